Source: an optimization exercise on an open RTL-to-GDS flow (aim: small area, a short achievable clock period and few clock cycles per item). Production flows keep margins and buffers that such runs may drop.
Function was checked by simulation only, so behaviour that the tests miss may differ from the original.
Runs are listed by start time; runs that overlapped did not see each other's results, and the first one shown may already differ from the original design.
Some runs may be left out. An edit can pass the tests and still lose a function that they never use.
Power and IR drop assume default switching activity.

<file path="design/flow/design.v">
module cooper_coder (
    input  wire        clk,
    input  wire        rst,
    input  wire        in_valid,
    output wire        in_ready,
    input  wire [31:0] in_data,
    input  wire        in_count,    
    input  wire        in_last,     
    input  wire        in_end,      
    output wire        out_valid,
    input  wire        out_ready,
    output wire [31:0] out_data,
    output wire        out_last
);
    localparam NB = 40;          
    localparam NS = 8;           
    function [31:0] zigzag;
        input [31:0] r;
        input        cnt;
        begin
            if (cnt)
                zigzag = {r[30:0], 1'b0} ^ {32{r[31]}};
            else
                zigzag = {8'd0, {r[22:0], 1'b0} ^ {24{r[23]}}};
        end
    endfunction
    reg  [5:0]  occ;             
    reg  [3:0]  segs;            
    reg  [4:0]  fcnt;            
    reg         seq_first;       
    reg         lane_cur;
    reg  [7:0]  hf;              
    reg         fm_acc;          
    wire seg_start = (fcnt == 5'd0);
    assign in_ready = (occ != NB[5:0]) && (!seg_start || segs != NS[3:0]);
    wire accept  = in_valid && in_ready;
    wire lane_in = seq_first ? in_count : lane_cur;
    wire [7:0] f_in  = lane_in ? 8'd0 : in_data[7:0];
    wire [7:0] f_ref = seq_first ? 8'd0 : hf;
    wire       f_chg = (f_in != f_ref);
    wire       seg_end_in = in_last || (fcnt == 5'd31);
    wire       fm_acc_eff_w = (seg_start ? 1'b0 : fm_acc) | f_chg;
    reg  [5:0]  sq_m    [0:NS-1];
    reg         sq_lane [0:NS-1];
    reg         sq_fm   [0:NS-1];
    reg         sq_sl   [0:NS-1];    
    reg         sq_be   [0:NS-1];    
    reg  [6:0]  sq_pk   [0:NS-1];
    reg  [3:0]  sq_mw, sq_pw, sq_hr;
    always @(posedge clk) begin
        if (accept && seg_end_in) begin
            sq_m[sq_mw[2:0]]    <= {1'b0, fcnt} + 6'd1;
            sq_lane[sq_mw[2:0]] <= lane_in;
            sq_fm[sq_mw[2:0]]   <= fm_acc_eff_w;
            sq_sl[sq_mw[2:0]]   <= in_last;
            sq_be[sq_mw[2:0]]   <= in_last && in_end;
        end
    end
    reg         f1_v, f1_lane, f1_sf, f1_gs, f1_ge;
    reg  [31:0] f1_d;            
    reg  [5:0]  wr;              
    wire [31:0] f1_x = f1_lane ? f1_d : {8'd0, f1_d[31:8]};
    always @(posedge clk) begin
        if (rst) begin
            f1_v      <= 1'b0;
            fcnt      <= 5'd0;
            seq_first <= 1'b1;
            lane_cur  <= 1'b0;
            hf        <= 8'd0;
            fm_acc    <= 1'b0;
            sq_mw     <= 4'd0;
        end else begin
            f1_v <= accept;
            if (accept) begin
                lane_cur  <= lane_in;
                seq_first <= in_last;
                hf        <= f_in;
                fm_acc    <= fm_acc_eff_w;
                fcnt      <= seg_end_in ? 5'd0 : fcnt + 5'd1;
                if (seg_end_in) sq_mw <= sq_mw + 4'd1;
            end
        end
        if (accept) begin
            f1_d    <= in_data;
            f1_lane <= lane_in;
            f1_sf   <= seq_first;
            f1_gs   <= seg_start;
            f1_ge   <= seg_end_in;
        end
    end
    reg [31:0] wbuf [0:NB-1];
    always @(posedge clk) begin
        if (f1_v) wbuf[wr] <= f1_d;
    end
    reg  [31:0] h1, h2, h3;
    wire [31:0] g1 = f1_sf ? 32'd0 : h1;
    wire [31:0] g2 = f1_sf ? 32'd0 : h2;
    wire [31:0] g3 = f1_sf ? 32'd0 : h3;
    wire [31:0] r1 = f1_x - g1;
    wire [31:0] r2 = f1_x - (g1 << 1) + g2;
    wire [31:0] r3 = f1_x - (g1 << 1) - g1 + (g2 << 1) + g2 - g3;
    reg         f2_v, f2_lane, f2_gs, f2_ge;
    reg  [31:0] f2_u [0:3];
    always @(posedge clk) begin
        if (rst) f2_v <= 1'b0;
        else     f2_v <= f1_v;
        if (f1_v) begin
            h1 <= f1_x; h2 <= g1; h3 <= g2;
            f2_u[0] <= zigzag(f1_x, f1_lane);
            f2_u[1] <= zigzag(r1, f1_lane);
            f2_u[2] <= zigzag(r2, f1_lane);
            f2_u[3] <= zigzag(r3, f1_lane);
            f2_lane <= f1_lane;
            f2_gs   <= f1_gs;
            f2_ge   <= f1_ge;
        end
    end
    wire [11*128-1:0] acc_all;
    genvar gp, gk;
    generate
        for (gp = 0; gp < 4; gp = gp + 1) begin : g_p
            wire [31:0] u = f2_u[gp];
            wire [32:0] hi;      
            assign hi[32] = 1'b0;
            for (gk = 0; gk < 32; gk = gk + 1) begin : g_hi
                assign hi[gk] = hi[gk+1] | u[gk];
            end
            for (gk = 0; gk < 32; gk = gk + 1) begin : g_k
                wire [4:0] q;
                wire       esc;
                if (gk + 5 <= 32) begin : g_q5
                    assign q = u[gk+4:gk];
                end else begin : g_qn
                    assign q = u[31:gk];
                end
                if (gk + 5 < 32) begin : g_e
                    assign esc = hi[gk+5] | (q[4] & q[3]);
                end else begin : g_ne
                    assign esc = (q[4] & q[3]);
                end
                wire [5:0] add = esc ? (f2_lane ? 6'd56 : 6'd48) : ({1'b0, q} + gk + 1);
                reg  [10:0] c;
                always @(posedge clk) begin
                    if (f2_v)
                        c <= (f2_gs ? 11'd0 : c) + {5'd0, add};
                end
                assign acc_all[(gp*32+gk)*11 +: 11] = c;
            end
        end
    endgenerate
    reg tree_go;
    always @(posedge clk) begin
        if (rst) tree_go <= 1'b0;
        else     tree_go <= f2_v && f2_ge;
    end
    reg  [10:0] t_c [0:15];
    reg  [2:0]  t_i [0:15];
    reg         t_v;
    integer gi, gj;
    reg  [10:0] m_c;
    reg  [2:0]  m_i;
    reg  [10:0] l1_c [0:3];
    reg  [1:0]  l1_i [0:3];
    reg  [10:0] l2_c [0:1];
    reg  [2:0]  l2_i [0:1];
    always @(posedge clk) begin
        if (rst) t_v <= 1'b0;
        else     t_v <= tree_go;
        if (tree_go) begin
            for (gi = 0; gi < 16; gi = gi + 1) begin
                for (gj = 0; gj < 4; gj = gj + 1) begin
                    if (acc_all[(gi*8+2*gj+1)*11 +: 11] < acc_all[(gi*8+2*gj)*11 +: 11]) begin
                        l1_c[gj] = acc_all[(gi*8+2*gj+1)*11 +: 11];
                        l1_i[gj] = 2'd1;
                    end else begin
                        l1_c[gj] = acc_all[(gi*8+2*gj)*11 +: 11];
                        l1_i[gj] = 2'd0;
                    end
                end
                for (gj = 0; gj < 2; gj = gj + 1) begin
                    if (l1_c[2*gj+1] < l1_c[2*gj]) begin
                        l2_c[gj] = l1_c[2*gj+1];
                        l2_i[gj] = {1'b1, l1_i[2*gj+1][0]};
                    end else begin
                        l2_c[gj] = l1_c[2*gj];
                        l2_i[gj] = {1'b0, l1_i[2*gj][0]};
                    end
                end
                if (l2_c[1] < l2_c[0]) begin
                    t_c[gi] <= l2_c[1];
                    t_i[gi] <= {1'b1, l2_i[1][1:0]};
                end else begin
                    t_c[gi] <= l2_c[0];
                    t_i[gi] <= {1'b0, l2_i[0][1:0]};
                end
            end
        end
    end
    reg  [10:0] s_c [0:15];
    reg  [6:0]  s_i [0:15];
    integer si, sl, sn;
    reg  [6:0] pick;
    always @(*) begin
        for (si = 0; si < 16; si = si + 1) begin
            s_c[si] = t_c[si];
            s_i[si] = {si[3:0], t_i[si]};
        end
        sn = 16;
        for (sl = 0; sl < 4; sl = sl + 1) begin
            sn = sn / 2;
            for (si = 0; si < 8; si = si + 1) begin
                if (si < sn) begin
                    if (s_c[2*si+1] < s_c[2*si]) begin
                        s_c[si] = s_c[2*si+1];
                        s_i[si] = s_i[2*si+1];
                    end else begin
                        s_c[si] = s_c[2*si];
                        s_i[si] = s_i[2*si];
                    end
                end
            end
        end
        pick = s_i[0];
    end
    always @(posedge clk) begin
        if (rst) sq_pw <= 4'd0;
        else if (t_v) sq_pw <= sq_pw + 4'd1;
        if (t_v) sq_pk[sq_pw[2:0]] <= pick;
    end
    reg  [5:0]  rd;              
    reg  [5:0]  ecnt;            
    reg         e_newseq;        
    wire        eadv;            
    wire [2:0]  hs = sq_hr[2:0];
    wire        head_ok = (sq_pw != sq_hr);
    wire        issue   = eadv && head_ok;
    wire        e_lastw = (ecnt + 6'd1 == sq_m[hs]);
    reg         e1_v, e1_first, e1_lastw, e1_lane, e1_fm, e1_ns, e1_be;
    reg  [6:0]  e1_pk;
    reg  [31:0] e1_d;
    always @(posedge clk) begin
        if (rst) begin
            occ      <= 6'd0;
            segs     <= 4'd0;
            wr       <= 6'd0;
            rd       <= 6'd0;
            ecnt     <= 6'd0;
            sq_hr    <= 4'd0;
            e_newseq <= 1'b1;
            e1_v     <= 1'b0;
        end else begin
            occ  <= occ + {5'd0, accept} - {5'd0, issue};
            segs <= segs + {3'd0, accept && seg_start} - {3'd0, issue && e_lastw};
            if (f1_v) wr <= (wr == NB - 1) ? 6'd0 : wr + 6'd1;
            if (eadv) e1_v <= head_ok;
            if (issue) begin
                rd <= (rd == NB - 1) ? 6'd0 : rd + 6'd1;
                if (e_lastw) begin
                    ecnt     <= 6'd0;
                    sq_hr    <= sq_hr + 4'd1;
                    e_newseq <= sq_sl[hs];
                end else begin
                    ecnt     <= ecnt + 6'd1;
                    e_newseq <= 1'b0;
                end
            end
        end
        if (issue) begin
            e1_d     <= wbuf[rd];
            e1_first <= (ecnt == 6'd0);
            e1_lastw <= e_lastw;
            e1_lane  <= sq_lane[hs];
            e1_fm    <= sq_fm[hs];
            e1_ns    <= e_newseq;
            e1_be    <= sq_be[hs] && e_lastw;
            e1_pk    <= sq_pk[hs];
        end
    end
    reg  [31:0] x1, x2, x3;      
    reg  [7:0]  xf;              
    wire [31:0] e1_x = e1_lane ? e1_d : {8'd0, e1_d[31:8]};
    wire [7:0]  e1_f = e1_lane ? 8'd0 : e1_d[7:0];
    wire [31:0] y1 = e1_ns ? 32'd0 : x1;
    wire [31:0] y2 = e1_ns ? 32'd0 : x2;
    wire [31:0] y3 = e1_ns ? 32'd0 : x3;
    wire [7:0]  yf = e1_ns ? 8'd0 : xf;
    reg  [31:0] e_pred;
    always @(*) begin
        case (e1_pk[6:5])
            2'd0: e_pred = 32'd0;
            2'd1: e_pred = y1;
            2'd2: e_pred = (y1 << 1) - y2;
            default: e_pred = (y1 << 1) + y1 - (y2 << 1) - y2 + y3;
        endcase
    end
    reg         e2_v, e2_first, e2_lane, e2_fm, e2_chg, e2_be;
    reg  [6:0]  e2_pk;
    reg  [31:0] e2_u;
    reg  [7:0]  e2_f;
    always @(posedge clk) begin
        if (rst) e2_v <= 1'b0;
        else if (eadv) e2_v <= e1_v;
        if (eadv && e1_v) begin
            x1 <= e1_x; x2 <= y1; x3 <= y2; xf <= e1_f;
            e2_u     <= zigzag(e1_x - e_pred, e1_lane);
            e2_f     <= e1_f;
            e2_chg   <= (e1_f != yf);
            e2_first <= e1_first;
            e2_lane  <= e1_lane;
            e2_fm    <= e1_fm;
            e2_be    <= e1_be;
            e2_pk    <= e1_pk;
        end
    end
    wire [4:0]  ek   = e2_pk[4:0];
    wire [31:0] eq   = e2_u >> ek;
    wire        eesc = (|eq[31:5]) | (eq[4] & eq[3]);
    wire [5:0]  ew   = e2_lane ? 6'd32 : 6'd24;
    wire [3:0]  efl  = e2_fm ? (e2_chg ? 4'd9 : 4'd1) : 4'd0;
    wire [8:0]  efb  = (e2_fm && e2_chg) ? {1'b1, e2_f} : 9'd0;
    wire [31:0] emask = (32'd1 << ek) - 32'd1;
    wire [31:0] edat  = eesc ? e2_u : (e2_u & emask);
    wire [6:0]  elo   = {3'd0, efl} + (eesc ? {1'b0, ew} : {2'd0, ek} + 7'd1);
    wire [6:0]  elw   = elo + (eesc ? 7'd24 : {2'd0, eq[4:0]});
    wire [64:0] eones = ((65'd1 << elw) - 65'd1) & ~((65'd1 << elo) - 65'd1);
    wire [64:0] ecw   = eones | ({33'd0, edat} << efl) | {56'd0, efb};
    wire [7:0]  ehdr  = e2_lane ? {1'b0, e2_pk} : {e2_pk, e2_fm};
    wire [3:0]  eh    = e2_first ? (e2_lane ? 4'd7 : 4'd8) : 4'd0;
    wire [64:0] ecode = e2_first ? (ecw | ({57'd0, ehdr} << elw)) : ecw;
    wire [6:0]  elen  = elw + {3'd0, eh};
    reg         cv, c_be;
    reg  [64:0] c_code;
    reg  [6:0]  c_len;
    reg  [95:0] pk_bits;
    reg  [6:0]  pk_cnt;
    reg  [2:0]  pk_last;         
    assign out_valid = pk_cnt[6] | pk_cnt[5];
    assign out_data  = pk_bits[95:64];
    assign out_last  = pk_last[0];
    wire        pop     = out_valid && out_ready;
    wire [6:0]  cnt_mid = pop ? pk_cnt - 7'd32 : pk_cnt;
    wire [95:0] bits_mid = pop ? {pk_bits[63:0], 32'd0} : pk_bits;
    wire [2:0]  last_mid = pop ? {1'b0, pk_last[2:1]} : pk_last;
    wire [7:0]  cnt_add = {1'b0, cnt_mid} + {1'b0, c_len};
    wire        push    = cv && (cnt_add <= 8'd96);
    assign eadv = !cv || push;
    wire [6:0]  sh      = 7'd96 - cnt_add[6:0];
    wire [6:0]  cnt_rnd = (cnt_add[4:0] == 5'd0) ? cnt_add[6:0]
                          : {cnt_add[6:5] + 2'd1, 5'd0};
    always @(posedge clk) begin
        if (rst) begin
            cv      <= 1'b0;
            pk_bits <= 96'd0;
            pk_cnt  <= 7'd0;
            pk_last <= 3'd0;
        end else begin
            if (eadv) cv <= e2_v;
            if (push) begin
                pk_bits <= bits_mid | ({31'd0, c_code} << sh);
                if (c_be) begin
                    pk_cnt  <= cnt_rnd;
                    pk_last <= last_mid | {cnt_rnd[6] & cnt_rnd[5],
                                           cnt_rnd[6] & !cnt_rnd[5],
                                           !cnt_rnd[6]};
                end else begin
                    pk_cnt  <= cnt_add[6:0];
                    pk_last <= last_mid;
                end
            end else begin
                pk_bits <= bits_mid;
                pk_cnt  <= cnt_mid;
                pk_last <= last_mid;
            end
        end
        if (eadv && e2_v) begin
            c_code <= ecode;
            c_len  <= elen;
            c_be   <= e2_be;
        end
    end
endmodule
</file>
<file path="design/flow/run.sh">
#!/bin/bash
# synth_recipe.tcl (not shown) runs the flow's synth.tcl, then flattens the netlist and writes it again
# the make line also repeats each setting of config.mk as NAME=value (left out here)
make -C /OpenROAD-flow-scripts/flow DESIGN_CONFIG=/design/flow/config.mk WORK_HOME=/design/flow/orfs CLKGATE_MAP_FILE= SYNTH_SCRIPT=/design/flow/synth_recipe.tcl finish
</file>
<file path="design/flow/config.mk">
export PLATFORM = sky130hd
export DESIGN_NAME = cooper_coder
export DESIGN_NICKNAME = cooper_coder
export VERILOG_FILES = /design/flow/design.v
export SDC_FILE = /design/flow/constraint.sdc
export NUM_CORES = 4
export LEC_CHECK = 0
export CAP_MARGIN = 20
export CORE_MARGIN = 2
export CORE_UTILIZATION = 30
export PLACE_DENSITY = 0.5
export SLEW_MARGIN = 20
</file>
<file path="design/flow/constraint.sdc">
create_clock -name core_clock -period 17.0 [get_ports {clk}]
set_input_delay 3.4000 -clock core_clock [delete_from_list [all_inputs] [get_ports {clk}]]
set_output_delay 3.4000 -clock core_clock [all_outputs]
set_load 0.01 [all_outputs]
</file>
==> metrics.md, run 1 <==
| Metric | Value |
|---|---|
| Min cycle time layout | `about 10 ns` |
| Instance area after placement | `274000 um^2` |
| Adder and majority cell fraction of the synthesized area | `0.145` |
| Post-synthesis cell type with the largest combined area | `sky130_fd_sc_hd__edfxtp_1` |
| Met2 layer usage reported by global route | `0.277` |
| Share of cells above drive strength 1 | `0.0920` |
| Total number of nets in the final design | `26700` |
| Cts-stage hold buffer count | `0` |
| Largest family of logic cells by synthesized area | `adder cells` |
| Maxcap violations | `0` |
| Standby leakage power | `116 nW` |
| Count of distinct cell types in the synthesized netlist | `98` |
| Iteration-0 DRC Markers | `12800` |
| Die span in y | `933 um` |
| Main flop type after synthesis | `sky130_fd_sc_hd__edfxtp_1` |
| Final instance count without filler cells | `~36000` |
| Cells after Synth | `23800` |
| Post-route antenna net violation count | `0` |
| Cell Rows | `341` |
| Fraction of the mapped netlist area in compound gates | `0.110` |
| Number of iterations in the first detailed-routing pass | `6` |
| Endpoints failing hold | `0` |
| Data arrival, critical path | `10.96 ns` |
| Clock latency (worst-skew pair) | `1.17 ns` |
| Count of yosys warnings during synthesis | `10` |
| Share of synthesized area spent on multiplexers | `0.100` |
| Port bufs | `73` |
| Estimated wirelength of the detail-placed design | `~540000 um` |
| Vias in the first global route | `177000` |
| Post-route clock period utilization | `0.594` |
| Maximum ir drop on the vdd rail | `0.272 mV` |
| Power per cell area | `121 nW/um^2` |
| Initial core utilization | `0.301` |
| Placeable core area | `861000 um^2` |
| Total via count in the routed design | `177000` |
| Wire length of the first global-routing pass | `~1100000 um` |
| Clock input transition at the sequential cells of the worst setup and hold paths | `0.06 ns` |
| Final worst slack | `6.90 ns` |
| Maximum number of pins on one net before global-route repair | `136` |
| Combined area of the multi-input logic cells | `between 100000 and 150000 um^2` |
| Highest-delay cell along the critical path | `sky130_fd_sc_hd__a21oi_4` |
| Number of slew-limit violations in the final report | `0` |
| Total wire length | `740000 um` |
| All-layer global routing usage | `0.164` |
| Capturing element type of the critical path | `flop` |
| Number of enable-type register cells in the synthesized netlist | `between 3000 and 4000` |
| Post-Synthesis Cell Area | `about 260000 um^2` |
| Largest stage delay, worst path | `0.80 ns` |
| Final total negative setup slack | `0 ns` |
| Post-route DRC violation count | `0` |
| Path type of the worst min-delay path | `flop to flop` |
| Outcome | `timing/DRC/antenna clean` |
| DIE WIDTH | `a little over 900 um` |
| Average detailed-routed wire length per instance | `slightly above 20 um` |
| Maximum clock rate | `99.0 MHz` |
| Met1 Track Usage GR | `0.228` |
| Buffer depth of the longest clock path | `4` |
| Seq/Total Area, Yosys | `0.428` |
| Congestion Overflow GR | `0` |
| Area enclosed by the die boundary | `871000 um^2` |
| RePlAce Congestion | `0.885` |
| Flip-flop and latch count after synthesis | `between 3000 and 4000` |
| Number of antenna violations at the first check in global routing | `29` |
| Final standard cell area without fillers | `about 290000 um^2` |
| Number of setup buffers added after CTS | `0` |
| Actual transition at the worst max-transition pin | `1.12 ns` |
| Area occupied by registers | `between 100000 and 150000 um^2` |
| Area share of the leading cell type in the synthesized netlist | `0.415` |
| Critical path peak fanout | `32` |
| Pre-CTS setup slack | `between 6 and 7 ns` |
| Normalized max-slew margin | `0.242` |
| Clock sink total | `3748` |
| Number of clock buffers inserted by TritonCTS | `~450` |
| Number of I/O pins | `74` |
| Parity-gate share of the synthesized area counting xor and xnor cells | `0.0606` |
| Routed via count divided by cell count | `roughly 5` |
| Master cell of the clock root buffer | `sky130_fd_sc_hd__clkbuf_16` |
| Leading cell types by total area after synthesis | `sky130_fd_sc_hd__edfxtp_1 41%, sky130_fd_sc_hd__ha_1 12%, sky130_fd_sc_hd__xnor2_1 4.0%, sky130_fd_sc_hd__mux4_2 4.0%, sky130_fd_sc_hd__mux2i_1 3.9%` |
| Number of filler instances in the final layout | `86200` |
| Avg Synthesized Cell Area | `10.9 um^2` |
| Proportion of register bits with asynchronous set or reset after synthesis | `0` |
| Startpoint Class | `flop` |
| Cell mode on critical path | `sky130_fd_sc_hd__a21oi_1` |
| Total instance count after detailed placement | `between 30000 and 40000` |
| Post-CTS resize count | `0` |
| Most Used Layer, Global Route | `met2` |
| RSZ-0062 raised after global routing | `no` |
| Number of H-tree levels | `5` |
| Area growth from synthesis to layout | `11.6%` |
| Number of endpoints failing setup at the final stage | `0` |
| Number of nets produced by synthesis | `26700` |
| Required time at the worst-slack endpoint | `around 18 ns` |
| Synthesized-area fraction occupied by and/or/nand/nor cells | `0.108` |
| Cell with the most instances after synthesis | `sky130_fd_sc_hd__edfxtp_1` |
| Kind of critical path | `flop to flop` |
| Layout Utilization | `0.336` |
| TritonCTS clock tree | `built` |
| Top post-synthesis cells by count | `3576 x sky130_fd_sc_hd__edfxtp_1, 2502 x sky130_fd_sc_hd__ha_1, 2407 x sky130_fd_sc_hd__inv_1` |
| Final clock skew | `0.225 ns` |
| GR Layer Usage met3 | `0.0164` |
-- logic make-up (layout without fill, tap and decap cells) --
logic type                 Yosys count  after routing
DFF                               3748           3748
buffers and inverters             3292           3685
and+or+nand+nor                   5744           5744
muxes                             1961           1961
adders and majority gates         2817           2817
xor gates and xnor gates          1782           1782
other                                0              7
AOI/OAI and AO/OA                 4499           4499
-- per-layer routing --
| metal | vias up | wire (um) |
|---|---|---|
| met4 | 4 | 19600 |
| met2 | 3218 | 349000 |
| li1 | 85400 | - |
| met1 | 87200 | 342000 |
| met3 | 892 | 29400 |
| met5 | - | 28 |
-- final cells by class --
cell class / count / area share
multi-input combinational: 16800 / 0.472
sequential: 3748 / 0.383
tap: 11500 / 0.0497
clock buffer: 539 / 0.0402
inverter: 2412 / 0.0313
timing repair buffer: 445 / 0.0126
clock inverter: 289 / 0.0109
antenna: 7 / 0.0000606
-- cells in the final DEF, fill, tap and decap left out, drive strengths merged, types with 190 or more instances in the layout --
| cell type | n |
|---|---|
| nor2b | 760 |
| mux4 | 457 |
| clkbuf | 539 |
| xnor2 | 1198 |
| buf | 373 |
| o21a | 190 |
| mux2 | 505 |
| o21ai | 969 |
| clkinv | 199 |
| ha | 2502 |
| nor2 | 1761 |
| edfxtp | 3576 |
| nand2 | 1124 |
| nor3 | 299 |
| nand3 | 484 |
| o21bai | 301 |
| a21o | 816 |
| mux2i | 999 |
| inv | 2426 |
| fa | 315 |
| nand2b | 618 |
| xor2 | 580 |
| a21oi | 1304 |
-- worst max-delay path, delay by kind of cell (launching register included) --
family                   cells  cell delay [ns]
adder cells (fa/ha/maj)      5             2.18
AND/OR/NAND/NOR              3             1.01
buffers and inverters        5             0.89
flip-flops                   1             0.37
XOR/XNOR                     3             0.87
AO/OA/AOI/OAI               17             4.47
-- registers in the layout (all words and copies together) (netlist names), 48 cells and up, named ones only --
register / flops
c_code: 65
t_i: 48
f2_u: 128
sq_m: 48
t_c: 176
wbuf: 1280
g_p.g_k.c: 1408
pk_bits: 96
sq_pk: 56
-- power by group --
group          switching, W  internal, W  total, W  leakage (nW)
sequential         0.000657       0.0113    0.0120          34.1
combinational       0.00818      0.00506    0.0132          75.3
clock               0.00424      0.00560   0.00984          7.13
-- per-stage QoR --
step,power (W),hold WS (ns)
after floorplan,0.0209,0.400
after global placement,0.0254,0.402
after detailed placement,0.0255,0.412
after CTS,0.0356,0.429
after global routing,0.0371,0.435
final,0.0351,0.430
-- final timing paths --
kind	startpoint	end	slack, ns	cells after the start
worst max-delay path	e1_ns	e2_u[13]	6.90	33
worst min-delay path	e2_be	c_be	0.43	0
worst max register to register	e1_ns	e2_u[13]	6.90	33
worst min register to register	e2_be	c_be	0.43	0
Testbench counts, summed over its fixed seeds: cycles 20,191, items 19,549.
==> inputs of run 2 (changes only) <==
--- a/design/flow/design.v
+++ b/design/flow/design.v
@@ -12,7 +12,7 @@
     output wire [31:0] out_data,
     output wire        out_last
 );
-    localparam NB = 40;          
+    localparam NB = 38;          
     localparam NS = 8;           
     function [31:0] zigzag;
         input [31:0] r;
@@ -24,6 +24,19 @@
                 zigzag = {8'd0, {r[22:0], 1'b0} ^ {24{r[23]}}};
         end
     endfunction
+    function [31:0] csa_s;
+        input [31:0] a, b, c;
+        csa_s = a ^ b ^ c;
+    endfunction
+    function [31:0] csa_c;
+        input [31:0] a, b, c;
+        input        ci;
+        reg   [31:0] m;
+        begin
+            m = (a & b) | (a & c) | (b & c);
+            csa_c = {m[30:0], ci};
+        end
+    endfunction
     reg  [5:0]  occ;             
     reg  [3:0]  segs;            
     reg  [4:0]  fcnt;            
@@ -31,15 +44,26 @@
     reg         lane_cur;
     reg  [7:0]  hf;              
     reg         fm_acc;          
-    wire seg_start = (fcnt == 5'd0);
-    assign in_ready = (occ != NB[5:0]) && (!seg_start || segs != NS[3:0]);
-    wire accept  = in_valid && in_ready;
-    wire lane_in = seq_first ? in_count : lane_cur;
-    wire [7:0] f_in  = lane_in ? 8'd0 : in_data[7:0];
-    wire [7:0] f_ref = seq_first ? 8'd0 : hf;
-    wire       f_chg = (f_in != f_ref);
-    wire       seg_end_in = in_last || (fcnt == 5'd31);
-    wire       fm_acc_eff_w = (seg_start ? 1'b0 : fm_acc) | f_chg;
+    assign in_ready = (occ != NB[5:0]) && (segs < NS - 1);
+    wire accept = in_valid && in_ready;
+    reg         f0_v, f0_cnt, f0_last, f0_end;
+    reg  [31:0] f0_d;
+    always @(posedge clk) begin
+        if (rst) f0_v <= 1'b0;
+        else     f0_v <= accept;
+        f0_d    <= in_data;
+        f0_cnt  <= in_count;
+        f0_last <= in_last;
+        f0_end  <= in_end;
+    end
+    wire        lane_in   = seq_first ? f0_cnt : lane_cur;
+    wire [31:0] x_in      = lane_in ? f0_d : {8'd0, f0_d[31:8]};
+    wire [7:0]  f_in      = lane_in ? 8'd0 : f0_d[7:0];
+    wire [7:0]  f_ref     = seq_first ? 8'd0 : hf;
+    wire        f_chg     = (f_in != f_ref);
+    wire        seg_start = (fcnt == 5'd0);
+    wire        seg_end   = f0_last || (fcnt == 5'd31);
+    wire        fm_eff    = (seg_start ? 1'b0 : fm_acc) | f_chg;
     reg  [5:0]  sq_m    [0:NS-1];
     reg         sq_lane [0:NS-1];
     reg         sq_fm   [0:NS-1];
@@ -48,72 +72,67 @@
     reg  [6:0]  sq_pk   [0:NS-1];
     reg  [3:0]  sq_mw, sq_pw, sq_hr;
     always @(posedge clk) begin
-        if (accept && seg_end_in) begin
+        if (f0_v && seg_end) begin
             sq_m[sq_mw[2:0]]    <= {1'b0, fcnt} + 6'd1;
             sq_lane[sq_mw[2:0]] <= lane_in;
-            sq_fm[sq_mw[2:0]]   <= fm_acc_eff_w;
-            sq_sl[sq_mw[2:0]]   <= in_last;
-            sq_be[sq_mw[2:0]]   <= in_last && in_end;
+            sq_fm[sq_mw[2:0]]   <= fm_eff;
+            sq_sl[sq_mw[2:0]]   <= f0_last;
+            sq_be[sq_mw[2:0]]   <= f0_last && f0_end;
         end
     end
-    reg         f1_v, f1_lane, f1_sf, f1_gs, f1_ge;
-    reg  [31:0] f1_d;            
     reg  [5:0]  wr;              
-    wire [31:0] f1_x = f1_lane ? f1_d : {8'd0, f1_d[31:8]};
     always @(posedge clk) begin
         if (rst) begin
-            f1_v      <= 1'b0;
             fcnt      <= 5'd0;
             seq_first <= 1'b1;
             lane_cur  <= 1'b0;
             hf        <= 8'd0;
             fm_acc    <= 1'b0;
             sq_mw     <= 4'd0;
-        end else begin
-            f1_v <= accept;
-            if (accept) begin
-                lane_cur  <= lane_in;
-                seq_first <= in_last;
-                hf        <= f_in;
-                fm_acc    <= fm_acc_eff_w;
-                fcnt      <= seg_end_in ? 5'd0 : fcnt + 5'd1;
-                if (seg_end_in) sq_mw <= sq_mw + 4'd1;
-            end
-        end
-        if (accept) begin
-            f1_d    <= in_data;
-            f1_lane <= lane_in;
-            f1_sf   <= seq_first;
-            f1_gs   <= seg_start;
-            f1_ge   <= seg_end_in;
+            wr        <= 6'd0;
+        end else if (f0_v) begin
+            lane_cur  <= lane_in;
+            seq_first <= f0_last;
+            hf        <= f_in;
+            fm_acc    <= fm_eff;
+            fcnt      <= seg_end ? 5'd0 : fcnt + 5'd1;
+            if (seg_end) sq_mw <= sq_mw + 4'd1;
+            wr        <= (wr == NB - 1) ? 6'd0 : wr + 6'd1;
         end
     end
     reg [31:0] wbuf [0:NB-1];
     always @(posedge clk) begin
-        if (f1_v) wbuf[wr] <= f1_d;
+        if (f0_v) wbuf[wr] <= f0_d;
     end
     reg  [31:0] h1, h2, h3;
-    wire [31:0] g1 = f1_sf ? 32'd0 : h1;
-    wire [31:0] g2 = f1_sf ? 32'd0 : h2;
-    wire [31:0] g3 = f1_sf ? 32'd0 : h3;
-    wire [31:0] r1 = f1_x - g1;
-    wire [31:0] r2 = f1_x - (g1 << 1) + g2;
-    wire [31:0] r3 = f1_x - (g1 << 1) - g1 + (g2 << 1) + g2 - g3;
+    wire [31:0] g1 = seq_first ? 32'd0 : h1;
+    wire [31:0] g2 = seq_first ? 32'd0 : h2;
+    wire [31:0] g3 = seq_first ? 32'd0 : h3;
+    wire [31:0] r1 = x_in + ~g1 + 32'd1;
+    wire [31:0] r2 = csa_s(x_in, ~{g1[30:0], 1'b0}, g2)
+                   + csa_c(x_in, ~{g1[30:0], 1'b0}, g2, 1'b1);
+    wire [31:0] a1s = csa_s(x_in, ~g1, ~{g1[30:0], 1'b0});
+    wire [31:0] a1c = csa_c(x_in, ~g1, ~{g1[30:0], 1'b0}, 1'b1);
+    wire [31:0] a2s = csa_s(g2, {g2[30:0], 1'b0}, ~g3);
+    wire [31:0] a2c = csa_c(g2, {g2[30:0], 1'b0}, ~g3, 1'b1);
+    wire [31:0] a3s = csa_s(a1s, a1c, a2s);
+    wire [31:0] a3c = csa_c(a1s, a1c, a2s, 1'b1);
+    wire [31:0] r3 = csa_s(a3s, a3c, a2c) + csa_c(a3s, a3c, a2c, 1'b0);
     reg         f2_v, f2_lane, f2_gs, f2_ge;
     reg  [31:0] f2_u [0:3];
     always @(posedge clk) begin
         if (rst) f2_v <= 1'b0;
-        else     f2_v <= f1_v;
-        if (f1_v) begin
-            h1 <= f1_x; h2 <= g1; h3 <= g2;
-            f2_u[0] <= zigzag(f1_x, f1_lane);
-            f2_u[1] <= zigzag(r1, f1_lane);
-            f2_u[2] <= zigzag(r2, f1_lane);
-            f2_u[3] <= zigzag(r3, f1_lane);
-            f2_lane <= f1_lane;
-            f2_gs   <= f1_gs;
-            f2_ge   <= f1_ge;
-        end
+        else     f2_v <= f0_v;
+        if (f0_v) begin
+            h1 <= x_in; h2 <= g1; h3 <= g2;
+        end
+        f2_u[0] <= zigzag(x_in, lane_in);
+        f2_u[1] <= zigzag(r1, lane_in);
+        f2_u[2] <= zigzag(r2, lane_in);
+        f2_u[3] <= zigzag(r3, lane_in);
+        f2_lane <= lane_in;
+        f2_gs   <= f0_v && seg_start;
+        f2_ge   <= f0_v && seg_end;
     end
     wire [11*128-1:0] acc_all;
     genvar gp, gk;
@@ -141,8 +160,7 @@
                 wire [5:0] add = esc ? (f2_lane ? 6'd56 : 6'd48) : ({1'b0, q} + gk + 1);
                 reg  [10:0] c;
                 always @(posedge clk) begin
-                    if (f2_v)
-                        c <= (f2_gs ? 11'd0 : c) + {5'd0, add};
+                    c <= (f2_gs ? 11'd0 : c) + {5'd0, add & {6{f2_v}}};
                 end
                 assign acc_all[(gp*32+gk)*11 +: 11] = c;
             end
@@ -151,7 +169,7 @@
     reg tree_go;
     always @(posedge clk) begin
         if (rst) tree_go <= 1'b0;
-        else     tree_go <= f2_v && f2_ge;
+        else     tree_go <= f2_ge;
     end
     reg  [10:0] t_c [0:15];
     reg  [2:0]  t_i [0:15];
@@ -166,7 +184,7 @@
     always @(posedge clk) begin
         if (rst) t_v <= 1'b0;
         else     t_v <= tree_go;
-        if (tree_go) begin
+        begin
             for (gi = 0; gi < 16; gi = gi + 1) begin
                 for (gj = 0; gj < 4; gj = gj + 1) begin
                     if (acc_all[(gi*8+2*gj+1)*11 +: 11] < acc_all[(gi*8+2*gj)*11 +: 11]) begin
@@ -235,14 +253,13 @@
     wire        head_ok = (sq_pw != sq_hr);
     wire        issue   = eadv && head_ok;
     wire        e_lastw = (ecnt + 6'd1 == sq_m[hs]);
-    reg         e1_v, e1_first, e1_lastw, e1_lane, e1_fm, e1_ns, e1_be;
+    reg         e1_v, e1_first, e1_lane, e1_fm, e1_ns, e1_be;
     reg  [6:0]  e1_pk;
     reg  [31:0] e1_d;
     always @(posedge clk) begin
         if (rst) begin
             occ      <= 6'd0;
             segs     <= 4'd0;
-            wr       <= 6'd0;
             rd       <= 6'd0;
             ecnt     <= 6'd0;
             sq_hr    <= 4'd0;
@@ -250,8 +267,7 @@
             e1_v     <= 1'b0;
         end else begin
             occ  <= occ + {5'd0, accept} - {5'd0, issue};
-            segs <= segs + {3'd0, accept && seg_start} - {3'd0, issue && e_lastw};
-            if (f1_v) wr <= (wr == NB - 1) ? 6'd0 : wr + 6'd1;
+            segs <= segs + {3'd0, f0_v && seg_start} - {3'd0, issue && e_lastw};
             if (eadv) e1_v <= head_ok;
             if (issue) begin
                 rd <= (rd == NB - 1) ? 6'd0 : rd + 6'd1;
@@ -268,7 +284,6 @@
         if (issue) begin
             e1_d     <= wbuf[rd];
             e1_first <= (ecnt == 6'd0);
-            e1_lastw <= e_lastw;
             e1_lane  <= sq_lane[hs];
             e1_fm    <= sq_fm[hs];
             e1_ns    <= e_newseq;
@@ -284,15 +299,19 @@
     wire [31:0] y2 = e1_ns ? 32'd0 : x2;
     wire [31:0] y3 = e1_ns ? 32'd0 : x3;
     wire [7:0]  yf = e1_ns ? 8'd0 : xf;
-    reg  [31:0] e_pred;
-    always @(*) begin
-        case (e1_pk[6:5])
-            2'd0: e_pred = 32'd0;
-            2'd1: e_pred = y1;
-            2'd2: e_pred = (y1 << 1) - y2;
-            default: e_pred = (y1 << 1) + y1 - (y2 << 1) - y2 + y3;
-        endcase
-    end
+    wire [1:0]  ep = e1_pk[6:5];
+    wire [31:0] oa = (ep[0])    ? ~y1 : 32'd0;
+    wire [31:0] ob = (ep[1])    ? ~{y1[30:0], 1'b0} : 32'd0;
+    wire [31:0] oc = (ep[1])    ? y2 : 32'd0;
+    wire [31:0] od = (ep == 2'd3) ? {y2[30:0], 1'b0} : 32'd0;
+    wire [31:0] oe = (ep == 2'd3) ? ~y3 : 32'd0;
+    wire [31:0] b1s = csa_s(e1_x, oa, ob);
+    wire [31:0] b1c = csa_c(e1_x, oa, ob, ep != 2'd0);
+    wire [31:0] b2s = csa_s(oc, od, oe);
+    wire [31:0] b2c = csa_c(oc, od, oe, ep == 2'd3);
+    wire [31:0] b3s = csa_s(b1s, b1c, b2s);
+    wire [31:0] b3c = csa_c(b1s, b1c, b2s, ep == 2'd3);
+    wire [31:0] e_res = csa_s(b3s, b3c, b2c) + csa_c(b3s, b3c, b2c, 1'b0);
     reg         e2_v, e2_first, e2_lane, e2_fm, e2_chg, e2_be;
     reg  [6:0]  e2_pk;
     reg  [31:0] e2_u;
@@ -302,7 +321,9 @@
         else if (eadv) e2_v <= e1_v;
         if (eadv && e1_v) begin
             x1 <= e1_x; x2 <= y1; x3 <= y2; xf <= e1_f;
-            e2_u     <= zigzag(e1_x - e_pred, e1_lane);
+        end
+        if (eadv) begin
+            e2_u     <= zigzag(e_res, e1_lane);
             e2_f     <= e1_f;
             e2_chg   <= (e1_f != yf);
             e2_first <= e1_first;
@@ -322,12 +343,26 @@
     wire [31:0] edat  = eesc ? e2_u : (e2_u & emask);
     wire [6:0]  elo   = {3'd0, efl} + (eesc ? {1'b0, ew} : {2'd0, ek} + 7'd1);
     wire [6:0]  elw   = elo + (eesc ? 7'd24 : {2'd0, eq[4:0]});
-    wire [64:0] eones = ((65'd1 << elw) - 65'd1) & ~((65'd1 << elo) - 65'd1);
-    wire [64:0] ecw   = eones | ({33'd0, edat} << efl) | {56'd0, efb};
     wire [7:0]  ehdr  = e2_lane ? {1'b0, e2_pk} : {e2_pk, e2_fm};
     wire [3:0]  eh    = e2_first ? (e2_lane ? 4'd7 : 4'd8) : 4'd0;
-    wire [64:0] ecode = e2_first ? (ecw | ({57'd0, ehdr} << elw)) : ecw;
-    wire [6:0]  elen  = elw + {3'd0, eh};
+    reg         e3_v, e3_be;
+    reg  [40:0] e3_low;
+    reg  [6:0]  e3_lo, e3_lw, e3_len;
+    reg  [7:0]  e3_hdr;
+    always @(posedge clk) begin
+        if (rst) e3_v <= 1'b0;
+        else if (eadv) e3_v <= e2_v;
+        if (eadv) begin
+            e3_low <= ({9'd0, edat} << efl) | {32'd0, efb};
+            e3_lo  <= elo;
+            e3_lw  <= elw;
+            e3_len <= elw + {3'd0, eh};
+            e3_hdr <= e2_first ? ehdr : 8'd0;
+            e3_be  <= e2_be;
+        end
+    end
+    wire [64:0] eones = ((65'd1 << e3_lw) - 65'd1) & ~((65'd1 << e3_lo) - 65'd1);
+    wire [64:0] ecode = eones | {24'd0, e3_low} | ({57'd0, e3_hdr} << e3_lw);
     reg         cv, c_be;
     reg  [64:0] c_code;
     reg  [6:0]  c_len;
@@ -337,16 +372,18 @@
     assign out_valid = pk_cnt[6] | pk_cnt[5];
     assign out_data  = pk_bits[95:64];
     assign out_last  = pk_last[0];
-    wire        pop     = out_valid && out_ready;
-    wire [6:0]  cnt_mid = pop ? pk_cnt - 7'd32 : pk_cnt;
-    wire [95:0] bits_mid = pop ? {pk_bits[63:0], 32'd0} : pk_bits;
-    wire [2:0]  last_mid = pop ? {1'b0, pk_last[2:1]} : pk_last;
-    wire [7:0]  cnt_add = {1'b0, cnt_mid} + {1'b0, c_len};
-    wire        push    = cv && (cnt_add <= 8'd96);
+    wire         pop   = out_valid && out_ready;
+    wire [7:0]   sum   = {1'b0, pk_cnt} + {1'b0, c_len};
+    wire         ok_np = (sum <= 8'd96);
+    wire         ok_p  = (sum <= 8'd128);
+    wire         push  = cv && (pop ? ok_p : ok_np);
     assign eadv = !cv || push;
-    wire [6:0]  sh      = 7'd96 - cnt_add[6:0];
-    wire [6:0]  cnt_rnd = (cnt_add[4:0] == 5'd0) ? cnt_add[6:0]
-                          : {cnt_add[6:5] + 2'd1, 5'd0};
+    wire [6:0]   sh    = 7'd0 - sum[6:0];             
+    wire [127:0] place = {63'd0, c_code} << sh;
+    wire [7:0]   rsum  = (sum[4:0] == 5'd0) ? sum : {sum[7:5] + 3'd1, 5'd0};
+    wire [6:0]   csub  = pop ? 7'd32 : 7'd0;
+    wire [2:0]   last_mid = pop ? {1'b0, pk_last[2:1]} : pk_last;
+    wire [6:0]   rnew  = rsum[6:0] - csub;            
     always @(posedge clk) begin
         if (rst) begin
             cv      <= 1'b0;
@@ -354,28 +391,28 @@
             pk_cnt  <= 7'd0;
             pk_last <= 3'd0;
         end else begin
-            if (eadv) cv <= e2_v;
+            if (eadv) cv <= e3_v;
+            if (pop)
+                pk_bits <= {pk_bits[63:0], 32'd0} | (push ? place[95:0] : 96'd0);
+            else
+                pk_bits <= pk_bits | (push ? place[127:32] : 96'd0);
             if (push) begin
-                pk_bits <= bits_mid | ({31'd0, c_code} << sh);
                 if (c_be) begin
-                    pk_cnt  <= cnt_rnd;
-                    pk_last <= last_mid | {cnt_rnd[6] & cnt_rnd[5],
-                                           cnt_rnd[6] & !cnt_rnd[5],
-                                           !cnt_rnd[6]};
+                    pk_cnt  <= rnew;
+                    pk_last <= last_mid | {rnew[6] & rnew[5], rnew[6] & !rnew[5], !rnew[6]};
                 end else begin
-                    pk_cnt  <= cnt_add[6:0];
+                    pk_cnt  <= sum[6:0] - csub;
                     pk_last <= last_mid;
                 end
             end else begin
-                pk_bits <= bits_mid;
-                pk_cnt  <= cnt_mid;
+                pk_cnt  <= pk_cnt - csub;
                 pk_last <= last_mid;
             end
         end
-        if (eadv && e2_v) begin
+        if (eadv) begin
             c_code <= ecode;
-            c_len  <= elen;
-            c_be   <= e2_be;
+            c_len  <= e3_len;
+            c_be   <= e3_be;
         end
     end
 endmodule
==> metrics.md, run 2 <==
| Metric | Value |
|---|---|
| Clock sink total | `3763` |
| Highest-delay cell along the critical path | `sky130_fd_sc_hd__mux2i_1` |
| Cell Rows | `330` |
| Post-synthesis cell type with the largest combined area | `sky130_fd_sc_hd__edfxtp_1` |
| Share of cells above drive strength 1 | `0.0817` |
| Commonest cells after routing, fill and taps aside | `2450 x sky130_fd_sc_hd__inv_1, 2418 x sky130_fd_sc_hd__ha_1, 2163 x sky130_fd_sc_hd__nor2_1, 1938 x sky130_fd_sc_hd__dfxtp_1, 1792 x sky130_fd_sc_hd__edfxtp_1` |
| Post-route clock period utilization | `0.567` |
| Wire length of the first global-routing pass | `~1100000 um` |
| Average detailed-routed wire length per instance | `20.2 um` |
| Endpoints failing hold | `0` |
| Area growth from synthesis to layout | `12.0%` |
| Path type of the worst min-delay path | `flop to flop` |
| Final total negative setup slack | `0 ns` |
| Avg Synthesized Cell Area | `10.1 um^2` |
| Number of setup buffers added after CTS | `0` |
| Number of I/O pins | `74` |
| Number of clock buffers inserted by TritonCTS | `445` |
| Flip-flop and latch count after synthesis | `about 3800` |
| Congestion Overflow GR | `0` |
| Required time at the worst-slack endpoint | `17.72 ns` |
| Estimated wirelength of the detail-placed design | `roughly 520000 um` |
| Post-route antenna net violation count | `0` |
| Final clock skew | `0.147 ns` |
| Actual transition at the worst max-transition pin | `1.22 ns` |
| Number of endpoints failing setup at the final stage | `0` |
| Final worst slack | `approximately 7.4 ns` |
| Total via count in the routed design | `173000` |
| Instance area after placement | `257000 um^2` |
| Post-CTS resize count | `0` |
| Hold slack final | `between 0.3 and 0.4 ns` |
| Min cycle time layout | `~9.6 ns` |
| Total number of nets in the final design | `26900` |
| Die span in y | `904 um` |
| Flip-flop count of the largest register after layout | `1408` |
| Count of distinct cell types in the synthesized netlist | `110` |
| Area share of the leading cell type in the synthesized netlist | `0.221` |
| Normalized max-slew margin | `0.185` |
| RePlAce Congestion | `0.896` |
| Proportion of register bits with asynchronous set or reset after synthesis | `0` |
| Vias in the first global route | `172000` |
| Placeable core area | `808000 um^2` |
| Routed via count divided by cell count | `4.91` |
| Initial core utilization | `0.301` |
| Most common library cell in the layout ignoring fill and taps | `sky130_fd_sc_hd__inv_1` |
| Kind of critical path | `flop to flop` |
| Clock latency (worst-skew pair) | `1.13 ns` |
| Clock input transition at the sequential cells of the worst setup and hold paths | `0.06 ns` |
| All-layer global routing usage | `0.168` |
| Area enclosed by the die boundary | `818000 um^2` |
| Number of H-tree levels | `5` |
| Worst reg2reg startpoint | `t_c[12][2]` |
| Number of slew-limit violations in the final report | `0` |
| TritonCTS clock tree | `built` |
| Largest stage delay, worst path | `0.63 ns` |
| Number of filler instances in the final layout | `81900` |
| Maximum clock rate | `104 MHz` |
| Capturing element type of the critical path | `flop` |
| Master cell of the clock root buffer | `sky130_fd_sc_hd__clkbuf_16` |
| Cells after Synth | `between 20000 and 25000` |
| RSZ-0062 raised after global routing | `no` |
| Leading cell types by total area after synthesis | `sky130_fd_sc_hd__edfxtp_1 22%, sky130_fd_sc_hd__dfxtp_1 16%, sky130_fd_sc_hd__ha_1 12%, sky130_fd_sc_hd__mux2i_1 5.6%, sky130_fd_sc_hd__xnor2_1 4.3%` |
| Launching element of the worst setup path | `t_c[12][2]` |
| Seq/Total Area, Yosys | `0.384` |
| Buffer depth of the longest clock path | `4` |
| Data arrival, critical path | `10.36 ns` |
| Final standard cell area without fillers | `272000 um^2` |
| Top post-synthesis cells by count | `2454 x sky130_fd_sc_hd__inv_1, 2421 x sky130_fd_sc_hd__ha_1, 2209 x sky130_fd_sc_hd__nor2_1` |
| Critical path peak fanout | `26` |
| Main flop type after synthesis | `sky130_fd_sc_hd__dfxtp_1` |
| Count of yosys warnings during synthesis | `10` |
| Post-Synthesis Cell Area | `243000 um^2` |
| Worst min-delay path startpoint | `e3_len[0]` |
| Total wire length | `711000 um` |
| DIE WIDTH | `904 um` |
| Number of antenna violations at the first check in global routing | `47` |
| Cell with the most instances after synthesis | `sky130_fd_sc_hd__inv_1` |
| Post-route DRC violation count | `0` |
| Cts-stage hold buffer count | `0` |
| Leading registers by flop count | `g_p.g_k.c x1408, wbuf x1216, t_c x176` |
| Startpoint Class | `flop` |
| Maximum number of pins on one net before global-route repair | `141` |
| Number of enable-type register cells in the synthesized netlist | `1792` |
| Port bufs | `73` |
| Pre-CTS setup slack | `7.32 ns` |
| Number of iterations in the first detailed-routing pass | `7` |
| Cell mode on critical path | `sky130_fd_sc_hd__a21o_1` |
| Outcome | `timing/DRC/antenna clean` |
| Maxcap violations | `0` |
| Number of nets produced by synthesis | `27100` |
| Iteration-0 DRC Markers | `11900` |
| Register bank with the most flops | `g_p.g_k.c` |
run 2: changes by cell type after synthesis, moves of 69 or more:
| cell | before | now |
|---|---|---|
| sky130_fd_sc_hd__dfxtp_1 | 172 | 1971 |
| sky130_fd_sc_hd__edfxtp_1 | 3576 | 1792 |
| sky130_fd_sc_hd__nor2_1 | 1761 | 2209 |
| sky130_fd_sc_hd__mux2i_1 | 999 | 1359 |
| sky130_fd_sc_hd__a21oi_1 | 1304 | 1647 |
| sky130_fd_sc_hd__nand2b_1 | 617 | 277 |
| sky130_fd_sc_hd__mux2_2 | 505 | 260 |
| sky130_fd_sc_hd__nand2_1 | 1123 | 960 |
| sky130_fd_sc_hd__a21o_1 | 816 | 712 |
| sky130_fd_sc_hd__o21ai_0 | 923 | 831 |
| sky130_fd_sc_hd__fa_1 | 315 | 405 |
| sky130_fd_sc_hd__ha_1 | 2502 | 2421 |
| sky130_fd_sc_hd__o21a_1 | 190 | 121 |
run 2: path summary, 6_finish.rpt:
| path | depth (start not counted) | slack, ns | end |
|---|---|---|---|
| max reg2reg | 39 | 7.36 | sq_pk[1][3] |
| min | 0 | 0.37 | c_len[0] |
| min reg2reg | 0 | 0.37 | c_len[0] |
| max | 39 | 7.36 | sq_pk[1][3] |
run 2: logic make-up after synthesis:
| family | count (synthesis) | share of synthesized area |
|---|---|---|
| AO/OA/AOI/OAI | 4585 | 0.118 |
| XOR/XNOR | 1718 | 0.0623 |
| adder cells (fa/ha/maj) | 2826 | 0.158 |
| buffers and inverters | 3413 | 0.0535 |
| flip-flops | 3763 | 0.384 |
| multiplexers | 2083 | 0.111 |
| AND/OR/NAND/NOR | 5801 | 0.114 |
run 2: per-stage QoR:
step,utilization,cells
2_1_floorplan,-,24200
3_3_place_gp,0.318,34400
3_5_place_dp,0.318,34400
4_1_cts,0.337,35200
5_1_grt,0.337,35200
6_report,0.337,35200
run 2: layout make-up:
type                    count  area (um^2)  share of cell area
inverters                2458         9240              0.0339
repair buffers            389         3230              0.0119
clock buffers             592        12300              0.0452
flip-flops and latches   3763        93300               0.343
diodes                      9         22.5           0.0000827
well taps               10800        13500              0.0496
clock inverters           235         2980              0.0110
multi-input cells       17000       138000               0.505
run 2: per-layer routing:
metal | global-route usage | vias to the layer above | share of wire
li1 | - | 84700 | -
met1 | 0.241 | 84200 | 0.48
met2 | 0.272 | 3278 | 0.45
met3 | 0.0185 | 852 | 0.042
met4 | 0.0395 | 6 | 0.026
met5 | 0 | - | 0.000070
run 2: worst max-delay path, delay by kind of cell (launching register included):
family | cells | cell delay, ns
buffers and inverters | 2 | 0.40
multiplexers | 3 | 1.56
adder cells (fa/ha/maj) | 4 | 1.30
AO/OA/AOI/OAI | 25 | 5.28
AND/OR/NAND/NOR | 5 | 0.51
flip-flops | 1 | 0.32
Testbench counts for the RTL of run 2, summed over its fixed seeds: cycles 20,207, items 19,549.
Power of run 2 is not shown: the default activity estimate is doubtful for this run.
==> inputs of run 3 (changes only) <==
==> design/flow/design.v (replaced) <==
module cooper_coder (
    input  wire        clk,
    input  wire        rst,
    input  wire        in_valid,
    output wire        in_ready,
    input  wire [31:0] in_data,
    input  wire        in_count,    
    input  wire        in_last,     
    input  wire        in_end,      
    output wire        out_valid,
    input  wire        out_ready,
    output wire [31:0] out_data,
    output wire        out_last
);
    localparam NB = 38;          
    localparam NS = 8;           
    function [31:0] zigzag;
        input [31:0] r;
        input        cnt;
        begin
            if (cnt)
                zigzag = {r[30:0], 1'b0} ^ {32{r[31]}};
            else
                zigzag = {8'd0, {r[22:0], 1'b0} ^ {24{r[23]}}};
        end
    endfunction
    reg  [5:0]  occ;             
    reg  [3:0]  segs;            
    reg         sf_a;            
    reg         lane_a;          
    reg  [4:0]  fcnt_a;          
    reg         f0_v, f0_lane, f0_sf, f0_gs, f0_ge, f0_last, f0_end;
    reg  [5:0]  f0_m;            
    reg  [31:0] f0_d;
    reg  ir;
    assign in_ready = ir;
    wire accept = in_valid && in_ready;
    wire lane_w = sf_a ? in_count : lane_a;
    wire ge_w   = in_last || (fcnt_a == 5'd31);
    always @(posedge clk) begin
        if (rst) begin
            sf_a   <= 1'b1;
            lane_a <= 1'b0;
            fcnt_a <= 5'd0;
            f0_v   <= 1'b0;
        end else begin
            f0_v <= accept;
            if (accept) begin
                sf_a   <= in_last;
                lane_a <= lane_w;
                fcnt_a <= ge_w ? 5'd0 : fcnt_a + 5'd1;
            end
        end
        f0_d    <= in_data;
        f0_lane <= lane_w;
        f0_sf   <= sf_a;
        f0_gs   <= (fcnt_a == 5'd0);
        f0_ge   <= ge_w;
        f0_m    <= {1'b0, fcnt_a} + 6'd1;
        f0_last <= in_last;
        f0_end  <= in_end;
    end
    wire [31:0] f0_x  = f0_lane ? f0_d : {8'd0, f0_d[31:8]};
    wire [7:0]  f0_f  = f0_lane ? 8'd0 : f0_d[7:0];
    reg  [7:0]  hf;              
    reg         fm_acc;          
    wire        f_chg  = (f0_f != (f0_sf ? 8'd0 : hf));
    wire        fm_eff = (f0_gs ? 1'b0 : fm_acc) | f_chg;
    reg  [5:0]  sq_m    [0:NS-1];
    reg         sq_lane [0:NS-1];
    reg         sq_fm   [0:NS-1];
    reg         sq_sl   [0:NS-1];    
    reg         sq_be   [0:NS-1];    
    reg  [6:0]  sq_pk   [0:NS-1];
    reg  [3:0]  sq_mw, sq_pw, sq_hr;
    always @(posedge clk) begin
        if (f0_v && f0_ge) begin
            sq_m[sq_mw[2:0]]    <= f0_m;
            sq_lane[sq_mw[2:0]] <= f0_lane;
            sq_fm[sq_mw[2:0]]   <= fm_eff;
            sq_sl[sq_mw[2:0]]   <= f0_last;
            sq_be[sq_mw[2:0]]   <= f0_last && f0_end;
        end
    end
    reg  [5:0]  wr;              
    always @(posedge clk) begin
        if (rst) begin
            hf     <= 8'd0;
            fm_acc <= 1'b0;
            sq_mw  <= 4'd0;
            wr     <= 6'd0;
        end else if (f0_v) begin
            hf     <= f0_f;
            fm_acc <= fm_eff;
            if (f0_ge) sq_mw <= sq_mw + 4'd1;
            wr     <= (wr == NB - 1) ? 6'd0 : wr + 6'd1;
        end
    end
    reg [31:0] wbuf [0:NB-1];
    always @(posedge clk) begin
        if (f0_v) wbuf[wr] <= f0_d;
    end
    reg  [31:0] h1;
    reg         f1_v, f1_lane, f1_gs, f1_ge, f1_last;
    reg  [31:0] f1_x, f1_d1;
    always @(posedge clk) begin
        if (rst) begin
            f1_v <= 1'b0;
            h1   <= 32'd0;
        end else begin
            f1_v <= f0_v;
            if (f0_v) h1 <= f0_last ? 32'd0 : f0_x;
        end
        f1_x    <= f0_x;
        f1_d1   <= f0_x - h1;
        f1_lane <= f0_lane;
        f1_gs   <= f0_v && f0_gs;
        f1_ge   <= f0_v && f0_ge;
        f1_last <= f0_last;
    end
    reg  [31:0] pd1;             
    reg  [31:0] pd12;            
    wire [31:0] f1_d2 = f1_d1 - pd1;
    wire [31:0] f1_d3 = f1_d1 - pd12;
    reg         f2_v, f2_lane, f2_gs, f2_ge;
    reg  [31:0] f2_u [0:3];
    always @(posedge clk) begin
        if (rst) begin
            f2_v <= 1'b0;
            pd1  <= 32'd0;
            pd12 <= 32'd0;
        end else begin
            f2_v <= f1_v;
            if (f1_v) begin
                pd1  <= f1_last ? 32'd0 : f1_d1;
                pd12 <= f1_last ? 32'd0 : {f1_d1[30:0], 1'b0} - pd1;
            end
        end
        f2_u[0] <= zigzag(f1_x, f1_lane);
        f2_u[1] <= zigzag(f1_d1, f1_lane);
        f2_u[2] <= zigzag(f1_d2, f1_lane);
        f2_u[3] <= zigzag(f1_d3, f1_lane);
        f2_lane <= f1_lane;
        f2_gs   <= f1_gs;
        f2_ge   <= f1_ge;
    end
    wire [11*128-1:0] acc_all;
    genvar gp, gk;
    generate
        for (gp = 0; gp < 4; gp = gp + 1) begin : g_p
            wire [31:0] u = f2_u[gp];
            wire [31:0] o1 = u  | {1'b0,  u[31:1]};
            wire [31:0] o2 = o1 | {2'b0,  o1[31:2]};
            wire [31:0] o4 = o2 | {4'b0,  o2[31:4]};
            wire [31:0] o8 = o4 | {8'b0,  o4[31:8]};
            wire [32:0] hi = {1'b0, o8 | {16'b0, o8[31:16]}};
            for (gk = 0; gk < 32; gk = gk + 1) begin : g_k
                wire [4:0] q;
                wire       esc;
                if (gk + 5 <= 32) begin : g_q5
                    assign q = u[gk+4:gk];
                end else begin : g_qn
                    assign q = u[31:gk];
                end
                if (gk + 5 < 32) begin : g_e
                    assign esc = hi[gk+5] | (q[4] & q[3]);
                end else begin : g_ne
                    assign esc = (q[4] & q[3]);
                end
                wire [5:0] add = esc ? (f2_lane ? 6'd56 : 6'd48) : ({1'b0, q} + gk + 1);
                reg  [10:0] c;
                always @(posedge clk) begin
                    c <= ((f2_v && f2_gs) ? 11'd0 : c) + {5'd0, add & {6{f2_v}}};
                end
                assign acc_all[(gp*32+gk)*11 +: 11] = c;
            end
        end
    endgenerate
    reg sel_a, sel_b, sel_c;
    always @(posedge clk) begin
        if (rst) begin
            sel_a <= 1'b0; sel_b <= 1'b0; sel_c <= 1'b0;
        end else begin
            sel_a <= f2_v && f2_ge; sel_b <= sel_a; sel_c <= sel_b;
        end
    end
    function [33:0] elim2;       
        input [31:0] al;
        input [63:0] dig;
        integer i;
        reg [31:0] z0, z1, z2;
        reg e0, e1, e2;
        reg [31:0] nx;
        begin
            for (i = 0; i < 32; i = i + 1) begin
                z0[i] = al[i] & (dig[2*i+1 -: 2] == 2'd0);
                z1[i] = al[i] & !dig[2*i+1];
                z2[i] = al[i] & !(dig[2*i+1] & dig[2*i]);
            end
            e0 = |z0; e1 = |z1; e2 = |z2;
            for (i = 0; i < 32; i = i + 1)
                nx[i] = e0 ? z0[i] : e1 ? z1[i] : e2 ? z2[i] : al[i];
            elim2 = {e0 ? 2'd0 : e1 ? 2'd1 : e2 ? 2'd2 : 2'd3, nx};
        end
    endfunction
    function [32:0] elim1;       
        input [31:0] al;
        input [31:0] bit_;
        reg [31:0] z;
        begin
            z = al & ~bit_;
            elim1 = {!(|z), (|z) ? z : al};
        end
    endfunction
    reg  [31:0] al_a  [0:3];     
    reg  [5:0]  mn_a  [0:3];     
    reg  [10:0] mn_b  [0:3];     
    reg  [4:0]  kb_b  [0:3];     
    integer ep_i, ek_i;
    reg  [63:0] dg;
    reg  [31:0] bt;
    reg  [33:0] r2;
    reg  [32:0] r1;
    reg  [31:0] al;
    reg  [5:0]  mh;
    reg  [4:0]  ml;
    reg  [4:0]  kx;
    always @(posedge clk) begin
        for (ep_i = 0; ep_i < 4; ep_i = ep_i + 1) begin
            for (ek_i = 0; ek_i < 32; ek_i = ek_i + 1)
                dg[2*ek_i +: 2] = acc_all[(ep_i*32+ek_i)*11 + 9 +: 2];
            r2 = elim2(32'hFFFF_FFFF, dg);
            mh[5:4] = r2[33:32];
            for (ek_i = 0; ek_i < 32; ek_i = ek_i + 1)
                dg[2*ek_i +: 2] = acc_all[(ep_i*32+ek_i)*11 + 7 +: 2];
            r2 = elim2(r2[31:0], dg);
            mh[3:2] = r2[33:32];
            for (ek_i = 0; ek_i < 32; ek_i = ek_i + 1)
                dg[2*ek_i +: 2] = acc_all[(ep_i*32+ek_i)*11 + 5 +: 2];
            r2 = elim2(r2[31:0], dg);
            mh[1:0] = r2[33:32];
            al_a[ep_i] <= r2[31:0];
            mn_a[ep_i] <= mh;
            for (ek_i = 0; ek_i < 32; ek_i = ek_i + 1)
                dg[2*ek_i +: 2] = acc_all[(ep_i*32+ek_i)*11 + 3 +: 2];
            r2 = elim2(al_a[ep_i], dg);
            ml[4:3] = r2[33:32];
            for (ek_i = 0; ek_i < 32; ek_i = ek_i + 1)
                dg[2*ek_i +: 2] = acc_all[(ep_i*32+ek_i)*11 + 1 +: 2];
            r2 = elim2(r2[31:0], dg);
            ml[2:1] = r2[33:32];
            for (ek_i = 0; ek_i < 32; ek_i = ek_i + 1)
                bt[ek_i] = acc_all[(ep_i*32+ek_i)*11];
            r1 = elim1(r2[31:0], bt);
            ml[0] = r1[32];
            al = r1[31:0];
            kx = 5'd0;
            for (ek_i = 31; ek_i >= 0; ek_i = ek_i - 1)
                if (al[ek_i]) kx = ek_i[4:0];
            mn_b[ep_i] <= {mn_a[ep_i], ml};
            kb_b[ep_i] <= kx;
        end
    end
    wire        c01 = (mn_b[1] < mn_b[0]);
    wire [10:0] m01 = c01 ? mn_b[1] : mn_b[0];
    wire [6:0]  i01 = c01 ? {2'd1, kb_b[1]} : {2'd0, kb_b[0]};
    wire        c23 = (mn_b[3] < mn_b[2]);
    wire [10:0] m23 = c23 ? mn_b[3] : mn_b[2];
    wire [6:0]  i23 = c23 ? {2'd3, kb_b[3]} : {2'd2, kb_b[2]};
    wire [6:0]  pick = (m23 < m01) ? i23 : i01;
    always @(posedge clk) begin
        if (rst) sq_pw <= 4'd0;
        else if (sel_c) sq_pw <= sq_pw + 4'd1;
        if (sel_c) sq_pk[sq_pw[2:0]] <= pick;
    end
    reg  [5:0]  rd;              
    reg  [5:0]  ecnt;            
    wire        eadv;            
    wire [2:0]  hs = sq_hr[2:0];
    wire        head_ok = (sq_pw != sq_hr);
    wire        issue   = eadv && head_ok;
    wire        e_lastw = (ecnt + 6'd1 == sq_m[hs]);
    reg         e1_v, e1_first, e1_lane, e1_fm, e1_sl, e1_be;
    reg  [6:0]  e1_pk;
    reg  [31:0] e1_d;
    wire [5:0]  occ_up = accept ? occ + 6'd1 : occ;
    wire [5:0]  occ_dn = accept ? occ : occ - 6'd1;
    wire [3:0]  segs_nx = segs + {3'd0, f0_v && f0_gs} - {3'd0, issue && e_lastw};
    wire        ir_a = (issue ? (occ != NB[5:0]) : (occ != NB[5:0] - 6'd1)) && !ge_w;
    wire        ir_b = issue || (occ != NB[5:0]);
    always @(posedge clk) begin
        if (rst) begin
            occ      <= 6'd0;
            segs     <= 4'd0;
            ir       <= 1'b1;
            rd       <= 6'd0;
            ecnt     <= 6'd0;
            sq_hr    <= 4'd0;
            e1_v     <= 1'b0;
        end else begin
            occ  <= issue ? occ_dn : occ_up;
            segs <= segs_nx;
            ir   <= (accept ? ir_a : ir_b) && (segs_nx < NS - 1);
            if (eadv) e1_v <= head_ok;
            if (issue) begin
                rd <= (rd == NB - 1) ? 6'd0 : rd + 6'd1;
                if (e_lastw) begin
                    ecnt  <= 6'd0;
                    sq_hr <= sq_hr + 4'd1;
                end else begin
                    ecnt  <= ecnt + 6'd1;
                end
            end
        end
        if (issue) begin
            e1_d     <= wbuf[rd];
            e1_first <= (ecnt == 6'd0);
            e1_lane  <= sq_lane[hs];
            e1_fm    <= sq_fm[hs];
            e1_sl    <= sq_sl[hs] && e_lastw;
            e1_be    <= sq_be[hs] && e_lastw;
            e1_pk    <= sq_pk[hs];
        end
    end
    reg  [31:0] x1;              
    reg  [7:0]  xf;              
    wire [31:0] e1_x = e1_lane ? e1_d : {8'd0, e1_d[31:8]};
    wire [7:0]  e1_f = e1_lane ? 8'd0 : e1_d[7:0];
    reg         e2_v, e2_first, e2_lane, e2_fm, e2_chg, e2_sl, e2_be;
    reg  [6:0]  e2_pk;
    reg  [31:0] e2_x, e2_d1;
    reg  [7:0]  e2_f;
    always @(posedge clk) begin
        if (rst) begin
            e2_v <= 1'b0;
            x1   <= 32'd0;
            xf   <= 8'd0;
        end else if (eadv) begin
            e2_v <= e1_v;
            if (e1_v) begin
                x1 <= e1_sl ? 32'd0 : e1_x;
                xf <= e1_sl ? 8'd0 : e1_f;
            end
        end
        if (eadv) begin
            e2_x     <= e1_x;
            e2_d1    <= e1_x - x1;
            e2_f     <= e1_f;
            e2_chg   <= (e1_f != xf);
            e2_first <= e1_first;
            e2_lane  <= e1_lane;
            e2_fm    <= e1_fm;
            e2_sl    <= e1_sl;
            e2_be    <= e1_be;
            e2_pk    <= e1_pk;
        end
    end
    reg  [31:0] epd1;            
    reg  [31:0] epd12;           
    wire [31:0] e2_d2 = e2_d1 - epd1;
    wire [31:0] e2_d3 = e2_d1 - epd12;
    reg  [31:0] e_res;
    always @(*) begin
        case (e2_pk[6:5])
            2'd0: e_res = e2_x;
            2'd1: e_res = e2_d1;
            2'd2: e_res = e2_d2;
            default: e_res = e2_d3;
        endcase
    end
    reg         e3_v, e3_first, e3_lane, e3_fm, e3_chg, e3_be;
    reg  [6:0]  e3_pk;
    reg  [31:0] e3_u;
    reg  [7:0]  e3_f;
    always @(posedge clk) begin
        if (rst) begin
            e3_v  <= 1'b0;
            epd1  <= 32'd0;
            epd12 <= 32'd0;
        end else if (eadv) begin
            e3_v <= e2_v;
            if (e2_v) begin
                epd1  <= e2_sl ? 32'd0 : e2_d1;
                epd12 <= e2_sl ? 32'd0 : {e2_d1[30:0], 1'b0} - epd1;
            end
        end
        if (eadv) begin
            e3_u     <= zigzag(e_res, e2_lane);
            e3_f     <= e2_f;
            e3_chg   <= e2_chg;
            e3_first <= e2_first;
            e3_lane  <= e2_lane;
            e3_fm    <= e2_fm;
            e3_be    <= e2_be;
            e3_pk    <= e2_pk;
        end
    end
    wire [4:0]  ek   = e3_pk[4:0];
    wire [31:0] eq   = e3_u >> ek;
    wire        eesc = (|eq[31:5]) | (eq[4] & eq[3]);
    wire [5:0]  ew   = e3_lane ? 6'd32 : 6'd24;
    wire [3:0]  efl  = e3_fm ? (e3_chg ? 4'd9 : 4'd1) : 4'd0;
    wire [8:0]  efb  = (e3_fm && e3_chg) ? {1'b1, e3_f} : 9'd0;
    wire [31:0] emask = (32'd1 << ek) - 32'd1;
    wire [31:0] edat  = eesc ? e3_u : (e3_u & emask);
    wire [6:0]  elo   = {3'd0, efl} + (eesc ? {1'b0, ew} : {2'd0, ek} + 7'd1);
    wire [6:0]  elw   = elo + (eesc ? 7'd24 : {2'd0, eq[4:0]});
    wire [7:0]  ehdr  = e3_lane ? {1'b0, e3_pk} : {e3_pk, e3_fm};
    wire [3:0]  eh    = e3_first ? (e3_lane ? 4'd7 : 4'd8) : 4'd0;
    reg         e4_v, e4_be;
    reg  [40:0] e4_low;
    reg  [6:0]  e4_lo, e4_lw, e4_len;
    reg  [7:0]  e4_hdr;
    always @(posedge clk) begin
        if (rst) e4_v <= 1'b0;
        else if (eadv) e4_v <= e3_v;
        if (eadv) begin
            e4_low <= ({9'd0, edat} << efl) | {32'd0, efb};
            e4_lo  <= elo;
            e4_lw  <= elw;
            e4_len <= elw + {3'd0, eh};
            e4_hdr <= e3_first ? ehdr : 8'd0;
            e4_be  <= e3_be;
        end
    end
    wire [64:0] eones = ((65'd1 << e4_lw) - 65'd1) & ~((65'd1 << e4_lo) - 65'd1);
    wire [64:0] ecode = eones | {24'd0, e4_low} | ({57'd0, e4_hdr} << e4_lw);
    reg         cv, c_be;
    reg  [64:0] c_code;
    reg  [6:0]  c_len;
    reg  [31:0] ob0, ob1;        
    reg         ol0, ol1;
    reg         ov0, ov1;
    assign out_valid = ov0;
    assign out_data  = ob0;
    assign out_last  = ol0;
    wire opop = ov0 && out_ready;
    reg  [95:0] pk_bits;
    reg  [6:0]  pk_cnt;
    reg  [2:0]  pk_last;         
    wire         pop   = (pk_cnt[6] | pk_cnt[5]) && !ov1;
    wire [7:0]   sum   = {1'b0, pk_cnt} + {1'b0, c_len};
    wire         ok_np = (sum <= 8'd96);
    wire         ok_p  = (sum <= 8'd128);
    wire         push  = cv && (pop ? ok_p : ok_np);
    assign eadv = !cv || push;
    wire [6:0]   sh    = 7'd0 - sum[6:0];             
    wire [127:0] place = {63'd0, c_code} << sh;
    wire [7:0]   rsum  = (sum[4:0] == 5'd0) ? sum : {sum[7:5] + 3'd1, 5'd0};
    wire [6:0]   csub  = pop ? 7'd32 : 7'd0;
    wire [2:0]   last_mid = pop ? {1'b0, pk_last[2:1]} : pk_last;
    wire [6:0]   rnew  = rsum[6:0] - csub;            
    always @(posedge clk) begin
        if (rst) begin
            cv      <= 1'b0;
            pk_bits <= 96'd0;
            pk_cnt  <= 7'd0;
            pk_last <= 3'd0;
            ov0     <= 1'b0;
            ov1     <= 1'b0;
        end else begin
            if (eadv) cv <= e4_v;
            if (pop)
                pk_bits <= {pk_bits[63:0], 32'd0} | (push ? place[95:0] : 96'd0);
            else
                pk_bits <= pk_bits | (push ? place[127:32] : 96'd0);
            if (push) begin
                if (c_be) begin
                    pk_cnt  <= rnew;
                    pk_last <= last_mid | {rnew[6] & rnew[5], rnew[6] & !rnew[5], !rnew[6]};
                end else begin
                    pk_cnt  <= sum[6:0] - csub;
                    pk_last <= last_mid;
                end
            end else begin
                pk_cnt  <= pk_cnt - csub;
                pk_last <= last_mid;
            end
            if (opop) begin
                ov0 <= ov1 || pop;
                ov1 <= ov1 && pop;
            end else begin
                ov0 <= ov0 || pop;
                ov1 <= ov1 || (ov0 && pop);
            end
        end
        if (opop ? ov1 : 1'b0) begin
            ob0 <= ob1;
            ol0 <= ol1;
        end else if (pop && (opop || !ov0)) begin
            ob0 <= pk_bits[95:64];
            ol0 <= pk_last[0];
        end
        if (pop && (opop ? ov1 : ov0)) begin
            ob1 <= pk_bits[95:64];
            ol1 <= pk_last[0];
        end
        if (eadv) begin
            c_code <= ecode;
            c_len  <= e4_len;
            c_be   <= e4_be;
        end
    end
endmodule
==> design/flow/flow/run.sh (new file) <==
#!/bin/bash
# The standard layout (standard.sh, unchanged synthesis and steps), with
# ORFS's timing repair asked for more setup slack than the 17 ns clock needs,
# so that the achieved period shrinks. All tool output goes to standard.log
# here and to ORFS's own logs under orfs/logs.
set -euo pipefail
export SETUP_SLACK_MARGIN=11.5
bash standard.sh > standard.log 2>&1
==> design/flow/standard.sh (new file) <==
#!/bin/bash
# synth_recipe.tcl (not shown) runs the flow's synth.tcl, then flattens the netlist and writes it again
# the make line also repeats each setting of config.mk as NAME=value (left out here)
make -C /OpenROAD-flow-scripts/flow DESIGN_CONFIG=/design/flow/config.mk WORK_HOME=/design/flow/orfs CLKGATE_MAP_FILE= SYNTH_SCRIPT=/design/flow/synth_recipe.tcl "${@:-finish}"
--- a/design/flow/config.mk
+++ b/design/flow/config.mk
@@ -7,6 +7,6 @@
 export LEC_CHECK = 0
 export CAP_MARGIN = 20
 export CORE_MARGIN = 2
-export CORE_UTILIZATION = 30
-export PLACE_DENSITY = 0.5
+export CORE_UTILIZATION = 40
+export PLACE_DENSITY = 0.55
 export SLEW_MARGIN = 20
removed: design/flow/run.sh
==> metrics.md, run 3 <==
| Metric | Value |
|---|---|
| Startpoint Class | `flop` |
| Final clock skew | `0.133 ns` |
| Number of antenna violations at the first check in global routing | `55` |
| Estimated wirelength of the detail-placed design | `slightly above 700000 um` |
| Die span in y | `763 um` |
| Master cell of the clock root buffer | `sky130_fd_sc_hd__clkbuf_16` |
| Power per cell area | `176 nW/um^2` |
| Most common library cell in the layout ignoring fill and taps | `sky130_fd_sc_hd__nor2_1` |
| TritonCTS clock tree | `built` |
| Endpoints failing hold | `0` |
| Cells after Synth | `24000` |
| Cts-stage hold buffer count | `0` |
| Placeable core area | `574000 um^2` |
| Number of iterations in the first detailed-routing pass | `9` |
| Kind of critical path | `flop to flop` |
| Congestion Overflow GR | `0` |
| Iteration-0 DRC Markers | `21400` |
| Critical path peak fanout | `14` |
| Count of yosys warnings during synthesis | `6` |
| DIE WIDTH | `763 um` |
| Instance area after placement | `240000 um^2` |
| Commonest cells after routing, fill and taps aside | `2116 x sky130_fd_sc_hd__nor2_1, 1930 x sky130_fd_sc_hd__dfxtp_1, 1841 x sky130_fd_sc_hd__a21oi_1, 1743 x sky130_fd_sc_hd__edfxtp_1, 1487 x sky130_fd_sc_hd__nand2_1` |
| Maximum number of pins on one net before global-route repair | `175` |
| Total instance count after detailed placement | `30900` |
| RSZ-0062 raised after global routing | `yes` |
| Combined area of the multi-input logic cells | `134000 um^2` |
| Normalized max-slew margin | `0.178` |
| Routed via count divided by cell count | `6.04` |
| Post-route clock period utilization | `0.349` |
| Hold slack final | `0.301 ns` |
| Leading registers by flop count | `g_p.g_k.c x1408, wbuf x1216` |
| Largest delay share family, worst path | `simple AND/OR/NAND/NOR gates` |
| Required time at the worst-slack endpoint | `17.94 ns` |
| Number of slew-limit violations in the final report | `0` |
| Final instance count without filler cells | `approximately 32000` |
| Area growth from synthesis to layout | `18.1%` |
| Outcome | `timing/DRC/antenna clean` |
| Largest stage delay, worst path | `0.56 ns` |
| Clock input transition at the sequential cells of the worst setup and hold paths | `approximately 0.06 ns` |
| Leading cell types by total area after synthesis | `sky130_fd_sc_hd__edfxtp_1 23%, sky130_fd_sc_hd__dfxtp_1 19%, sky130_fd_sc_hd__ha_1 7.1%, sky130_fd_sc_hd__mux4_2 4.5%, sky130_fd_sc_hd__a21oi_1 4.4%` |
| Main flop type after synthesis | `sky130_fd_sc_hd__dfxtp_1` |
| Actual transition at the worst max-transition pin | `about 1.2 ns` |
| Number of enable-type register cells in the synthesized netlist | `1743` |
| Path type of the worst min-delay path | `flop to flop` |
| Proportion of register bits with asynchronous set or reset after synthesis | `0` |
| Crit path buffers/inverters | `5` |
| Total number of nets in the final design | `25900` |
| Highest-delay cell along the critical path | `sky130_fd_sc_hd__or4_1` |
| Number of I/O pins | `74` |
| Data arrival, critical path | `6.87 ns` |
| Post-synthesis cell type with the largest combined area | `sky130_fd_sc_hd__edfxtp_1` |
| Post-route DRC violation count | `0` |
| Standby leakage power | `106 nW` |
| Final total negative setup slack | `0 ns` |
| Total via count in the routed design | `196000` |
| Flip-flop count of the largest register after layout | `1408` |
| Post-Synthesis Cell Area | `231000 um^2` |
| Clock latency (worst-skew pair) | `1.11 ns` |
| Seq/Total Area, Yosys | `0.422` |
| Initial core utilization | `0.402` |
| Number of nets produced by synthesis | `25500` |
| Maximum clock rate | `roughly 170 MHz` |
| Total wire length | `952000 um` |
| Top post-synthesis cells by count | `2245 x sky130_fd_sc_hd__dfxtp_1, 2204 x sky130_fd_sc_hd__nor2_1, 2013 x sky130_fd_sc_hd__a21oi_1` |
| Port bufs | `73` |
| Area occupied by registers | `97800 um^2` |
| Register bank with the most flops | `g_p.g_k.c` |
| Area share of the leading cell type in the synthesized netlist | `0.227` |
| Buffer depth of the longest clock path | `4` |
| Area enclosed by the die boundary | `583000 um^2` |
| Wire length of the first global-routing pass | `1350000 um` |
| Number of clock buffers inserted by TritonCTS | `approximately 450` |
| Cell Rows | `~280` |
| Capturing element type of the critical path | `flop` |
| Maximum ir drop on the vdd rail | `0.151 mV` |
| Layout Utilization | `0.475` |
| Final standard cell area without fillers | `272000 um^2` |
| Maxcap violations | `0` |
| All-layer global routing usage | `0.312` |
| RePlAce Congestion | `0.994` |
| Flip-flop and latch count after synthesis | `3988` |
| Worst-path cell chain | `nor2b_1 -> a2111oi_2 -> nand4_1 -> buf_4 -> or2_4 -> clkinv_8 -> o2111ai_4 -> o32ai_4 -> nor4_2 -> nand4_1 -> buf_4 -> buf_12 -> or2_4 -> a221o_1 -> o2111ai_2 -> nor4_1 -> nand2_1 -> buf_12 -> a21oi_1 -> or4_1 -> o21ai_1 -> nand2_1 -> a2111o_1 -> a21boi_1` |
| Vias in the first global route | `185000` |
| Avg Synthesized Cell Area | `9.60 um^2` |
| Post-route antenna net violation count | `0` |
| Count of distinct cell types in the synthesized netlist | `118` |
| Number of endpoints failing setup at the final stage | `0` |
| Cell with the most instances after synthesis | `sky130_fd_sc_hd__dfxtp_1` |
| Number of filler instances in the final layout | `53800` |
| Average detailed-routed wire length per instance | `29.4 um` |
| Number of H-tree levels | `5` |
| Share of cells above drive strength 1 | `0.167` |
| Min cycle time layout | `around 5.9 ns` |
| Clock sink total | `3988` |
==> run 3: cell count changes after synthesis, sizes merged, moves of 207 or more <==
cell	change
a21o	-267
a21oi	+367
a221oi	+207
and2	+602
dfxtp	+274
fa	-269
ha	-1105
inv	-974
mux2i	-1082
nand2	+555
nor2b	-481
o21ai	+478
==> run 3: cells by family (layout without fill, tap and decap cells) <==
logic type	Yosys count	count (layout)	share of synthesized area
flops	3988	3988	0.422
xor+xnor	1641	1641	0.0624
other cells	0	37	0
compound gates	6324	6325	0.176
buf+inv	2638	3386	0.0441
simple gates	7109	7130	0.149
fa+ha+maj	1452	1452	0.0832
mux	859	859	0.0628
==> run 3: area by class of cell <==
class / count / share of cell area
timing repair buffer: 1046 / 0.0372
sequential: 3988 / 0.359
timing repair inverter: 8 / 0.000211
clock buffer: 576 / 0.0450
multi-input combinational: 17400 / 0.490
tap: 7560 / 0.0347
inverter: 1492 / 0.0211
antenna: 37 / 0.000340
clock inverter: 264 / 0.0118
==> run 3: path summary, 6_finish.rpt <==
check | endpoint | depth (start not counted) | startpoint | slack [ns]
setup / recovery | kb_b[2][2] | 24 | al_a[2][21] | 11.07
setup reg to reg | kb_b[2][2] | 24 | al_a[2][21] | 11.07
hold / removal | mn_b[2][8] | 0 | mn_a[2][3] | 0.30
hold reg to reg | mn_b[2][8] | 0 | mn_a[2][3] | 0.30
==> run 3: worst reg2reg max path: cells and delay by family (launching register included) <==
kind,cells,cell delay [ns]
AOI/OAI and AO/OA,9,2.25
buffers and inverters,5,0.78
DFF,1,0.40
and+or+nand+nor,10,2.33
==> run 3: timing repair <==
item / CTS / global route
pin swaps: 300 / 237
resized for setup: 1719 / 897
gates cloned: 61 / 15
setup buffers: 388 / 140
setup endpoints to repair: 644 / 448
==> run 3: per-stage QoR <==
| step | power (W) | setup WS (ns) |
|---|---|---|
| 2_1_floorplan | 0.0248 | 11.47 |
| 6_report | 0.0480 | 11.07 |
| 3_3_place_gp | 0.0315 | 8.24 |
| 4_1_cts | 0.0461 | 11.19 |
| 3_5_place_dp | 0.0315 | 8.29 |
| 5_1_grt | 0.0498 | 10.96 |
==> run 3: report_power, final <==
| group | internal, W | total (W) | switching (W) |
|---|---|---|---|
| Clock | 0.00597 | 0.0103 | 0.00434 |
| Sequential | 0.0120 | 0.0157 | 0.00369 |
| Combinational | 0.00899 | 0.0220 | 0.0131 |
==> run 3: metal layers <==
layer  global-route usage  up-vias  wire length (um)
li1                     -    88100                 -
met1                0.430    97200            410000
met2                0.487     8340            420000
met3               0.0470     1983             69700
met4                0.139       20             52100
met5                    0        -               111
Testbench counts for the RTL of run 3, summed over its fixed seeds: cycles 20,923, items 19,549.
==> inputs of run 4 (changes only) <==
--- a/design/flow/design.v
+++ b/design/flow/design.v
@@ -215,16 +215,14 @@
     reg  [31:0] al_a  [0:3];     
     reg  [5:0]  mn_a  [0:3];     
     reg  [10:0] mn_b  [0:3];     
-    reg  [4:0]  kb_b  [0:3];     
+    reg  [31:0] al_b  [0:3];     
     integer ep_i, ek_i;
     reg  [63:0] dg;
     reg  [31:0] bt;
     reg  [33:0] r2;
     reg  [32:0] r1;
-    reg  [31:0] al;
     reg  [5:0]  mh;
     reg  [4:0]  ml;
-    reg  [4:0]  kx;
     always @(posedge clk) begin
         for (ep_i = 0; ep_i < 4; ep_i = ep_i + 1) begin
             for (ek_i = 0; ek_i < 32; ek_i = ek_i + 1)
@@ -253,12 +251,17 @@
                 bt[ek_i] = acc_all[(ep_i*32+ek_i)*11];
             r1 = elim1(r2[31:0], bt);
             ml[0] = r1[32];
-            al = r1[31:0];
-            kx = 5'd0;
-            for (ek_i = 31; ek_i >= 0; ek_i = ek_i - 1)
-                if (al[ek_i]) kx = ek_i[4:0];
             mn_b[ep_i] <= {mn_a[ep_i], ml};
-            kb_b[ep_i] <= kx;
+            al_b[ep_i] <= r1[31:0];
+        end
+    end
+    reg  [4:0]  kb_b [0:3];
+    integer cp_i, ck_i;
+    always @(*) begin
+        for (cp_i = 0; cp_i < 4; cp_i = cp_i + 1) begin
+            kb_b[cp_i] = 5'd0;
+            for (ck_i = 31; ck_i >= 0; ck_i = ck_i - 1)
+                if (al_b[cp_i][ck_i]) kb_b[cp_i] = ck_i[4:0];
         end
     end
     wire        c01 = (mn_b[1] < mn_b[0]);
--- a/design/flow/flow/run.sh
+++ b/design/flow/flow/run.sh
@@ -4,5 +4,5 @@
 # so that the achieved period shrinks. All tool output goes to standard.log
 # here and to ORFS's own logs under orfs/logs.
 set -euo pipefail
-export SETUP_SLACK_MARGIN=11.5
+export SETUP_SLACK_MARGIN=12
 bash standard.sh > standard.log 2>&1
==> metrics.md, run 4 <==
| Metric | Value |
|---|---|
| Top post-synthesis cells by count | `2353 x sky130_fd_sc_hd__dfxtp_1, 2331 x sky130_fd_sc_hd__nor2_1, 1861 x sky130_fd_sc_hd__a21oi_1` |
| Worst reg2reg startpoint | `al_a[1][4]` |
| TritonCTS clock tree | `built` |
| Post-route clock period utilization | `0.297` |
| Critical path peak fanout | `23` |
| Area enclosed by the die boundary | `590000 um^2` |
| Flip-flop and latch count after synthesis | `4096` |
| Average detailed-routed wire length per instance | `28.2 um` |
| Cell Rows | `between 200 and 300` |
| Register bank with the most flops | `g_p.g_k.c` |
| Largest family of logic cells by synthesized area | `compound AO/OA/AOI/OAI gates` |
| Fraction of the mapped netlist area in compound gates | `0.172` |
| Flip-flop count of the largest register after layout | `around 1400` |
| Path type of the worst min-delay path | `flop to flop` |
| DIE WIDTH | `768 um` |
| Final worst slack | `11.95 ns` |
| Kind of critical path | `flop to flop` |
| Number of enable-type register cells in the synthesized netlist | `1743` |
| Number of iterations in the first detailed-routing pass | `9` |
| Share of synthesized area spent on multiplexers | `0.0631` |
| RSZ-0062 raised after global routing | `yes` |
| Total via count in the routed design | `196000` |
| Required time at the worst-slack endpoint | `17.93 ns` |
| RePlAce Congestion | `1.03` |
| Count of yosys warnings during synthesis | `7` |
| Share of cells above drive strength 1 | `0.153` |
| Final total negative setup slack | `0 ns` |
| Number of endpoints failing setup at the final stage | `0` |
| Launching element of the worst setup path | `al_a[1][4]` |
| Initial core utilization | `0.402` |
| Number of slew-limit violations in the final report | `0` |
| Parity-gate share of the synthesized area counting xor and xnor cells | `0.0617` |
| Number of nets produced by synthesis | `25800` |
| Seq/Total Area, Yosys | `0.426` |
| Proportion of register bits with asynchronous set or reset after synthesis | `0` |
| Number of I/O pins | `between 70 and 80` |
| Total number of nets in the final design | `26000` |
| Die span in y | `768 um` |
| Number of clock buffers inserted by TritonCTS | `approximately 460` |
| Number of H-tree levels | `5` |
| Post-route DRC violation count | `0` |
| Worst R2R Path Depth | `18` |
| Outcome | `timing/DRC/antenna clean` |
| Cells after Synth | `24300` |
| Vias in the first global route | `183000` |
| Pre-CTS setup slack | `9.79 ns` |
| Port bufs | `73` |
| Main flop type after synthesis | `sky130_fd_sc_hd__dfxtp_1` |
| Wire length of the first global-routing pass | `~1300000 um` |
| Leading registers by flop count | `g_p.g_k.c x1408, wbuf x1216` |
| Placeable core area | `582000 um^2` |
| Min cycle time layout | `approximately 5.1 ns` |
| Endpoints failing hold | `0` |
| Area growth from synthesis to layout | `16.3%` |
| Master cell of the clock root buffer | `sky130_fd_sc_hd__clkbuf_16` |
| Actual transition at the worst max-transition pin | `1.22 ns` |
| Most common library cell in the layout ignoring fill and taps | `sky130_fd_sc_hd__nor2_1` |
| Maxcap violations | `0` |
| Leading cell types by total area after synthesis | `sky130_fd_sc_hd__edfxtp_1 22%, sky130_fd_sc_hd__dfxtp_1 20%, sky130_fd_sc_hd__ha_1 7.1%, sky130_fd_sc_hd__mux4_2 4.4%, sky130_fd_sc_hd__a21oi_1 4.0%` |
| Startpoint Class | `flop` |
| Post-route antenna net violation count | `0` |
| Synthesized-area fraction occupied by and/or/nand/nor cells | `0.151` |
| Reg-to-reg endpoint | `al_b[1][4]` |
| Count of distinct cell types in the synthesized netlist | `115` |
| Layout Utilization | `0.467` |
| Estimated wirelength of the detail-placed design | `around 680000 um` |
| Avg Synthesized Cell Area | `9.61 um^2` |
| Data arrival, critical path | `5.98 ns` |
| All-layer global routing usage | `0.297` |
| Capturing element type of the critical path | `flop` |
| Largest stage delay, worst path | `0.55 ns` |
| Clock latency (worst-skew pair) | `1.10 ns` |
| Crit path buffers/inverters | `4` |
| Maximum ir drop on the vdd rail | `0.211 mV` |
| Maximum clock rate | `198 MHz` |
| Clock input transition at the sequential cells of the worst setup and hold paths | `around 0.060 ns` |
| Area share of the leading cell type in the synthesized netlist | `0.224` |
| Post-synthesis cell type with the largest combined area | `sky130_fd_sc_hd__edfxtp_1` |
| Clock sink total | `4096` |
| Number of antenna violations at the first check in global routing | `48` |
| Power per cell area | `174 nW/um^2` |
| Iteration-0 DRC Markers | `22100` |
| Adder and majority cell fraction of the synthesized area | `0.0822` |
| Post-Synthesis Cell Area | `about 230000 um^2` |
| Congestion Overflow GR | `0` |
| Standby leakage power | `105 nW` |
| Highest-delay cell along the critical path | `sky130_fd_sc_hd__a2111oi_1` |
| Final clock skew | `0.136 ns` |
| CP Capture Point | `al_b[1][4]` |
| Normalized max-slew margin | `0.179` |
| Largest delay share family, worst path | `compound AO/OA/AOI/OAI gates` |
| Maximum number of pins on one net before global-route repair | `roughly 140` |
| Setup slack of the most critical reg-to-reg path | `between 10 and 15 ns` |
| Cell with the most instances after synthesis | `sky130_fd_sc_hd__dfxtp_1` |
| Worst-path cell chain | `inv_1 -> o32ai_1 -> nor2_1 -> and4b_4 -> buf_8 -> o21ai_1 -> a211oi_2 -> a2111oi_2 -> nand4_1 -> buf_6 -> nor2_4 -> o21ai_0 -> a2111oi_1 -> a2111oi_1 -> nand4_1 -> buf_4 -> or2_2 -> a21boi_1` |
| Logic depth of the worst path, buffers included | `18` |
| Routed via count divided by cell count | `between 5 and 6` |
| Commonest cells after routing, fill and taps aside | `2225 x sky130_fd_sc_hd__nor2_1, 2088 x sky130_fd_sc_hd__dfxtp_1, 1746 x sky130_fd_sc_hd__a21oi_1, 1743 x sky130_fd_sc_hd__edfxtp_1, 1580 x sky130_fd_sc_hd__nand2_1` |
| Cts-stage hold buffer count | `0` |
| Total wire length | `922000 um` |
| Buffer depth of the longest clock path | `4` |
[run 4: cell families after synthesis]
logic type / Yosys count
AOI/OAI and AO/OA: 6272
muxes: 887
buffers and inverters: 2660
xor gates and xnor gates: 1644
and+or+nand+nor: 7291
DFF: 4096
adders and majority gates: 1452
[run 4: cell type report]
type	count	area (um^2)
inverters	1485	5650
diodes	24	60.1
well taps	7755	9700
repair inverters	1	5.00
flip-flops and latches	4096	99900
repair buffers	885	8440
multi-input cells	17600	132000
clock inverters	278	3550
clock buffers	591	12600
fillers	54800	310000
[run 4: worst min-delay path by stage]
| stage | start | endpoint | slack [ns] | cells past startpoint |
|---|---|---|---|---|
| 2_1_floorplan | f1_ge | f2_ge | 0.31 | 0 |
| 3_3_place_gp | mn_a[1][5] | mn_b[1][10] | 0.31 | 0 |
| 3_5_place_dp | mn_a[1][4] | mn_b[1][9] | 0.31 | 0 |
| 4_1_cts | mn_a[1][5] | mn_b[1][10] | 0.28 | 0 |
| 5_1_grt | mn_a[1][5] | mn_b[1][10] | 0.29 | 0 |
| 6_report | mn_a[1][5] | mn_b[1][10] | 0.30 | 0 |
[run 4: what timing repair did]
action,4_1_cts,5_1_grt
setup buffers,198,236
endpoints found under the hold margin,0,0
setup endpoints to repair,1124,832
resized for setup,1317,1103
pin swaps,144,276
gates cloned,37,33
[run 4: per-stage QoR]
| stage | hold slack [ns] | instances | cell area, um^2 | power, W |
|---|---|---|---|---|
| CTS | 0.282 | 32400 | 265000 | 0.0451 |
| detailed placement | 0.312 | 31300 | 243000 | 0.0326 |
| finish | 0.298 | 32700 | 272000 | 0.0472 |
| global placement | 0.311 | 31300 | 243000 | 0.0325 |
| global route | 0.294 | 32700 | 272000 | 0.0490 |
| floorplan | 0.310 | 24300 | 234000 | 0.0256 |
[run 4: where the power goes]
group	internal [W]	switching [W]
Combinational	0.00757	0.0129
Sequential	0.0124	0.00358
Clock	0.00627	0.00449
Total	0.0262	0.0210
[run 4: per-layer routing]
metal	wire (um)	part of all wire	global-route usage	vias to the layer above
met1	401000	0.43	0.421	96600
met5	132	0.00014	0	-
li1	-	-	-	88500
met4	45000	0.049	0.117	22
met3	74300	0.081	0.0414	1822
met2	401000	0.44	0.457	9080
Testbench counts for the RTL of run 4, summed over its fixed seeds: cycles 20,923, items 19,549.
==> inputs of run 5 (changes only) <==
--- a/design/flow/config.mk
+++ b/design/flow/config.mk
@@ -7,6 +7,6 @@
 export LEC_CHECK = 0
 export CAP_MARGIN = 20
 export CORE_MARGIN = 2
-export CORE_UTILIZATION = 40
-export PLACE_DENSITY = 0.55
+export CORE_UTILIZATION = 50
+export PLACE_DENSITY = 0.65
 export SLEW_MARGIN = 20
==> metrics.md, run 5 <==
| Metric | Value |
|---|---|
| Most common library cell in the layout ignoring fill and taps | `sky130_fd_sc_hd__nor2_1` |
| Clock sink total | `4096` |
| Estimated wirelength of the detail-placed design | `659000 um` |
| Leading cell types by total area after synthesis | `sky130_fd_sc_hd__edfxtp_1 22%, sky130_fd_sc_hd__dfxtp_1 20%, sky130_fd_sc_hd__ha_1 7.1%, sky130_fd_sc_hd__mux4_2 4.4%, sky130_fd_sc_hd__a21oi_1 4.0%` |
| Final instance count without filler cells | `30900` |
| Maximum ir drop on the vdd rail | `0.205 mV` |
| Maximum number of pins on one net before global-route repair | `137` |
| Number of filler instances in the final layout | `40300` |
| Routed via count divided by cell count | `6.37` |
| Area enclosed by the die boundary | `approximately 470000 um^2` |
| Met2 layer usage reported by global route | `0.549` |
| Kind of critical path | `flop to flop` |
| Buffer depth of the longest clock path | `4` |
| TritonCTS clock tree | `built` |
| DIE WIDTH | `687 um` |
| Path type of the worst min-delay path | `flop to flop` |
| Cell Rows | `250` |
| Cells after Synth | `roughly 24000` |
| Capturing element type of the critical path | `flop` |
| Startpoint Class | `flop` |
| Cell with the most instances after synthesis | `sky130_fd_sc_hd__dfxtp_1` |
| Post-Synthesis Cell Area | `234000 um^2` |
| Vias in the first global route | `183000` |
| Critical path peak fanout | `7` |
| Actual transition at the worst max-transition pin | `1.18 ns` |
| Number of I/O pins | `74` |
| Endpoints failing hold | `0` |
| Normalized max-slew margin | `0.213` |
| Congestion Overflow GR | `0` |
| Post-route clock period utilization | `0.308` |
| Cts-stage hold buffer count | `0` |
| Proportion of register bits with asynchronous set or reset after synthesis | `0` |
| Met1 Track Usage GR | `0.505` |
| Number of endpoints failing setup at the final stage | `0` |
| Post-synthesis cell type with the largest combined area | `sky130_fd_sc_hd__edfxtp_1` |
| Pre-CTS setup slack | `roughly 9.6 ns` |
| Seq/Total Area, Yosys | `0.426` |
| Wire length of the first global-routing pass | `1270000 um` |
| Avg Synthesized Cell Area | `9.61 um^2` |
| Data arrival, critical path | `a little under 6 ns` |
| RePlAce Congestion | `between 1 and 1.5` |
| Main flop type after synthesis | `sky130_fd_sc_hd__dfxtp_1` |
| Maxcap violations | `0` |
| Count of yosys warnings during synthesis | `7` |
| Final worst slack | `11.76 ns` |
| Count of distinct cell types in the synthesized netlist | `115` |
| Flip-flop count of the largest register after layout | `around 1400` |
| Total instance count after detailed placement | `29700` |
| Share of cells above drive strength 1 | `0.139` |
| Area share of the leading cell type in the synthesized netlist | `0.224` |
| Post-route DRC violation count | `0` |
| Final clock skew | `0.146 ns` |
| Register bank with the most flops | `g_p.g_k.c` |
| Number of nets produced by synthesis | `25800` |
| Leading registers by flop count | `g_p.g_k.c x1408, wbuf x1216` |
| Initial core utilization | `0.503` |
| Min cycle time layout | `5.24 ns` |
| Number of enable-type register cells in the synthesized netlist | `1743` |
| GR Layer Usage met3 | `0.0632` |
| Most Used Layer, Global Route | `met2` |
| Standby leakage power | `slightly above 100 nW` |
| Maximum clock rate | `about 190 MHz` |
| Master cell of the clock root buffer | `sky130_fd_sc_hd__clkbuf_16` |
| Placeable core area | `465000 um^2` |
| All-layer global routing usage | `0.363` |
| Total via count in the routed design | `197000` |
| Total number of nets in the final design | `25800` |
| Flip-flop and latch count after synthesis | `4096` |
| Die span in y | `687 um` |
| RSZ-0062 raised after global routing | `yes` |
| Number of antenna violations at the first check in global routing | `38` |
| Clock input transition at the sequential cells of the worst setup and hold paths | `0.06 ns` |
| Clock latency (worst-skew pair) | `1.10 ns` |
| Number of clock buffers inserted by TritonCTS | `440` |
| Iteration-0 DRC Markers | `25200` |
| Area growth from synthesis to layout | `13.8%` |
| Commonest cells after routing, fill and taps aside | `2225 x sky130_fd_sc_hd__nor2_1, 2131 x sky130_fd_sc_hd__dfxtp_1, 1780 x sky130_fd_sc_hd__a21oi_1, 1743 x sky130_fd_sc_hd__edfxtp_1, 1584 x sky130_fd_sc_hd__nand2_1` |
| Post-route antenna net violation count | `0` |
| Final total negative setup slack | `0 ns` |
| Outcome | `timing/DRC/antenna clean` |
| Average detailed-routed wire length per instance | `approximately 29 um` |
| Required time at the worst-slack endpoint | `17.71 ns` |
| Number of H-tree levels | `5` |
| Power per cell area | `174 nW/um^2` |
| Number of slew-limit violations in the final report | `0` |
| Port bufs | `73` |
| Number of iterations in the first detailed-routing pass | `7` |
| Top post-synthesis cells by count | `2353 x sky130_fd_sc_hd__dfxtp_1, 2331 x sky130_fd_sc_hd__nor2_1, 1861 x sky130_fd_sc_hd__a21oi_1` |
| Total wire length | `around 890000 um` |
==> run 5: cell counts after synthesis <==
No cell type changed its count.
==> run 5: metal layers <==
layer  part of all wire  wire length (um)
met3              0.094             84000
met4              0.058             52100
met5            0.00011                94
met1               0.42            371000
met2               0.43            385000
==> run 5: logic make-up (layout without fill, tap and decap cells) <==
kind of cell / after synthesis / count (layout) / share of synthesized area
AOI/OAI and AO/OA: 6272 / 6273 / 0.172
xor gates and xnor gates: 1644 / 1644 / 0.0617
adders and majority gates: 1452 / 1452 / 0.0822
buffers and inverters: 2660 / 3053 / 0.0443
DFF: 4096 / 4096 / 0.426
muxes: 887 / 892 / 0.0631
other: 0 / 14 / 0
and+or+nand+nor: 7291 / 7310 / 0.151
==> run 5: repair_timing <==
item | CTS | global route
resized for setup | 1159 | 949
pin swaps | 146 | 172
setup buffers | 183 | 125
setup endpoints to repair | 1351 | 809
gates cloned | 32 | 16
==> run 5: per-stage QoR <==
stage	cell area, um^2	util	hold WS [ns]	power, W
detailed placement	241000	0.518	0.313	0.0323
finish	266000	0.572	0.321	0.0462
floorplan	234000	-	0.310	0.0256
CTS	261000	0.562	0.326	0.0440
global route	266000	0.572	0.327	0.0480
global placement	241000	0.518	0.312	0.0321
==> run 5: path summary, 6_finish.rpt <==
path	start	end	slack, ns	cells after the start
worst max register to register	e3_pk[0]	e4_len[6]	11.76	20
worst min-delay path	mn_a[0][2]	mn_b[0][7]	0.32	0
worst min register to register	mn_a[0][2]	mn_b[0][7]	0.32	0
worst max-delay path	e3_pk[0]	e4_len[6]	11.76	20
==> run 5: power by group <==
group / internal (W) / switching [W] / leakage, nW / total (W)
Clock: 0.00584 / 0.00433 / 7.38 / 0.0102
Combinational: 0.00739 / 0.0125 / 60.3 / 0.0199
Sequential: 0.0124 / 0.00376 / 35.8 / 0.0162
Total: 0.0256 / 0.0206 / 103 / 0.0462
==> run 5: final cells by class <==
cell class | instances | area (um^2) | share of cell area
tap | 6174 | 7720 | 0.0291
multi-input combinational | 17600 | 130000 | 0.490
sequential | 4096 | 99800 | 0.376
antenna | 14 | 35.0 | 0.000132
timing repair buffer | 740 | 7020 | 0.0264
inverter | 1485 | 5660 | 0.0213
timing repair inverter | 2 | 16.3 | 0.0000612
clock buffer | 583 | 12200 | 0.0459
clock inverter | 243 | 2990 | 0.0113
==> run 5: critical path: stages, from the launching register on <==
cell and delay (ns):
sky130_fd_sc_hd__edfxtp_1 0.47, sky130_fd_sc_hd__buf_12 0.16, sky130_fd_sc_hd__clkbuf_16 0.18, sky130_fd_sc_hd__mux4_2 0.54, sky130_fd_sc_hd__or4_4 0.43, sky130_fd_sc_hd__nor3_2 0.17, sky130_fd_sc_hd__nand2_1 0.10, sky130_fd_sc_hd__o22ai_2 0.18
sky130_fd_sc_hd__nand3_1 0.12, sky130_fd_sc_hd__a221o_2 0.52, sky130_fd_sc_hd__nor2_4 0.13, sky130_fd_sc_hd__ha_4 0.15, sky130_fd_sc_hd__ha_4 0.16, sky130_fd_sc_hd__inv_4 0.04, sky130_fd_sc_hd__fa_2 0.58, sky130_fd_sc_hd__inv_4 0.06
sky130_fd_sc_hd__fa_2 0.35, sky130_fd_sc_hd__a21o_1 0.17, sky130_fd_sc_hd__a21oi_2 0.16, sky130_fd_sc_hd__nand3b_1 0.16, sky130_fd_sc_hd__xnor2_2 0.09
==> inputs of run 6 (changes only) <==
--- a/design/flow/flow/run.sh
+++ b/design/flow/flow/run.sh
@@ -4,5 +4,5 @@
 # so that the achieved period shrinks. All tool output goes to standard.log
 # here and to ORFS's own logs under orfs/logs.
 set -euo pipefail
-export SETUP_SLACK_MARGIN=12
+export SETUP_SLACK_MARGIN=12.25
 bash standard.sh > standard.log 2>&1
--- a/design/flow/config.mk
+++ b/design/flow/config.mk
@@ -7,6 +7,6 @@
 export LEC_CHECK = 0
 export CAP_MARGIN = 20
 export CORE_MARGIN = 2
-export CORE_UTILIZATION = 50
-export PLACE_DENSITY = 0.65
+export CORE_UTILIZATION = 45
+export PLACE_DENSITY = 0.6
 export SLEW_MARGIN = 20
==> metrics.md, run 6 <==
| Metric | Value |
|---|---|
| Outcome | `timing/DRC/antenna clean` |
| Maximum clock rate | `between 150 and 200 MHz` |
| Standby leakage power | `108 nW` |
| Power per cell area | `177 nW/um^2` |
| Min cycle time layout | `5.07 ns` |
| Final clock skew | `~0.073 ns` |
| Die span in y | `approximately 720 um` |
| Instance area after placement | `242000 um^2` |
| Area growth from synthesis to layout | `18.7%` |
| Final total negative setup slack | `0 ns` |
| Maxcap violations | `0` |
| Worst R2R Path Depth | `19` |
| Post-route clock period utilization | `0.298` |
| Number of stages on the worst hold path | `0` |
| Setup slack of the most critical reg-to-reg path | `11.93 ns` |
| Worst reg2reg startpoint | `e3_pk[0]` |
| Congestion Overflow GR | `0` |
| Most Used Layer, Global Route | `met2` |
| Leading registers by flop count | `g_p.g_k.c x1408, wbuf x1216` |
| Area enclosed by the die boundary | `525000 um^2` |
| Met2 layer usage reported by global route | `0.507` |
| Proportion of register bits with asynchronous set or reset after synthesis | `0` |
| Count of distinct cell types in the synthesized netlist | `115` |
| Initial core utilization | `0.452` |
| Cts-stage hold buffer count | `0` |
| TritonCTS clock tree | `built` |
| Critical path peak fanout | `12` |
| All-layer global routing usage | `0.331` |
| Number of H-tree levels | `5` |
| Number of I/O pins | `74` |
| Post-route antenna net violation count | `0` |
| Routed via count divided by cell count | `6.18` |
| Endpoints failing hold | `0` |
| Clock sink total | `4096` |
| Number of iterations in the first detailed-routing pass | `7` |
| Highest-delay cell along the critical path | `sky130_fd_sc_hd__mux4_2` |
| Final instance count without filler cells | `around 32000` |
| Leading cell types by total area after synthesis | `sky130_fd_sc_hd__edfxtp_1 22%, sky130_fd_sc_hd__dfxtp_1 20%, sky130_fd_sc_hd__ha_1 7.1%, sky130_fd_sc_hd__mux4_2 4.4%, sky130_fd_sc_hd__a21oi_1 4.0%` |
| Average detailed-routed wire length per instance | `28.4 um` |
| Total wire length | `917000 um` |
| Post-route DRC violation count | `0` |
| Number of antenna violations at the first check in global routing | `53` |
| Number of clock buffers inserted by TritonCTS | `451` |
| Worst hold path endpoint | `mn_b[0][10]` |
| Area share of the leading cell type in the synthesized netlist | `0.224` |
| Iteration-0 DRC Markers | `between 20000 and 25000` |
| Most common library cell in the layout ignoring fill and taps | `sky130_fd_sc_hd__nor2_1` |
| Estimated wirelength of the detail-placed design | `659000 um` |
| Number of filler instances in the final layout | `46000` |
| RSZ-0062 raised after global routing | `yes` |
| Count of yosys warnings during synthesis | `7` |
| Cell Rows | `264` |
| Flip-flop count of the largest register after layout | `1408` |
| Total instance count after detailed placement | `between 30000 and 40000` |
| Cell mode on critical path | `sky130_fd_sc_hd__xor2_4` |
| Cell with the most instances after synthesis | `sky130_fd_sc_hd__dfxtp_1` |
| Share of cells above drive strength 1 | `0.185` |
| Maximum ir drop on the vdd rail | `0.236 mV` |
| GR Layer Usage met3 | `0.0540` |
| Port bufs | `73` |
| Avg Synthesized Cell Area | `9.61 um^2` |
| Commonest cells after routing, fill and taps aside | `2198 x sky130_fd_sc_hd__nor2_1, 1992 x sky130_fd_sc_hd__dfxtp_1, 1743 x sky130_fd_sc_hd__edfxtp_1, 1663 x sky130_fd_sc_hd__a21oi_1, 1568 x sky130_fd_sc_hd__nand2_1` |
| Number of nets produced by synthesis | `around 26000` |
| RePlAce Congestion | `1.06` |
| Number of endpoints failing setup at the final stage | `0` |
| Maximum number of pins on one net before global-route repair | `roughly 130` |
| Final standard cell area without fillers | `277000 um^2` |
| Number of slew-limit violations in the final report | `0` |
| Top post-synthesis cells by count | `2353 x sky130_fd_sc_hd__dfxtp_1, 2331 x sky130_fd_sc_hd__nor2_1, 1861 x sky130_fd_sc_hd__a21oi_1` |
| Required time at the worst-slack endpoint | `17.80 ns` |
| Data arrival, critical path | `5.88 ns` |
| Main flop type after synthesis | `sky130_fd_sc_hd__dfxtp_1` |
| Kind of critical path | `flop to flop` |
| Buffer depth of the longest clock path | `4` |
| Post-Synthesis Cell Area | `approximately 230000 um^2` |
| Total number of nets in the final design | `approximately 26000` |
| Flip-flop and latch count after synthesis | `approximately 4100` |
| Largest stage delay, worst path | `0.56 ns` |
| Master cell of the clock root buffer | `sky130_fd_sc_hd__clkbuf_16` |
| Worst-path cell chain | `buf_12 -> mux4_2 -> or4_1 -> nor3_2 -> nand2_1 -> o22ai_2 -> nand3_2 -> a221o_2 -> nor2_1 -> a21oi_1 -> ha_1 -> buf_4 -> a31o_4 -> xor2_4 -> ha_4 -> buf_6 -> xor2_4 -> nand3b_1 -> xnor2_1` |
| Number of enable-type register cells in the synthesized netlist | `about 1700` |
| Worst min-delay path startpoint | `mn_a[0][5]` |
| Met1 Track Usage GR | `0.458` |
| Reg-to-reg endpoint | `e4_len[6]` |
| Wire length of the first global-routing pass | `1290000 um` |
| Path type of the worst min-delay path | `flop to flop` |
| Clock input transition at the sequential cells of the worst setup and hold paths | `about 0.060 ns` |
| Seq/Total Area, Yosys | `0.426` |
| Startpoint Class | `flop` |
| Placeable core area | `517000 um^2` |
| Capturing element type of the critical path | `flop` |
| Vias in the first global route | `between 150k and 200k` |
| Cells after Synth | `24300` |
| Total via count in the routed design | `about 200k` |
| DIE WIDTH | `724 um` |
| Clock latency (worst-skew pair) | `1.06 ns` |
| Register bank with the most flops | `g_p.g_k.c` |
| Actual transition at the worst max-transition pin | `~1.2 ns` |
| Post-synthesis cell type with the largest combined area | `sky130_fd_sc_hd__edfxtp_1` |
| Normalized max-slew margin | `0.186` |
## run 6: cell count changes in the layout (fill, tap and decap cells not counted), sizes merged, moves of 3 or more
cell	previous run	this run
buf	683	1116
diode	14	106
clkbuf	597	656
clkinv	155	135
and3	133	140
nand3	453	460
clkinvlp	37	43
or2	141	146
inv	1487	1491
and4	21	24
and4b	2	5
## run 6: metrics by stage
step	worst slack, ns	util	power [W]	hold slack [ns]
finish	11.93	0.536	0.0491	0.328
floorplan	12.02	-	0.0256	0.310
global placement	9.13	0.467	0.0322	0.311
global route	11.72	0.536	0.0509	0.330
CTS	11.94	0.516	0.0452	0.329
detailed placement	9.36	0.467	0.0324	0.313
## run 6: power breakdown
part	internal (W)	total, W	switching (W)	leakage, nW
sequential	0.0124	0.0162	0.00379	35.8
clock	0.00601	0.0104	0.00440	7.56
combinational	0.00886	0.0225	0.0136	64.1
total	0.0273	0.0491	0.0218	108
## run 6: worst max path at each step
| stage | start | end | slack, ns | depth (start not counted) |
|---|---|---|---|---|
| after floorplan | e3_pk[0] | e4_len[6] | 12.02 | 21 |
| after CTS | e3_pk[1] | e4_len[6] | 11.94 | 20 |
| after global routing | e3_pk[1] | e4_len[6] | 11.72 | 21 |
| after global placement | g_p[3].g_k[10].c[9] | al_a[3][28] | 9.13 | 17 |
| final | e3_pk[0] | e4_len[6] | 11.93 | 19 |
| after detailed placement | g_p[3].g_k[10].c[9] | al_a[3][19] | 9.36 | 18 |
## run 6: worst max-delay path, delay by kind of cell, from the launching register on
kind | cells | cell delay [ns]
and+or+nand+nor | 6 | 1.15
xor gates and xnor gates | 3 | 0.58
adders and majority gates | 2 | 0.66
DFF | 1 | 0.45
muxes | 1 | 0.56
AOI/OAI and AO/OA | 4 | 1.01
buffers and inverters | 3 | 0.45
## run 6: metal layers
layer  share of wire  vias up
li1                -    89300
met5         0.00015        -
met3           0.090     2299
met4           0.059       22
met2            0.43    10200
met1            0.42    97600
## run 6: area by class of cell
type	count	area [um^2]	share of cell area
diodes	106	265	0.000957
well taps	6916	8650	0.0312
repair inverters	1	5.00	0.0000180
inverters	1485	5680	0.0205
multi-input cells	17600	135000	0.487
clock buffers	615	12700	0.0459
repair buffers	1202	11800	0.0427
clock inverters	232	2880	0.0104
flip-flops and latches	4096	100000	0.361
## run 6: timing repair
item / in CTS / in global routing
setup buffers: 323 / 391
setup endpoints to repair: 1797 / 895
resized for setup: 1787 / 1662
pin swaps: 239 / 567
gates cloned: 56 / 67
## run 6: cells by family (layout without fill, tap and decap cells)
logic type / Yosys count / after routing / synth area share
XOR/XNOR: 1644 / 1644 / 0.0617
flip-flops: 4096 / 4096 / 0.426
buffers and inverters: 2660 / 3535 / 0.0443
AO/OA/AOI/OAI: 6272 / 6273 / 0.172
AND/OR/NAND/NOR: 7291 / 7336 / 0.151
adder cells (fa/ha/maj): 1452 / 1452 / 0.0822
other: 0 / 106 / 0
multiplexers: 887 / 892 / 0.0631

## separate check: timing with driven ports
The flow's constraints put no driver on any port. The routed layouts listed below were extracted and timed again, unchanged, in two steps. Step 1, drivers: a clkbuf_16 drives clk and a buf_2 each remaining input, both assumed. Step 2 times the ports against the registers' clock, not the clock port: input delays grow and output delays shrink by t, the midpoint of the rising clock arrivals with the driver on. a / b / c = ideal ports / drivers / drivers and shift; a / b = the first two.
run | t (ns) | setup slack, ns | hold slack, ns | worst setup path at the end | worst data-port slew with drivers (ns)
run 1 | 1.193 | 6.900 / 6.900 / 6.900 | 0.430 / 0.430 / 0.430 | register to register | 0.16
run 2 | 1.205 | 7.361 / 7.361 / 7.361 | 0.372 / 0.372 / 0.372 | register to register | 0.07
run 3 | 1.166 | 11.068 / 11.068 / 10.793 | 0.301 / 0.301 / 0.301 | input to register | 0.09
run 4 | 1.160 | 11.950 / 11.831 / 11.058 | 0.298 / 0.298 / 0.298 | input to register | 0.11
run 5 | 1.155 | 11.763 / 11.763 / 11.112 | 0.321 / 0.321 / 0.321 | input to register | 0.09
run 6 | 1.159 | 11.928 / 11.890 / 11.267 | 0.328 / 0.328 / 0.328 | input to register | 0.18
After both steps setup and hold are still met in every run listed. The setup slack of run 4, which loses most, moves by -0.119 ns with the drivers and by -0.892 ns with both steps.
